This is an optimization exercise on Yosys and OpenROAD, whose aim is small area and a short achievable clock period, not a production implementation. Function was checked by simulation only, so behaviour that the tests miss may differ from the original. The runs stand in the order in which they began. Some may have run side by side, so a run need not build on the results above it, and the first need not be the original design. The series may have gaps, and a smaller design here may also do less where the tests do not look. No activity file was given, so power comes from the tool's default toggle rates.

<file path="design.v">
module squall_q0 #(
    parameter DEPTH = 32,
    parameter AW    = 5
) (
    input  wire        clk,
    input  wire        rst,           
    input  wire        ev_valid,
    input  wire [63:0] ev_time,
    input  wire [15:0] ev_code,
    input  wire [7:0]  ev_src,
    input  wire [7:0]  ev_count,
    input  wire [31:0] ev_arg,
    input  wire        fr_ready,
    output wire        fr_valid,
    output wire [63:0] fr_time,
    output wire [15:0] fr_code,
    output wire [7:0]  fr_src,
    output wire [7:0]  fr_count,
    output wire [31:0] fr_arg,
    output reg  [AW:0] level,
    input  wire        lost_clr,
    output reg  [31:0] lost
);
    reg [63:0] e_time  [0:DEPTH-1];
    reg [15:0] e_code  [0:DEPTH-1];
    reg [7:0]  e_src   [0:DEPTH-1];
    reg [7:0]  e_count [0:DEPTH-1];
    reg [31:0] e_arg   [0:DEPTH-1];
    reg [AW-1:0] head;
    reg [AW-1:0] tail;
    assign fr_valid = (level != 0);
    assign fr_time  = e_time[head];
    assign fr_code  = e_code[head];
    assign fr_src   = e_src[head];
    assign fr_count = e_count[head];
    assign fr_arg   = e_arg[head];
    wire pop   = fr_valid && fr_ready;
    wire space = (level != DEPTH) || pop;
    wire [7:0] in_count = (ev_count == 8'd0) ? 8'd1 : ev_count;
    wire [1:0] in_sev   = ev_code[11:10];
    reg [DEPTH-1:0]   slot_match;
    reg [1:0]         low_sev;       
    reg [DEPTH-1:0]   slot_low;
    reg [2*DEPTH-1:0] match_2x;
    reg [2*DEPTH-1:0] low_2x;
    reg [DEPTH-1:0]   age_match;     
    reg [DEPTH-1:0]   age_low;       
    reg               merge_hit;
    reg [AW-1:0]      merge_age;
    reg               repl_hit;
    reg [AW-1:0]      repl_age;
    integer i;
    always @* begin
        low_sev = 2'b00;
        for (i = 0; i < DEPTH; i = i + 1) begin
            slot_match[i] = (e_code[i] == ev_code) && (e_src[i] == ev_src);
            if (e_code[i][11:10] > low_sev)
                low_sev = e_code[i][11:10];
        end
        for (i = 0; i < DEPTH; i = i + 1)
            slot_low[i] = (e_code[i][11:10] == low_sev);
        match_2x  = {slot_match, slot_match} >> head;
        low_2x    = {slot_low, slot_low} >> head;
        age_match = match_2x[DEPTH-1:0];
        age_low   = low_2x[DEPTH-1:0];
        merge_hit = 1'b0;
        merge_age = {AW{1'b0}};
        for (i = 0; i < DEPTH; i = i + 1)
            if (age_match[i]) begin
                merge_hit = 1'b1;
                merge_age = i[AW-1:0];      
            end
        repl_hit = 1'b0;
        repl_age = {AW{1'b0}};
        for (i = DEPTH - 1; i >= 0; i = i - 1)
            if (age_low[i]) begin
                repl_hit = 1'b1;
                repl_age = i[AW-1:0];       
            end
    end
    wire [AW-1:0] merge_idx = head + merge_age;
    wire [AW-1:0] repl_idx  = head + repl_age;
    wire do_append  = ev_valid && space;
    wire do_merge   = ev_valid && !space && merge_hit;
    wire do_replace = ev_valid && !space && !merge_hit && repl_hit && (low_sev >= in_sev);
    wire do_lose    = ev_valid && !space;
    wire [AW-1:0] wr_idx = do_append ? tail : repl_idx;
    wire          wr_en  = do_append || do_replace;
    always @(posedge clk) begin
        if (wr_en) begin
            e_time[wr_idx]  <= ev_time;
            e_code[wr_idx]  <= ev_code;
            e_src[wr_idx]   <= ev_src;
            e_count[wr_idx] <= in_count;
            e_arg[wr_idx]   <= ev_arg;
        end else if (do_merge) begin
            if (e_count[merge_idx] != 8'hFF)
                e_count[merge_idx] <= e_count[merge_idx] + 8'd1;
        end
    end
    always @(posedge clk) begin
        if (rst) begin
            head  <= {AW{1'b0}};
            tail  <= {AW{1'b0}};
            level <= {(AW+1){1'b0}};
            lost  <= 32'd0;
        end else begin
            if (pop)
                head <= head + 1'b1;
            if (do_append)
                tail <= tail + 1'b1;
            level <= level + {{AW{1'b0}}, do_append} - {{AW{1'b0}}, pop};
            if (lost_clr)
                lost <= {31'd0, do_lose};
            else if (do_lose && lost != 32'hFFFF_FFFF)
                lost <= lost + 32'd1;
        end
    end
endmodule
</file>
<file path="run.sh">
#!/bin/bash
# synth_recipe.tcl (not shown) runs the flow's synth.tcl, then flattens the netlist and writes it again
# the make line also repeats each setting of config.mk as NAME=value (left out here)
make -C /OpenROAD-flow-scripts/flow DESIGN_CONFIG=/design/flow/config.mk WORK_HOME=/design/flow/orfs CLKGATE_MAP_FILE= SYNTH_SCRIPT=/design/flow/synth_recipe.tcl finish
</file>
<file path="config.mk">
export PLATFORM = sky130hd
export DESIGN_NAME = squall_q0
export DESIGN_NICKNAME = squall_q0
export VERILOG_FILES = /design/flow/design.v
export SDC_FILE = /design/flow/constraint.sdc
export NUM_CORES = 4
export LEC_CHECK = 0
export CAP_MARGIN = 20
export CORE_MARGIN = 2
export CORE_UTILIZATION = 40
export SLEW_MARGIN = 20
</file>
<file path="constraint.sdc">
create_clock -name core_clock -period 36.0 [get_ports {clk}]
set_input_delay 7.2000 -clock core_clock [delete_from_list [all_inputs] [get_ports {clk}]]
set_output_delay 7.2000 -clock core_clock [all_outputs]
set_load 0.01 [all_outputs]
</file>
==> impl_metrics.csv, run 1 <==
group,metric,value,unit
outcome,status,"finished clean",
worst_setup_path,crit_path_end_kind,"flop",
detailed_routing,viasPerCell,6.001,
placement,placed_cell_area,196600,um^2
die,ios,300,
worst_setup_path,critPathMaxFanout,28,
synth,synth_edf_count,4096,
detailed_routing,drt-initial-drc-count,12700,
final_layout,mostFrequentLayoutCell,"edfxtp_1",
worst_setup_path,cpPeakStageDelay,560,ps
synth,ys_top_cells_by_area,"edfxtp_1, mux4_2, xor2_1",
synth,ys_seq_area_frac,0.6882,
timing,tightestPinTransition,1207,ps
synth,async_flop_share,0,
detailed_routing,wl_per_cell,34.28,um
clock_network,root_buffer,"clkbuf_16",
die,fp-row-count,246,
final_layout,nets,10280,
worst_setup_path,worstPathRequired,36590,ps
power,powerDensity,67.16,nW/um^2
final_layout,mostFrequentLayoutCells,"edfxtp_1, mux4_2, xor2_1",
timing,finalSetupViolations,0,
global_routing,grt-ovfl-total,0,
clock_network,clk_pin_slew,60,ps
detailed_routing,ant_nets,0,
timing,hold_violations,0,
worst_setup_path,critPathSlowestCell,"o21ai_0",
synth,syn_nets,9425,
clock_network,clock_latency,1000,ps
synth,syn_area,180300,um^2
die,coreArea,448800,um^2
clock_network,cts-htree-levels,5,
placement,globalplace.congestion,0.9355,
final_layout,final_area,210600,um^2
synth,yosys_warnings,1,
placement,io_buffers,299,
timing,finalCritPeriodShare,0.9302,
final_layout,fillers,37060,
clock_network,numCtsBuffers,422,
worst_setup_path,crit_type,"flop to flop",
detailed_routing,via_count,98100,
worst_setup_path,worst_path_most_repeated_cell,"ha_1",
detailed_routing,wl,560400,um
placement,dpl.hpwl,378500,um
worst_setup_path,crit_buf_inv,12,
die,die_w,675.3,um
worst_setup_path,rr_worst_depth,173,
synth,ys_types,96,
timing,period_needed,33490,ps
clock_network,cts_tree,"built",
worst_setup_path,reg2reg_to,"e_code[20][4]",
synth,synth-seq-cells,4149,
detailed_routing,first_pass_iters,5,
clock_network,clockBufferDepth,4,
die,initial_core_util,0.4017,
timing,tns,0,ps
synth,avgSynthCellArea,19.65,um^2
power,ir_worst_vdd,0.1001,mV
worst_hold_path,holdCritStartpoint,"lost[5]",
placement,place_ws,1960,ps
worst_hold_path,hp-class,"flop to flop",
worst_hold_path,hold-path-cell-count,2,
synth,netlist.top_cell.by_area,"edfxtp_1",
worst_setup_path,r2r-start,"e_code[1][11]",
global_routing,grt_max_degree,134,
timing,slew_violations,0,
final_layout,final_cell_count_no_fill,16350,
worst_setup_path,critPathArrivalTime,34070,ps
worst_setup_path,cp-start-kind,"flop",
die,die_area,456100,um^2
final_layout,area_growth,16.82,%
worst_setup_path,path_delay_family,"compound AO/OA/AOI/OAI gates",
timing,rsz0062_at_grt,"no",
flow_run,drv_cap,0,
global_routing,grt_pass1_vias,98010,
die,die_y,675.3,um
worst_hold_path,hold_end,"lost[5]",
global_routing,antenna_found_initial,54,
final_layout,drive_gt1_frac,0.2922,
worst_setup_path,r2r_slack,2510,ps
detailed_routing,drc_errors,0,
placement,dp_cells,15550,
power,leakagePower,65.46,nW
final_layout,utilization,0.4693,
global_routing,grt_pass1_wl,783600,um
timing,timing.fmax,29.86,MHz
clock_network,cts.sinks,4149,
timing,slew_headroom,0.1878,
timing,fin_ws,2514,ps
synth,synth_cells,9172,
synth,ys.flop_type,"edfxtp_1",
synth,netlist.area_leader.share,0.6823,
timing,fin_skew,106.5,ps
global_routing,gr-usage-all-layers,0.2425,
[cell type report]
cell class / instances / area (um^2) / area share
timing repair buffer: 972 / 10790 / 0.05122
clock inverter: 264 / 2824 / 0.01341
antenna: 16 / 40.04 / 0.0001901
inverter: 109 / 411.6 / 0.001955
tap: 5952 / 7447 / 0.03536
clock buffer: 516 / 11020 / 0.05234
sequential: 4149 / 124100 / 0.5892
multi-input combinational: 4369 / 53970 / 0.2563
[synth_stat cells (35+ instances only)]
cell type,count
mux4_2,1376
nand4_1,116
nand2_1,203
inv_1,104
a21oi_1,85
o22ai_1,40
o21ai_0,106
clkbuf_1,318
mux2i_1,123
xor2_1,514
nand2b_1,35
nor4_1,138
nand3_1,108
nor3_1,58
buf_4,37
mux2_2,203
buf_2,73
dfxtp_1,53
and2_1,37
a211oi_1,41
buf_1,114
edfxtp_1,4096
ha_1,117
nor2_1,253
xnor2_1,356
[what timing repair did]
action,CTS,global route
hold buffers,0,0
resized for setup,0,16
setup buffers,0,2
setup endpoints to repair,0,4096
[sequential cells by signal, summed over array words and instances, names as in the netlist, named ones only]
register,cells
level,6
lost,32
e_src,256
tail,5
head,5
e_count,256
e_time,2048
e_code,512
e_arg,1024
[logic make-up (layout without fill, tap and decap cells)]
logic type,Yosys count,in the layout,share of synthesized area
buf+inv,654,1861,0.01502
simple gates,1061,1061,0.02980
compound gates,613,613,0.02463
flops,4149,4149,0.6882
other cells,0,16,0
fa+ha+maj,120,120,0.008454
xor+xnor,871,871,0.04236
mux,1704,1704,0.1915
[worst reg2reg max path: cells and delay by family, from the launching register on]
| family | cells | cell delay (ps) |
|---|---|---|
| and+or+nand+nor | 64 | 7200 |
| xor gates and xnor gates | 1 | 140 |
| muxes | 12 | 4010 |
| DFF | 1 | 450 |
| AOI/OAI and AO/OA | 52 | 11270 |
| buffers and inverters | 12 | 1680 |
| adders and majority gates | 32 | 8380 |
[where the power goes]
group | internal (mW) | leakage (nW) | switching [mW]
combinational | 1.84 | 21.4 | 2.30
sequential | 5.51 | 37.3 | 0.0830
clock | 2.53 | 6.73 | 1.88
[metal layers]
| layer | track usage | vias up | part of all wire |
|---|---|---|---|
| met5 | 0 | - | 0.00037 |
| li1 | - | 39750 | - |
| met1 | 0.3317 | 52810 | 0.40 |
| met2 | 0.4008 | 4659 | 0.49 |
| met3 | 0.03419 | 844 | 0.072 |
| met4 | 0.08116 | 32 | 0.038 |
[how the worst max path moves through the flow]
stage | to | start | slack [ps] | cells after the start
finish | e_code[20][4] | e_code[1][11] | 2510 | 173
floorplan | e_arg[28][0] | e_code[1][10] | 1710 | 172
global route | e_code[20][4] | e_code[0][11] | 0.3 | 173
CTS | e_time[29][45] | e_code[0][10] | 1970 | 170
detailed placement | e_time[29][45] | e_code[0][10] | 1960 | 170
global placement | e_time[28][30] | e_code[0][10] | 1580 | 173
[stage by stage]
step / hold slack (ps) / total power [mW]
2_1_floorplan: 499.5 / 8.217
3_3_place_gp: 490.0 / 9.853
3_5_place_dp: 509.0 / 9.854
4_1_cts: 518.2 / 14.25
5_1_grt: 539.5 / 14.61
6_report: 519.2 / 14.14
==> inputs of run 2 (changes only) <==
==> design.v (replaced) <==
module squall_q0 #(
    parameter DEPTH = 32,
    parameter AW    = 5
) (
    input  wire        clk,
    input  wire        rst,           
    input  wire        ev_valid,
    input  wire [63:0] ev_time,
    input  wire [15:0] ev_code,
    input  wire [7:0]  ev_src,
    input  wire [7:0]  ev_count,
    input  wire [31:0] ev_arg,
    input  wire        fr_ready,
    output wire        fr_valid,
    output wire [63:0] fr_time,
    output wire [15:0] fr_code,
    output wire [7:0]  fr_src,
    output wire [7:0]  fr_count,
    output wire [31:0] fr_arg,
    output reg  [AW:0] level,
    input  wire        lost_clr,
    output reg  [31:0] lost
);
    reg [63:0] e_time  [0:DEPTH-1];
    reg [15:0] e_code  [0:DEPTH-1];
    reg [7:0]  e_src   [0:DEPTH-1];
    reg [7:0]  e_count [0:DEPTH-1];
    reg [31:0] e_arg   [0:DEPTH-1];
    reg [AW-1:0] head;
    reg [AW-1:0] tail;
    reg          full;
    assign fr_valid = (level != 0);
    assign fr_time  = e_time[head];
    assign fr_code  = e_code[head];
    assign fr_src   = e_src[head];
    assign fr_count = e_count[head];
    assign fr_arg   = e_arg[head];
    wire pop      = fr_valid && fr_ready;
    wire space    = !full || fr_ready;
    wire do_lose  = ev_valid && full && !fr_ready;
    wire [7:0] in_count = (ev_count == 8'd0) ? 8'd1 : ev_count;
    wire [1:0] in_sev   = ev_code[11:10];
    reg [DEPTH-1:0] has_sev3, has_sev2, has_sev1;
    reg [1:0]       low_sev;
    reg [DEPTH-1:0] slot_low;
    reg [DEPTH-1:0] at_head;         
    reg [DEPTH-1:0] below_tail;      
    reg [DEPTH-1:0] tail_oh;
    reg [DEPTH-1:0] low_hi;
    reg [DEPTH-1:0] repl_oh;         
    reg             any_hi;
    integer i;
    always @* begin
        for (i = 0; i < DEPTH; i = i + 1) begin
            has_sev3[i]   = (e_code[i][11:10] == 2'd3);
            has_sev2[i]   = (e_code[i][11:10] == 2'd2);
            has_sev1[i]   = (e_code[i][11:10] == 2'd1);
            at_head[i]    = (i >= head);
            below_tail[i] = (i < tail);
            tail_oh[i]    = (i == tail);
        end
        low_sev = (|has_sev3) ? 2'd3 : (|has_sev2) ? 2'd2 : (|has_sev1) ? 2'd1 : 2'd0;
        for (i = 0; i < DEPTH; i = i + 1)
            slot_low[i] = (e_code[i][11:10] == low_sev);
        low_hi = slot_low & at_head;
        any_hi = |low_hi;
        for (i = 0; i < DEPTH; i = i + 1)
            repl_oh[i] = any_hi ? (low_hi[i] && ((low_hi & ((32'd1 << i) - 32'd1)) == 0))
                                : (slot_low[i] && ((slot_low & ((32'd1 << i) - 32'd1)) == 0));
    end
    reg [DEPTH-1:0] match;
    reg [DEPTH-1:0] match_lo;
    reg             any_lo;
    reg [DEPTH-1:0] merge_oh;        
    always @* begin
        for (i = 0; i < DEPTH; i = i + 1)
            match[i] = (e_code[i] == ev_code) && (e_src[i] == ev_src);
        match_lo = match & below_tail;
        any_lo   = |match_lo;
        for (i = 0; i < DEPTH; i = i + 1)
            merge_oh[i] = any_lo ? (match_lo[i] && ((match_lo >> i) == 32'd1))
                                 : (match[i] && ((match >> i) == 32'd1));
    end
    wire merge_hit  = |match;
    wire repl_ok    = do_lose && !merge_hit && (low_sev >= in_sev);
    wire do_append  = ev_valid && space;
    wire do_merge   = do_lose && merge_hit;
    genvar g;
    generate
        for (g = 0; g < DEPTH; g = g + 1) begin : slot
            wire we  = (do_append && tail_oh[g]) || (repl_ok && repl_oh[g]);
            wire inc = do_merge && merge_oh[g];
            always @(posedge clk) begin
                if (we) begin
                    e_time[g] <= ev_time;
                    e_code[g] <= ev_code;
                    e_src[g]  <= ev_src;
                    e_arg[g]  <= ev_arg;
                end
                if (we)
                    e_count[g] <= in_count;
                else if (inc && e_count[g] != 8'hFF)
                    e_count[g] <= e_count[g] + 8'd1;
            end
        end
    endgenerate
    always @(posedge clk) begin
        if (rst) begin
            head  <= {AW{1'b0}};
            tail  <= {AW{1'b0}};
            full  <= 1'b0;
            level <= {(AW+1){1'b0}};
            lost  <= 32'd0;
        end else begin
            if (pop)
                head <= head + 1'b1;
            if (do_append)
                tail <= tail + 1'b1;
            level <= level + {{AW{1'b0}}, do_append} - {{AW{1'b0}}, pop};
            full  <= (level == DEPTH - 1) && do_append && !pop || full && !(pop && !do_append);
            if (lost_clr)
                lost <= {31'd0, do_lose};
            else if (do_lose && lost != 32'hFFFF_FFFF)
                lost <= lost + 32'd1;
        end
    end
endmodule
==> run 2 against run 1 <==
Effect of this change: sequential power decreased by 4.3%; non-clock buffer count decreased by 369; clock power decreased by 1%; synthesized cell count increased by 9.4%; utilization decreased by 1.1 points; area after synthesis decreased by 7.3%; clock skew increased by 0.86 ps; wire length increased by 23%; critical path depth decreased by 161; still clean; first-iteration DRC count increased by 58%; global-route usage increased by 7.3 points; design area decreased by 9.4%.
==> impl_metrics.csv, run 2 <==
group,metric,value,unit
die,die_area,422900,um^2
synth,synth_edf_count,4096,
synth,synth_cells,10040,
die,die_w,650.3,um
die,initial_core_util,0.4013,
placement,dp_cells,15460,
timing,rsz0062_at_grt,"no",
outcome,status,"finished clean",
placement,io_buffers,299,
timing,finalCritPeriodShare,0.4094,
timing,hold_violations,0,
detailed_routing,wl_per_cell,42.14,um
clock_network,postCtsSetupRepairBufs,0,
detailed_routing,drt-initial-drc-count,20010,
die,fp-row-count,237,
worst_setup_path,crit_path_end_kind,"output port",
synth,yosys_warnings,6,
detailed_routing,via_count,110300,
worst_setup_path,cp-start-kind,"flop",
placement,dpl.hpwl,405900,um
timing,tns,0,ps
final_layout,final-seq-area,124000,um^2
global_routing,grt_pass1_vias,103700,
final_layout,mostFrequentLayoutCells,"edfxtp_1, a22oi_1, a22o_1",
global_routing,antenna_found_initial,73,
clock_network,cts_resized,0,
synth,ys_top_cells_by_area,"edfxtp_1, a22o_1, a221oi_1",
die,coreArea,416300,um^2
final_layout,max_flop_register,"e_time",
timing,period_needed,14740,ps
flow_run,drv_cap,0,
timing,slew_violations,0,
power,p_sw,2.825,mW
synth,synth-seq-cells,4145,
timing,slew_headroom,0.07053,
detailed_routing,drc_errors,0,
final_layout,final_cell_count_no_fill,16330,
synth,syn_nets,10230,
final_layout,fillers,35610,
power,ir_worst_vdd,0.04308,mV
worst_setup_path,critPathMaxFanout,49,
timing,finalSetupViolations,0,
global_routing,grt_pass1_wl,923000,um
synth,avgSynthCellArea,16.65,um^2
synth,ys_seq_area_frac,0.7420,
detailed_routing,first_pass_iters,9,
power,powerDensity,57.67,nW/um^2
final_layout,final_area,190800,um^2
synth,syn_area,167100,um^2
final_layout,area_growth,14.16,%
detailed_routing,ant_nets,0,
power,power_frac_comb,0.117,
synth,netlist.top_cell.by_area,"edfxtp_1",
final_layout,mostFrequentLayoutCell,"edfxtp_1",
final_layout,multiInputGateArea,40540,um^2
worst_hold_path,hold-path-cell-count,2,
synth,netlist.area_leader.share,0.7361,
synth,ys_types,99,
clock_network,root_buffer,"clkbuf_16",
synth,synth.most_common_cell,"edfxtp_1",
synth,synth_common_cells,"edfxtp_1, a22oi_1, a22o_1, a221oi_1, xnor2_1",
power,p_seq_frac,0.487,
worst_hold_path,hp-class,"flop to flop",
clock_network,clk_pin_slew,60,ps
final_layout,reg_top3,"e_time x2048, e_arg x1024, e_code x512",
clock_network,clockBufferDepth,4,
worst_setup_path,rr_worst_depth,16,
power,p_sw_frac,0.2568,
die,die_y,650.3,um
detailed_routing,wl,688200,um
worst_setup_path,worstPathRequired,28800,ps
synth,async_flop_share,0,
global_routing,gr-usage-all-layers,0.3158,
timing,tightestPinTransition,1394,ps
worst_setup_path,critPathArrivalTime,7540,ps
die,ios,300,
clock_network,cts-htree-levels,5,
power,power.clock.fraction,0.397,
global_routing,grt-ovfl-total,0,
synth,ys.flop_type,"edfxtp_1",
clock_network,numCtsBuffers,424,
detailed_routing,viasPerCell,6.756,
final_layout,utilization,0.4582,
clock_network,cts_tree,"built",
final_layout,largest_reg_flops,2048,
placement,globalplace.congestion,1.056,
timing,fin_skew,107.3,ps
timing,timing.fmax,67.84,MHz
worst_setup_path,crit_type,"flop to output port",
final_layout,drive_gt1_frac,0.1200,
placement,placed_cell_area,177200,um^2
power,internal_power,8.176,mW
clock_network,clock_latency,1030,ps
final_layout,nets,10580,
clock_network,ctsHoldBuffers,0,
clock_network,cts.sinks,4145,
power,leakagePower,58.45,nW
power,p_total,11.00,mW
global_routing,grt_max_degree,104,
==> run 2: cell count changes after synthesis, sizes merged, moves of 129 or more <==
cell and delta:
xnor2 +174, mux4 -1376, nand4 +365, a221oi +551
clkbuf +129, a22oi +652, a22o +570
==> run 2: through the flow <==
stage | setup slack [ps] | hold slack, ps
2_1_floorplan | 20870 | 454.8
3_3_place_gp | 20820 | 473.1
3_5_place_dp | 20750 | 479.4
4_1_cts | 21320 | 493.4
5_1_grt | 21290 | 549.6
6_report | 21260 | 493.8
==> run 2: layer usage <==
metal  wire length (um)  up-vias  track usage
met3              87370     1665      0.08096
met4              42210       34       0.1634
met5                236        -            0
met1             255800    57200       0.4247
li1                   -    42470            -
met2             302700     8971       0.4729
==> run 2: final cells by class <==
type,instances,area share
Sequential cell,4145,0.6499
Multi-Input combinational cell,5128,0.2125
Clock buffer,534,0.05873
Tap cell,5497,0.03606
Timing Repair Buffer,603,0.02689
Clock inverter,247,0.01239
Inverter,86,0.002243
Antenna cell,93,0.001220
==> run 2: kinds of logic (layout without fill, tap and decap cells) <==
| kind of cell | after synthesis | in the layout | share of synthesized area |
|---|---|---|---|
| fa+ha+maj | 54 | 54 | 0.004088 |
| flops | 4145 | 4145 | 0.7420 |
| mux | 251 | 251 | 0.01671 |
| compound gates | 2410 | 2410 | 0.1204 |
| other cells | 0 | 93 | 0 |
| xor+xnor | 996 | 996 | 0.05221 |
| simple gates | 1417 | 1417 | 0.04621 |
| buf+inv | 765 | 1470 | 0.01840 |
==> run 2: worst paths after layout <==
check                  to  slack [ps]           start
min                  full         490            full
max           fr_time[36]       21260         head[0]
min reg2reg          full         490            full
max reg2reg  e_arg[16][1]       26910  e_code[10][10]
==> run 2: worst max-delay path, stage by stage, from the launching register on <==
cell and delay, ps:
dfxtp_1 700, ha_1 410, and3_1 240, ha_4 510
a211oi_1 160, o21ai_4 100, buf_4 560, buf_4 720
buf_4 550, buf_4 720, nand4_1 640, o32a_1 510
clkdlybuf4s50_1 490
==> run 2: power by group through the flow <==
stage	clock, mW	combinational [mW]	sequential, mW
floorplan	0	0.448	5.45
global placement	0	1.27	5.46
detailed placement	0	1.27	5.46
CTS	4.38	1.27	5.36
global route	4.57	1.30	5.35
finish	4.36	1.28	5.35
==> inputs of run 3 (changes only) <==
==> design.v (replaced) <==
module squall_q0 #(
    parameter DEPTH = 32,
    parameter AW    = 5
) (
    input  wire        clk,
    input  wire        rst,           
    input  wire        ev_valid,
    input  wire [63:0] ev_time,
    input  wire [15:0] ev_code,
    input  wire [7:0]  ev_src,
    input  wire [7:0]  ev_count,
    input  wire [31:0] ev_arg,
    input  wire        fr_ready,
    output reg         fr_valid,
    output wire [63:0] fr_time,
    output wire [15:0] fr_code,
    output wire [7:0]  fr_src,
    output wire [7:0]  fr_count,
    output wire [31:0] fr_arg,
    output reg  [AW:0] level,
    input  wire        lost_clr,
    output reg  [31:0] lost
);
    reg [63:0] e_time  [0:DEPTH-1];
    reg [15:0] e_code  [0:DEPTH-1];
    reg [7:0]  e_src   [0:DEPTH-1];
    reg [7:0]  e_count [0:DEPTH-1];
    reg [31:0] e_arg   [0:DEPTH-1];
    reg [63:0] hd_time;
    reg [15:0] hd_code;
    reg [7:0]  hd_src;
    reg [7:0]  hd_count;
    reg [31:0] hd_arg;
    reg [AW-1:0] head;
    reg [AW-1:0] tail;
    reg          full;
    reg          one;             
    assign fr_time  = hd_time;
    assign fr_code  = hd_code;
    assign fr_src   = hd_src;
    assign fr_count = hd_count;
    assign fr_arg   = hd_arg;
    wire pop       = fr_valid && fr_ready;
    wire space     = !full || fr_ready;
    wire do_lose   = ev_valid && full && !fr_ready;
    wire do_append = ev_valid && space;
    wire [7:0] in_count = (ev_count == 8'd0) ? 8'd1 : ev_count;
    wire [1:0] in_sev   = ev_code[11:10];
    reg [DEPTH-1:0] has_sev3, has_sev2, has_sev1;
    reg [1:0]       low_sev;
    reg [DEPTH-1:0] slot_low;
    reg [DEPTH-1:0] at_head;         
    reg [DEPTH-1:0] below_tail;      
    reg [DEPTH-1:0] tail_oh;
    reg [DEPTH-1:0] head_oh;
    reg [DEPTH-1:0] next_oh;         
    reg [2*DEPTH-1:0] low_2x;
    reg [2*DEPTH-1:0] low_pre;       
    reg [2*DEPTH-1:0] repl_2x;
    reg [DEPTH-1:0] repl_oh;         
    integer i, s;
    always @* begin
        for (i = 0; i < DEPTH; i = i + 1) begin
            has_sev3[i]   = (e_code[i][11:10] == 2'd3);
            has_sev2[i]   = (e_code[i][11:10] == 2'd2);
            has_sev1[i]   = (e_code[i][11:10] == 2'd1);
            at_head[i]    = (i >= head);
            below_tail[i] = (i < tail);
            tail_oh[i]    = (i == tail);
            head_oh[i]    = (i == head);
        end
        next_oh = {head_oh[DEPTH-2:0], head_oh[DEPTH-1]};
        low_sev = (|has_sev3) ? 2'd3 : (|has_sev2) ? 2'd2 : (|has_sev1) ? 2'd1 : 2'd0;
        for (i = 0; i < DEPTH; i = i + 1)
            slot_low[i] = (e_code[i][11:10] == low_sev);
        low_2x = {slot_low, slot_low & at_head};
        low_pre = low_2x << 1;
        for (s = 1; s < 2*DEPTH; s = s * 2)
            low_pre = low_pre | (low_pre << s);
        repl_2x = low_2x & ~low_pre;
        repl_oh = repl_2x[2*DEPTH-1:DEPTH] | repl_2x[DEPTH-1:0];
    end
    reg [DEPTH-1:0]   match;
    reg [2*DEPTH-1:0] match_2x;
    reg [2*DEPTH-1:0] match_suf;     
    reg [2*DEPTH-1:0] merge_2x;
    reg [DEPTH-1:0]   merge_oh;      
    always @* begin
        for (i = 0; i < DEPTH; i = i + 1)
            match[i] = (e_code[i] == ev_code) && (e_src[i] == ev_src);
        match_2x = {match & below_tail, match & ~below_tail};
        match_suf = match_2x >> 1;
        for (s = 1; s < 2*DEPTH; s = s * 2)
            match_suf = match_suf | (match_suf >> s);
        merge_2x = match_2x & ~match_suf;
        merge_oh = merge_2x[2*DEPTH-1:DEPTH] | merge_2x[DEPTH-1:0];
    end
    wire merge_hit = |match;
    wire repl_ok   = do_lose && !merge_hit && (low_sev >= in_sev);
    wire do_merge  = do_lose && merge_hit;
    genvar g;
    generate
        for (g = 0; g < DEPTH; g = g + 1) begin : slot
            wire we  = (do_append && tail_oh[g]) || (repl_ok && repl_oh[g]);
            wire inc = do_merge && merge_oh[g];
            always @(posedge clk) begin
                if (we) begin
                    e_time[g] <= ev_time;
                    e_code[g] <= ev_code;
                    e_src[g]  <= ev_src;
                    e_arg[g]  <= ev_arg;
                end
                if (we)
                    e_count[g] <= in_count;
                else if (inc && e_count[g] != 8'hFF)
                    e_count[g] <= e_count[g] + 8'd1;
            end
        end
    endgenerate
    reg [63:0] nx_time;
    reg [15:0] nx_code;
    reg [7:0]  nx_src;
    reg [7:0]  nx_count;
    reg [31:0] nx_arg;
    always @* begin
        nx_time = 64'd0; nx_code = 16'd0; nx_src = 8'd0; nx_count = 8'd0; nx_arg = 32'd0;
        for (i = 0; i < DEPTH; i = i + 1) begin
            nx_time  = nx_time  | (e_time[i]  & {64{next_oh[i]}});
            nx_code  = nx_code  | (e_code[i]  & {16{next_oh[i]}});
            nx_src   = nx_src   | (e_src[i]   & {8{next_oh[i]}});
            nx_count = nx_count | (e_count[i] & {8{next_oh[i]}});
            nx_arg   = nx_arg   | (e_arg[i]   & {32{next_oh[i]}});
        end
    end
    wire hd_from_ev  = (do_append && (!fr_valid || (one && fr_ready))) ||
                       (repl_ok && |(repl_oh & head_oh));
    wire hd_from_nx  = pop && !one;
    wire hd_inc      = do_merge && |(merge_oh & head_oh);
    always @(posedge clk) begin
        if (hd_from_ev) begin
            hd_time  <= ev_time;
            hd_code  <= ev_code;
            hd_src   <= ev_src;
            hd_arg   <= ev_arg;
            hd_count <= in_count;
        end else if (hd_from_nx) begin
            hd_time  <= nx_time;
            hd_code  <= nx_code;
            hd_src   <= nx_src;
            hd_arg   <= nx_arg;
            hd_count <= nx_count;
        end else if (hd_inc && hd_count != 8'hFF)
            hd_count <= hd_count + 8'd1;
    end
    wire [AW:0] level_n = level + {{AW{1'b0}}, do_append} - {{AW{1'b0}}, pop};
    always @(posedge clk) begin
        if (rst) begin
            head     <= {AW{1'b0}};
            tail     <= {AW{1'b0}};
            full     <= 1'b0;
            one      <= 1'b0;
            fr_valid <= 1'b0;
            level    <= {(AW+1){1'b0}};
            lost     <= 32'd0;
        end else begin
            if (pop)
                head <= head + 1'b1;
            if (do_append)
                tail <= tail + 1'b1;
            level    <= level_n;
            full     <= level_n[AW];
            one      <= (level_n == 1);
            fr_valid <= (level_n != 0);
            if (lost_clr)
                lost <= {31'd0, do_lose};
            else if (do_lose && lost != 32'hFFFF_FFFF)
                lost <= lost + 32'd1;
        end
    end
endmodule
==> run 3 against run 2 <==
Effect of this change: highest routed layer unchanged; utilization decreased by 0.21 points; still clean on timing, DRC and antenna; synthesized cell count increased by 6.9%; non-clock buffer count increased by 33; sequential power increased by 5.8%; wire length increased by 0.15%; design area increased by 3.7%; via count increased by 3.0%; critical endpoint is now hd_arg[20]; register-to-register slack got worse by 100 ps; clock-buffer cell count increased by 5; clock power increased by 1%.
==> impl_metrics.csv, run 3 <==
group,metric,value,unit
outcome,status,"finished clean",
synth,synth_common_cells,"edfxtp_1, a22oi_1, xor2_1, clkbuf_1, nand3_1",
synth,synth_edf_count,4224,
placement,dp_cells,16410,
synth,synth_cells,10730,
clock_network,numCtsBuffers,434,
clock_network,postCtsSetupRepairBufs,0,
final_layout,reg_top3,"e_time x2048, e_arg x1024, e_code x512",
timing,hold_ws,507.4,ps
synth,ys_seq_area_frac,0.7358,
synth,ys_types,105,
final_layout,final_area,197700,um^2
worst_setup_path,critPathArrivalTime,14210,ps
power,powerDensity,55.16,nW/um^2
worst_setup_path,worstPathRequired,36570,ps
placement,globalplace.congestion,1.013,
final_layout,mostFrequentLayoutCell,"edfxtp_1",
clock_network,ctsHoldBuffers,0,
global_routing,grt_pass1_wl,932800,um
detailed_routing,ant_nets,0,
synth,ys.flop_type,"edfxtp_1",
timing,period_needed,13640,ps
placement,place_ws,21610,ps
clock_network,cts_tree,"built",
global_routing,gr-usage-all-layers,0.3033,
worst_setup_path,cp-start-kind,"input pin",
global_routing,antenna_found_initial,40,
die,fp-row-count,242,
final_layout,final_cell_count_no_fill,17220,
timing,hold_violations,0,
final_layout,utilization,0.4560,
power,p_total,10.91,mW
detailed_routing,wl,689300,um
synth,async_flop_share,0,
timing,finalSetupViolations,0,
placement,dpl.hpwl,404600,um
clock_network,clockBufferDepth,4,
synth,netlist.top_cell.by_area,"edfxtp_1",
timing,fin_ws,22360,ps
clock_network,cts_resized,0,
timing,slew_violations,0,
die,initial_core_util,0.4007,
timing,rsz0062_at_grt,"no",
synth,avgSynthCellArea,16.20,um^2
synth,yosys_warnings,6,
synth,synth-seq-cells,4274,
detailed_routing,drt-initial-drc-count,20420,
power,leakagePower,61.96,nW
power,ir_worst_vdd,0.04200,mV
global_routing,grt-ovfl-total,0,
die,die_y,663.1,um
final_layout,drive_gt1_frac,0.1242,
worst_setup_path,worst_path_most_repeated_cell,"buf_4",
worst_setup_path,crit_path_end_kind,"flop",
worst_setup_path,critPathSlowestCell,"nor4_1",
placement,io_buffers,299,
die,ios,300,
clock_network,clk_pin_slew,60,ps
die,coreArea,433600,um^2
placement,placed_cell_area,184200,um^2
worst_setup_path,path_cells,"buf_2 -> buf_4 -> xor2_1 -> nor4_1 -> nand4_1 -> nor3_1 -> buf_4 -> nor4_1 -> nand4_1 -> nor3_1 -> and2_1 -> buf_4 -> a21oi_1 -> a41o_4 -> nand2_4 -> buf_4 -> buf_4",
synth,netlist.area_leader.share,0.7301,
timing,timing.fmax,73.30,MHz
final_layout,area_growth,13.81,%
final_layout,max_flop_register,"e_time",
timing,finalCritPeriodShare,0.3790,
timing,fin_skew,105.3,ps
worst_setup_path,cpPeakStageDelay,880,ps
synth,syn_nets,10910,
worst_setup_path,critPathMaxFanout,50,
synth,syn_area,173700,um^2
final_layout,nets,11290,
clock_network,root_buffer,"clkbuf_16",
detailed_routing,first_pass_iters,9,
global_routing,grt_max_degree,98,
detailed_routing,drc_errors,0,
synth,ys_top_cells_by_area,"edfxtp_1, a22oi_1, xor2_1",
worst_hold_path,hp-class,"flop to flop",
detailed_routing,wl_per_cell,40.04,um
global_routing,grt_pass1_vias,108800,
timing,tns,0,ps
timing,tightestPinTransition,1285,ps
worst_setup_path,crit_type,"input pin to flop",
flow_run,drv_cap,0,
clock_network,cts-htree-levels,5,
clock_network,cts.sinks,4274,
detailed_routing,via_count,113700,
die,die_area,439600,um^2
clock_network,clock_latency,1050,ps
final_layout,largest_reg_flops,2048,
detailed_routing,viasPerCell,6.604,
synth,synth.most_common_cell,"edfxtp_1",
final_layout,mostFrequentLayoutCells,"edfxtp_1, a22oi_1, xor2_1",
die,die_w,663.1,um
timing,slew_headroom,0.1399,
==> run 3: where the power goes <==
part	internal [mW]	switching [mW]	leakage, nW	total, mW
registers	5.60	0.0550	38.4	5.66
logic	0.283	0.545	16.9	0.828
clock network	2.47	1.95	6.68	4.42
==> run 3: critical path: cells and delay by family <==
kind	cells	cell delay (ps)
AOI/OAI and AO/OA	2	750
xor gates and xnor gates	1	150
buffers and inverters	6	2690
and+or+nand+nor	8	3150
==> run 3: metal layers <==
metal,global-route usage,vias to the layer above,part of all wire
met4,0.1270,28,0.048
li1,-,44790,-
met5,0,-,0.00055
met2,0.4671,8362,0.45
met3,0.05984,1398,0.12
met1,0.4212,59120,0.39
==> run 3: cells by family (layout without fill, tap and decap cells) <==
logic type      after synthesis  after routing  share of synthesized area
simple gates               1891           1891                    0.05750
fa+ha+maj                    51             51                   0.003716
flops                      4274           4274                     0.7358
compound gates             2379           2379                     0.1093
xor+xnor                    999            999                    0.05036
mux                         352            352                    0.02438
buf+inv                     780           1523                    0.01890
other cells                   0             14                          0
==> run 3: final cells by class <==
cell class | count | area [um^2]
sequential | 4274 | 127800
clock inverter | 257 | 2337
timing repair buffer | 636 | 5465
inverter | 91 | 461.7
antenna | 14 | 35.03
tap | 5734 | 7174
clock buffer | 539 | 11340
multi-input combinational | 5672 | 43080
fill | 37350 | 235900
==> run 3: worst paths after layout <==
check,start,endpoint,slack [ps],depth (start not counted)
setup reg to reg,e_code[19][11],hd_arg[20],26810,16
setup / recovery,ev_code[5],hd_arg[20],22360,17
hold reg to reg,lost[16],lost[16],510,2
hold / removal,lost[16],lost[16],510,2
==> inputs of run 4 (changes only) <==
--- a/config.mk
+++ b/config.mk
@@ -5,7 +5,8 @@
 export SDC_FILE = /design/flow/constraint.sdc
 export NUM_CORES = 4
 export LEC_CHECK = 0
-export CAP_MARGIN = 20
+export ABC_CLOCK_PERIOD_IN_PS = 2000
+export CAP_MARGIN = 40
 export CORE_MARGIN = 2
 export CORE_UTILIZATION = 40
-export SLEW_MARGIN = 20
+export SLEW_MARGIN = 60
==> run 4 against run 3 <==
Effect of this change: wire length fell by 0.18%; critical path type unchanged; combinational power increased by 4.1%; utilization increased by 1.2 points; sequential power is essentially flat; total power rose by 1.1%; sequential share of layout area fell by 1.7 points; setup slack better by 1200 ps.
==> impl_metrics.csv, run 4 <==
group,metric,value,unit
placement,place_ws,22700,ps
global_routing,antenna_found_initial,40,
final_layout,max_flop_register,"e_time",
power,ir_worst_vdd,0.04754,mV
worst_setup_path,cp-start-kind,"input pin",
die,die_y,663.1,um
synth,synth_comb_area_leader,"compound AO/OA/AOI/OAI gates",
placement,dpl.hpwl,425900,um
worst_setup_path,r2r-start,"e_code[19][11]",
synth,syn_nets,10910,
synth,ys.flop_type,"edfxtp_1",
timing,period_needed,12430,ps
timing,fin_ws,23570,ps
detailed_routing,wl_per_cell,39.62,um
final_layout,drive_gt1_frac,0.1554,
die,die_w,663.1,um
synth,synth_fa_ha_area_frac,0.003716,
synth,synthSimpleGateAreaFrac,0.05750,
timing,rsz0062_at_grt,"no",
final_layout,nets,11460,
synth,synth_cells,10730,
detailed_routing,ant_nets,0,
clock_network,postCtsSetupRepairBufs,0,
global_routing,grt_pass1_wl,932700,um
worst_setup_path,rr_worst_depth,18,
synth,synth_edf_count,4224,
clock_network,cts-htree-levels,5,
global_routing,top_usage_layer,"met2",
worst_hold_path,hold_end,"lost[16]",
worst_hold_path,holdCritStartpoint,"lost[16]",
worst_setup_path,r2r_slack,28630,ps
worst_setup_path,critPathMaxFanout,37,
worst_hold_path,hold-path-cell-count,2,
worst_setup_path,critPathArrivalTime,13130,ps
global_routing,grt_use_met1,0.4189,
global_routing,grt-ovfl-total,0,
worst_hold_path,hp-class,"flop to flop",
global_routing,grt_use_met3,0.06039,
synth,netlist.top_cell.by_area,"edfxtp_1",
synth,ys_types,105,
synth,synth.most_common_cell,"edfxtp_1",
die,fp-row-count,242,
synth,async_flop_share,0,
timing,finalSetupViolations,0,
clock_network,clock_latency,1040,ps
die,coreArea,433600,um^2
global_routing,grt_max_degree,81,
global_routing,grt_pass1_vias,109200,
final_layout,largest_reg_flops,2048,
final_layout,mostFrequentLayoutCell,"edfxtp_1",
timing,fin_skew,103.3,ps
detailed_routing,viasPerCell,6.579,
flow_run,drv_cap,0,
clock_network,cts.sinks,4274,
worst_setup_path,crit_type,"input pin to flop",
die,ios,300,
detailed_routing,drc_errors,0,
global_routing,grt_use_met2,0.4705,
global_routing,gr-usage-all-layers,0.3030,
final_layout,reg_top3,"e_time x2048, e_arg x1024, e_code x512",
clock_network,clk_pin_slew,60,ps
worst_setup_path,worstPathRequired,36700,ps
worst_setup_path,crit_path_end_kind,"flop",
detailed_routing,first_pass_iters,12,
clock_network,root_buffer,"clkbuf_16",
die,initial_core_util,0.4007,
clock_network,clockBufferDepth,4,
synth,ys_top_cells_by_area,"edfxtp_1, a22oi_1, xor2_1",
worst_setup_path,reg2reg_to,"hd_arg[20]",
timing,tightestPinTransition,707.8,ps
timing,slew_headroom,0.5245,
synth,synth_common_cells,"edfxtp_1, a22oi_1, xor2_1, clkbuf_1, nand3_1",
synth,syn_area,173700,um^2
synth,synth.mux.area_fraction,0.02438,
die,die_area,439600,um^2
synth,yosys_warnings,6,
synth,netlist.area_leader.share,0.7301,
synth,synth_xor_area_frac,0.05036,
synth,synth-seq-cells,4274,
timing,finalCritPeriodShare,0.3452,
power,leakagePower,64.01,nW
detailed_routing,wl,688100,um
clock_network,cts_tree,"built",
final_layout,area_growth,16.87,%
timing,hold_violations,0,
clock_network,cts_resized,0,
placement,globalplace.congestion,1.013,
synth,avgSynthCellArea,16.20,um^2
power,powerDensity,54.33,nW/um^2
detailed_routing,via_count,114300,
timing,tns,0,ps
synth,synth-compound-area-share,0.1093,
synth,ys_seq_area_frac,0.7358,
clock_network,numCtsBuffers,433,
placement,io_buffers,299,
timing,timing.fmax,80.48,MHz
final_layout,mostFrequentLayoutCells,"edfxtp_1, a22oi_1, xor2_1",
clock_network,ctsHoldBuffers,0,
outcome,status,"finished clean",
timing,slew_violations,0,
detailed_routing,drt-initial-drc-count,20390,
-- run 4: where the power goes --
group | internal, mW | switching [mW] | leakage [nW]
combinational | 0.307 | 0.555 | 18.8
sequential | 5.60 | 0.0550 | 38.4
clock | 2.56 | 1.96 | 6.85
-- run 4: area by class of cell --
class                      instances  area [um^2]
antenna                           10        25.02
clock buffer                     514        11340
clock inverter                   273         2713
fill                           36710       230500
inverter                          91        560.5
multi-input combinational       5672        44190
sequential                      4274       127800
tap                             5734         7174
timing repair buffer             801         9206
-- run 4: per-layer routing --
layer	wire, um	part of all wire	vias up
li1	-	-	45160
met1	265400	0.39	59230
met2	311600	0.45	8513
met3	79290	0.12	1354
met4	31700	0.046	26
met5	171	0.00025	-
-- run 4: through the flow --
step / cell area (um^2) / std cells / hold WS, ps / total power, mW / utilization
floorplan: 173700 / 10730 / 510.5 / 6.135 / -
global route: 203000 / 17360 / 564.7 / 11.28 / 0.4683
global placement: 184100 / 16400 / 474.8 / 6.568 / 0.4246
CTS: 202200 / 17330 / 512.7 / 11.04 / 0.4664
finish: 203100 / 17370 / 518.2 / 11.03 / 0.4683
detailed placement: 188200 / 16550 / 504.8 / 6.598 / 0.4340
-- run 4: how the worst max path moves through the flow --
stage	slack [ps]	from	cells past startpoint	end
3_3_place_gp	21640	ev_code[4]	17	hd_arg[20]
5_1_grt	23590	ev_code[14]	19	e_time[19][35]
4_1_cts	23730	ev_code[11]	19	e_time[20][21]
3_5_place_dp	22700	ev_code[11]	18	e_time[19][44]
6_report	23570	ev_code[11]	19	e_time[19][56]
2_1_floorplan	20170	ev_code[9]	15	e_count[6][0]
-- run 4: logic make-up after synthesis --
| kind of cell | Yosys count |
|---|---|
| buffers and inverters | 780 |
| XOR/XNOR | 999 |
| AND/OR/NAND/NOR | 1891 |
| multiplexers | 352 |
| AO/OA/AOI/OAI | 2379 |
| flip-flops | 4274 |
| adder cells (fa/ha/maj) | 51 |
-- run 4: critical path: stages --
cell	delay, ps
buf_2	110
buf_4	420
buf_6	450
xor2_1	360
nor4_1	120
nand4_1	320
nor2_1	140
or2_2	310
nor3b_1	230
nand4_1	140
nor3_2	400
and2_1	210
buf_4	330
nand2_1	270
o31ai_4	240
buf_4	500
buf_8	430
buf_6	400
buf_16	220
==> inputs of run 5 (changes only) <==
==> design.v (replaced) <==
module squall_q0 #(
    parameter DEPTH = 32,
    parameter AW    = 5
) (
    input  wire        clk,
    input  wire        rst,           
    input  wire        ev_valid,
    input  wire [63:0] ev_time,
    input  wire [15:0] ev_code,
    input  wire [7:0]  ev_src,
    input  wire [7:0]  ev_count,
    input  wire [31:0] ev_arg,
    input  wire        fr_ready,
    output reg         fr_valid,
    output reg  [63:0] fr_time,
    output reg  [15:0] fr_code,
    output reg  [7:0]  fr_src,
    output reg  [7:0]  fr_count,
    output reg  [31:0] fr_arg,
    output reg  [AW:0] level,
    input  wire        lost_clr,
    output reg  [31:0] lost
);
    reg [63:0] e_time  [0:DEPTH-1];
    reg [15:0] e_code  [0:DEPTH-1];
    reg [7:0]  e_src   [0:DEPTH-1];
    reg [7:0]  e_count [0:DEPTH-1];
    reg [31:0] e_arg   [0:DEPTH-1];
    reg [63:0]      pw_time;
    reg [15:0]      pw_code;
    reg [7:0]       pw_src;
    reg [7:0]       pw_count;
    reg [31:0]      pw_arg;
    reg [DEPTH-1:0] pw_oh;
    reg [AW-1:0] head;
    reg [AW-1:0] tail;
    reg          full;
    reg          one;             
    wire pop       = fr_valid && fr_ready;
    wire space     = !full || fr_ready;
    wire do_lose   = ev_valid && full && !fr_ready;
    wire do_append = ev_valid && space;
    wire [7:0] in_count = (ev_count == 8'd0) ? 8'd1 : ev_count;
    wire [1:0] in_sev   = ev_code[11:10];
    reg [1:0]       sev [0:DEPTH-1];
    reg [DEPTH-1:0] has_sev3, has_sev2, has_sev1;
    reg [1:0]       low_sev;
    reg [DEPTH-1:0] slot_low;
    reg [DEPTH-1:0] at_head;         
    reg [DEPTH-1:0] below_tail;      
    reg [DEPTH-1:0] tail_oh;
    reg [DEPTH-1:0] head_oh;
    reg [DEPTH-1:0] next_oh;         
    reg [2*DEPTH-1:0] low_2x;
    reg [2*DEPTH-1:0] low_pre;       
    reg [2*DEPTH-1:0] repl_2x;
    reg [DEPTH-1:0] repl_oh;         
    integer i, s;
    always @* begin
        for (i = 0; i < DEPTH; i = i + 1) begin
            sev[i]        = pw_oh[i] ? pw_code[11:10] : e_code[i][11:10];
            has_sev3[i]   = (sev[i] == 2'd3);
            has_sev2[i]   = (sev[i] == 2'd2);
            has_sev1[i]   = (sev[i] == 2'd1);
            at_head[i]    = (i >= head);
            below_tail[i] = (i < tail);
            tail_oh[i]    = (i == tail);
            head_oh[i]    = (i == head);
        end
        next_oh = {head_oh[DEPTH-2:0], head_oh[DEPTH-1]};
        low_sev = (|has_sev3) ? 2'd3 : (|has_sev2) ? 2'd2 : (|has_sev1) ? 2'd1 : 2'd0;
        for (i = 0; i < DEPTH; i = i + 1)
            slot_low[i] = (sev[i] == low_sev);
        low_2x = {slot_low, slot_low & at_head};
        low_pre = low_2x << 1;
        for (s = 1; s < 2*DEPTH; s = s * 2)
            low_pre = low_pre | (low_pre << s);
        repl_2x = low_2x & ~low_pre;
        repl_oh = repl_2x[2*DEPTH-1:DEPTH] | repl_2x[DEPTH-1:0];
    end
    wire              pw_match = (pw_code == ev_code) && (pw_src == ev_src);
    reg [DEPTH-1:0]   match;
    reg [2*DEPTH-1:0] match_2x;
    reg [2*DEPTH-1:0] match_suf;     
    reg [2*DEPTH-1:0] merge_2x;
    reg [DEPTH-1:0]   merge_oh;      
    always @* begin
        for (i = 0; i < DEPTH; i = i + 1)
            match[i] = pw_oh[i] ? pw_match : (e_code[i] == ev_code) && (e_src[i] == ev_src);
        match_2x = {match & below_tail, match & ~below_tail};
        match_suf = match_2x >> 1;
        for (s = 1; s < 2*DEPTH; s = s * 2)
            match_suf = match_suf | (match_suf >> s);
        merge_2x = match_2x & ~match_suf;
        merge_oh = merge_2x[2*DEPTH-1:DEPTH] | merge_2x[DEPTH-1:0];
    end
    wire merge_hit = |match;
    wire repl_ok   = do_lose && !merge_hit && (low_sev >= in_sev);
    wire do_merge  = do_lose && merge_hit;
    genvar g;
    generate
        for (g = 0; g < DEPTH; g = g + 1) begin : slot
            wire       inc  = do_merge && merge_oh[g];
            wire [7:0] base = pw_oh[g] ? pw_count : e_count[g];
            always @(posedge clk) begin
                if (pw_oh[g]) begin
                    e_time[g] <= pw_time;
                    e_code[g] <= pw_code;
                    e_src[g]  <= pw_src;
                    e_arg[g]  <= pw_arg;
                end
                if (inc)
                    e_count[g] <= (base == 8'hFF) ? base : base + 8'd1;
                else if (pw_oh[g])
                    e_count[g] <= pw_count;
            end
        end
    endgenerate
    always @(posedge clk) begin
        pw_time  <= ev_time;
        pw_code  <= ev_code;
        pw_src   <= ev_src;
        pw_count <= in_count;
        pw_arg   <= ev_arg;
        if (rst)
            pw_oh <= {DEPTH{1'b0}};
        else
            pw_oh <= ({DEPTH{do_append}} & tail_oh) | ({DEPTH{repl_ok}} & repl_oh);
    end
    reg [63:0] nx_time;
    reg [15:0] nx_code;
    reg [7:0]  nx_src;
    reg [7:0]  nx_count;
    reg [31:0] nx_arg;
    always @* begin
        if (|(pw_oh & next_oh)) begin
            nx_time = pw_time; nx_code = pw_code; nx_src = pw_src; nx_count = pw_count; nx_arg = pw_arg;
        end else begin
            nx_time = 64'd0; nx_code = 16'd0; nx_src = 8'd0; nx_count = 8'd0; nx_arg = 32'd0;
            for (i = 0; i < DEPTH; i = i + 1) begin
                nx_time  = nx_time  | (e_time[i]  & {64{next_oh[i]}});
                nx_code  = nx_code  | (e_code[i]  & {16{next_oh[i]}});
                nx_src   = nx_src   | (e_src[i]   & {8{next_oh[i]}});
                nx_count = nx_count | (e_count[i] & {8{next_oh[i]}});
                nx_arg   = nx_arg   | (e_arg[i]   & {32{next_oh[i]}});
            end
        end
    end
    wire hd_from_ev  = (do_append && (!fr_valid || (one && fr_ready))) ||
                       (repl_ok && |(repl_oh & head_oh));
    wire hd_from_nx  = pop && !one;
    wire hd_inc      = do_merge && |(merge_oh & head_oh);
    always @(posedge clk) begin
        if (hd_from_ev) begin
            fr_time  <= ev_time;
            fr_code  <= ev_code;
            fr_src   <= ev_src;
            fr_arg   <= ev_arg;
            fr_count <= in_count;
        end else if (hd_from_nx) begin
            fr_time  <= nx_time;
            fr_code  <= nx_code;
            fr_src   <= nx_src;
            fr_arg   <= nx_arg;
            fr_count <= nx_count;
        end else if (hd_inc && fr_count != 8'hFF)
            fr_count <= fr_count + 8'd1;
    end
    wire [AW:0] level_n = level + {{AW{1'b0}}, do_append} - {{AW{1'b0}}, pop};
    always @(posedge clk) begin
        if (rst) begin
            head     <= {AW{1'b0}};
            tail     <= {AW{1'b0}};
            full     <= 1'b0;
            one      <= 1'b0;
            fr_valid <= 1'b0;
            level    <= {(AW+1){1'b0}};
            lost     <= 32'd0;
        end else begin
            if (pop)
                head <= head + 1'b1;
            if (do_append)
                tail <= tail + 1'b1;
            level    <= level_n;
            full     <= level_n[AW];
            one      <= (level_n == 1);
            fr_valid <= (level_n != 0);
            if (lost_clr)
                lost <= {31'd0, do_lose};
            else if (do_lose && lost != 32'hFFFF_FFFF)
                lost <= lost + 32'd1;
        end
    end
endmodule
==> run 5 against run 4 <==
Effect of this change: still clean on timing, DRC and antenna; utilization grew 0.092 points; setup slack lost 560 ps; hold slack lost 84 ps; highest routed layer unchanged; cell count grew 9.4%.
==> impl_metrics.csv, run 5 <==
group,metric,value,unit
outcome,status,"finished clean",
clock_network,cts_resized,0,
timing,finalSetupViolations,0,
detailed_routing,drc_errors,0,
final_layout,area_growth,16.63,%
placement,globalplace.congestion,1.081,
timing,fin_ws,23010,ps
timing,slew_violations,0,
power,ir_worst_vdd,0.04113,mV
timing,period_needed,12990,ps
timing,rsz0062_at_grt,"no",
worst_setup_path,worst_path_most_repeated_cell,"buf_4",
clock_network,postCtsSetupRepairBufs,0,
final_layout,mostFrequentLayoutCell,"edfxtp_1",
worst_hold_path,holdCritStartpoint,"pw_src[5]",
synth,syn_area,182300,um^2
placement,place_ws,22330,ps
synth,ys_seq_area_frac,0.7049,
die,coreArea,453100,um^2
synth,synth_common_cells,"edfxtp_1, a22oi_1, xor2_1, nand2_1, clkbuf_1",
detailed_routing,via_count,127000,
detailed_routing,met1_length,272300,um
worst_setup_path,critPathSlowestCell,"or4b_2",
detailed_routing,top_layer,"met5",
power,p_total,11.38,mW
worst_setup_path,crit_buf_inv,8,
final_layout,max_flop_register,"e_time",
worst_setup_path,critPathArrivalTime,13710,ps
worst_setup_path,rr_worst_depth,23,
final_layout,mostFrequentLayoutCells,"edfxtp_1, a22oi_1, xor2_1",
worst_hold_path,hold_end,"e_src[3][5]",
detailed_routing,ant_nets,0,
synth,netlist.top_cell.by_area,"edfxtp_1",
placement,io_buffers,299,
die,die_w,679.1,um
worst_setup_path,path_cells,"buf_2 -> buf_4 -> xor2_1 -> nor4_2 -> buf_4 -> nand2_1 -> nor2_1 -> a21o_1 -> or2_2 -> or4b_2 -> nor4_2 -> buf_2 -> nor3b_2 -> buf_4 -> o32a_4 -> buf_12 -> buf_6 -> buf_6 -> mux2_4",
clock_network,ctsHoldBuffers,0,
worst_setup_path,cp-start-kind,"input pin",
final_layout,drive_gt1_frac,0.1422,
synth,synth-seq-cells,4434,
timing,hold_ws,434.5,ps
synth,ys_top_cells_by_area,"edfxtp_1, dfxtp_1, a22oi_1",
worst_setup_path,reg2reg_to,"fr_time[39]",
detailed_routing,wl_per_cell,38.41,um
power,leakagePower,67.68,nW
synth,synth_edf_count,3968,
worst_hold_path,hp-class,"flop to flop",
worst_setup_path,worstPathRequired,36730,ps
worst_setup_path,crit_path_end_kind,"flop",
synth,yosys_warnings,7,
detailed_routing,first_pass_iters,10,
synth,async_flop_share,0,
worst_setup_path,cpPeakStageDelay,620,ps
clock_network,cts.sinks,4434,
timing,tightestPinTransition,721.2,ps
clock_network,root_buffer,"clkbuf_16",
worst_setup_path,critPathMaxFanout,35,
clock_network,cts-htree-levels,5,
worst_setup_path,r2r_slack,27460,ps
die,die_y,679.1,um
timing,hold_violations,0,
die,initial_core_util,0.4023,
final_layout,nets,12810,
worst_setup_path,crit_type,"input pin to flop",
synth,ys_types,111,
detailed_routing,wl_met2,313400,um
clock_network,clk_pin_slew,60,ps
clock_network,numCtsBuffers,444,
detailed_routing,viasPerCell,6.678,
final_layout,largest_reg_flops,2048,
synth,synth.most_common_cell,"edfxtp_1",
global_routing,gr-usage-all-layers,0.3053,
detailed_routing,wl,730100,um
clock_network,clock_latency,1030,ps
detailed_routing,dr_wl_met3,102900,um
timing,timing.fmax,76.99,MHz
synth,ys.flop_type,"edfxtp_1",
flow_run,drv_cap,0,
timing,slew_headroom,0.5188,
synth,avgSynthCellArea,14.97,um^2
clock_network,cts_tree,"built",
clock_network,clockBufferDepth,4,
die,die_area,461100,um^2
worst_hold_path,hold-path-cell-count,0,
die,ios,300,
synth,synth_cells,12180,
global_routing,antenna_found_initial,36,
timing,fin_skew,69.58,ps
timing,finalCritPeriodShare,0.3608,
global_routing,grt_pass1_vias,117600,
timing,tns,0,ps
global_routing,grt_max_degree,76,
detailed_routing,drt-initial-drc-count,24330,
placement,dpl.hpwl,444000,um
die,fp-row-count,247,
power,powerDensity,53.53,nW/um^2
global_routing,grt-ovfl-total,0,
synth,netlist.area_leader.share,0.6537,
worst_setup_path,r2r-start,"pw_code[11]",
global_routing,grt_pass1_wl,987600,um
synth,syn_nets,12360,
worst_setup_path,path_delay_family,"buffers and inverters",
final_layout,reg_top3,"e_time x2048, e_arg x1024, e_code x512",
[run 5: cells by family after synthesis]
family	after synthesis	share of synthesized area
multiplexers	426	0.02867
AND/OR/NAND/NOR	2538	0.07324
buffers and inverters	914	0.02219
AO/OA/AOI/OAI	2810	0.1192
XOR/XNOR	1004	0.04824
flip-flops	4434	0.7049
adder cells (fa/ha/maj)	51	0.003542
[run 5: worst max-delay path by stage]
| stage | endpoint | slack [ps] | depth (start not counted) | startpoint |
|---|---|---|---|---|
| floorplan | fr_arg[0] | 22000 | 15 | ev_code[1] |
| global placement | fr_time[23] | 21430 | 17 | ev_src[0] |
| detailed placement | fr_time[27] | 22330 | 19 | ev_src[1] |
| CTS | fr_time[39] | 23370 | 19 | ev_src[1] |
| global route | fr_time[39] | 23060 | 19 | ev_src[1] |
| finish | fr_time[39] | 23010 | 19 | ev_src[1] |
[run 5: cell type report]
| cell class | instances | area [um^2] |
|---|---|---|
| inverter | 95 | 359.1 |
| fill | 38830 | 240500 |
| timing repair buffer | 824 | 10330 |
| clock buffer | 633 | 12610 |
| tap | 5976 | 7477 |
| multi-input combinational | 6829 | 51000 |
| clock inverter | 204 | 1924 |
| antenna | 15 | 37.54 |
| sequential | 4434 | 128900 |
[run 5: report_power, final]
group | switching [mW] | internal [mW] | leakage (nW) | total (mW)
clock network | 2.02 | 2.65 | 7.12 | 4.67
registers | 0.114 | 5.73 | 39.6 | 5.84
logic | 0.529 | 0.340 | 20.9 | 0.869
[run 5: metrics by stage]
| step | util | area, um^2 | cells |
|---|---|---|---|
| 5_1_grt | 0.4692 | 212600 | 19000 |
| 2_1_floorplan | - | 182300 | 12180 |
| 3_3_place_gp | 0.4242 | 192200 | 17960 |
| 3_5_place_dp | 0.4352 | 197200 | 18130 |
| 6_report | 0.4692 | 212600 | 19010 |
| 4_1_cts | 0.4673 | 211700 | 18970 |
[run 5: layer usage]
| metal | GRT usage | vias up |
|---|---|---|
| li1 | - | 50000 |
| met1 | 0.4143 | 64220 |
| met2 | 0.4516 | 10640 |
| met3 | 0.09107 | 2062 |
| met4 | 0.1384 | 24 |
| met5 | 0 | - |
[run 5: worst reg2reg max path, cell delays in order, from the launching register on]
cell       delay [ps]
dfxtp_2           310
buf_4             370
buf_4             540
nor2b_1           260
a2111oi_2         460
o2111ai_1         260
or4_4             620
nor2_4            320
buf_8             210
o21ai_4           140
buf_6             180
xnor2_1           310
o211ai_2          200
nor4_4            560
buf_2             260
nand4_1           300
o21a_1            300
o22a_1            220
o31ai_1           360
o32a_4            470
buf_12            240
buf_6             430
buf_6             510
mux2_4            420
==> inputs of run 6 (changes only) <==
--- a/design.v
+++ b/design.v
@@ -12,11 +12,11 @@
     input  wire [31:0] ev_arg,
     input  wire        fr_ready,
     output reg         fr_valid,
-    output reg  [63:0] fr_time,
-    output reg  [15:0] fr_code,
-    output reg  [7:0]  fr_src,
+    output wire [63:0] fr_time,
+    output wire [15:0] fr_code,
+    output wire [7:0]  fr_src,
     output reg  [7:0]  fr_count,
-    output reg  [31:0] fr_arg,
+    output wire [31:0] fr_arg,
     output reg  [AW:0] level,
     input  wire        lost_clr,
     output reg  [31:0] lost
@@ -87,21 +87,22 @@
     always @* begin
         for (i = 0; i < DEPTH; i = i + 1)
             match[i] = pw_oh[i] ? pw_match : (e_code[i] == ev_code) && (e_src[i] == ev_src);
-        match_2x = {match & below_tail, match & ~below_tail};
+        match_2x = {pm_match & below_tail, pm_match & ~below_tail};
         match_suf = match_2x >> 1;
         for (s = 1; s < 2*DEPTH; s = s * 2)
             match_suf = match_suf | (match_suf >> s);
         merge_2x = match_2x & ~match_suf;
         merge_oh = merge_2x[2*DEPTH-1:DEPTH] | merge_2x[DEPTH-1:0];
     end
+    reg [DEPTH-1:0] pm_match;        
+    reg             pm_valid;
     wire merge_hit = |match;
     wire repl_ok   = do_lose && !merge_hit && (low_sev >= in_sev);
     wire do_merge  = do_lose && merge_hit;
     genvar g;
     generate
         for (g = 0; g < DEPTH; g = g + 1) begin : slot
-            wire       inc  = do_merge && merge_oh[g];
-            wire [7:0] base = pw_oh[g] ? pw_count : e_count[g];
+            wire       inc  = pm_valid && merge_oh[g];
             always @(posedge clk) begin
                 if (pw_oh[g]) begin
                     e_time[g] <= pw_time;
@@ -109,8 +110,8 @@
                     e_src[g]  <= pw_src;
                     e_arg[g]  <= pw_arg;
                 end
-                if (inc)
-                    e_count[g] <= (base == 8'hFF) ? base : base + 8'd1;
+                if (inc && e_count[g] != 8'hFF)
+                    e_count[g] <= e_count[g] + 8'd1;
                 else if (pw_oh[g])
                     e_count[g] <= pw_count;
             end
@@ -122,10 +123,14 @@
         pw_src   <= ev_src;
         pw_count <= in_count;
         pw_arg   <= ev_arg;
-        if (rst)
-            pw_oh <= {DEPTH{1'b0}};
-        else
-            pw_oh <= ({DEPTH{do_append}} & tail_oh) | ({DEPTH{repl_ok}} & repl_oh);
+        pm_match <= match;
+        if (rst) begin
+            pw_oh    <= {DEPTH{1'b0}};
+            pm_valid <= 1'b0;
+        end else begin
+            pw_oh    <= ({DEPTH{do_append}} & tail_oh) | ({DEPTH{repl_ok}} & repl_oh);
+            pm_valid <= do_merge;
+        end
     end
     reg [63:0] nx_time;
     reg [15:0] nx_code;
@@ -144,26 +149,41 @@
                 nx_count = nx_count | (e_count[i] & {8{next_oh[i]}});
                 nx_arg   = nx_arg   | (e_arg[i]   & {32{next_oh[i]}});
             end
+            if (pm_valid && |(merge_oh & next_oh) && nx_count != 8'hFF)
+                nx_count = nx_count + 8'd1;
         end
     end
     wire hd_from_ev  = (do_append && (!fr_valid || (one && fr_ready))) ||
                        (repl_ok && |(repl_oh & head_oh));
     wire hd_from_nx  = pop && !one;
-    wire hd_inc      = do_merge && |(merge_oh & head_oh);
+    wire hd_inc      = do_lose && |(match & head_oh) && !(|(match & ~head_oh));
+    reg [63:0] hd_time;
+    reg [15:0] hd_code;
+    reg [7:0]  hd_src;
+    reg [31:0] hd_arg;
+    reg        sel;
+    assign fr_time = sel ? pw_time : hd_time;
+    assign fr_code = sel ? pw_code : hd_code;
+    assign fr_src  = sel ? pw_src  : hd_src;
+    assign fr_arg  = sel ? pw_arg  : hd_arg;
     always @(posedge clk) begin
-        if (hd_from_ev) begin
-            fr_time  <= ev_time;
-            fr_code  <= ev_code;
-            fr_src   <= ev_src;
-            fr_arg   <= ev_arg;
+        sel <= hd_from_ev;
+        if (hd_from_nx) begin
+            hd_time <= nx_time;
+            hd_code <= nx_code;
+            hd_src  <= nx_src;
+            hd_arg  <= nx_arg;
+        end else if (sel) begin
+            hd_time <= pw_time;
+            hd_code <= pw_code;
+            hd_src  <= pw_src;
+            hd_arg  <= pw_arg;
+        end
+        if (hd_from_ev)
             fr_count <= in_count;
-        end else if (hd_from_nx) begin
-            fr_time  <= nx_time;
-            fr_code  <= nx_code;
-            fr_src   <= nx_src;
-            fr_arg   <= nx_arg;
+        else if (hd_from_nx)
             fr_count <= nx_count;
-        end else if (hd_inc && fr_count != 8'hFF)
+        else if (hd_inc && fr_count != 8'hFF)
             fr_count <= fr_count + 8'd1;
     end
     wire [AW:0] level_n = level + {{AW{1'b0}}, do_append} - {{AW{1'b0}}, pop};
==> flow/run.sh (new file) <==
#!/bin/bash
# The standard layout, with every port on the bottom edge and timing repair
# after CTS and global routing aiming at a setup slack well above zero at
# the design's clock period.
set -euo pipefail
bash standard.sh IO_CONSTRAINTS=$PWD/flow/io.tcl SETUP_SLACK_MARGIN=27 finish > standard.log 2>&1
==> flow/io.tcl (new file) <==
# Keep every port on the bottom edge, so that the head copy, the event
# registers and the port buffers sit together.
set_io_pin_constraint -region bottom:* -pin_names [concat [get_object_name [all_inputs]] [get_object_name [all_outputs]]]
==> standard.sh (new file) <==
#!/bin/bash
# synth_recipe.tcl (not shown) runs the flow's synth.tcl, then flattens the netlist and writes it again
# the make line also repeats each setting of config.mk as NAME=value (left out here)
make -C /OpenROAD-flow-scripts/flow DESIGN_CONFIG=/design/flow/config.mk WORK_HOME=/design/flow/orfs CLKGATE_MAP_FILE= SYNTH_SCRIPT=/design/flow/synth_recipe.tcl "${@:-finish}"
--- a/config.mk
+++ b/config.mk
@@ -6,7 +6,7 @@
 export NUM_CORES = 4
 export LEC_CHECK = 0
 export ABC_CLOCK_PERIOD_IN_PS = 2000
-export CAP_MARGIN = 40
+export CAP_MARGIN = 20
 export CORE_MARGIN = 2
 export CORE_UTILIZATION = 40
-export SLEW_MARGIN = 60
+export SLEW_MARGIN = 20
removed: run.sh
==> run 6 against run 5 <==
Effect of this change: the run now fails in floorplan (2_1_floorplan); synthesized cell count is 0.89% lower; area after synthesis down 0.66%.
==> impl_metrics.csv, run 6 <==
group,metric,value,unit
outcome,status,"did not finish",
outcome,haltStage,"floorplan (2_1_floorplan)",
outcome,error,"Error: floorplan.tcl, 162 invalid command name \"get_object_name\"",
synth,ys_top_cells_by_area,"edfxtp_1, a22oi_1, dfxtp_1",
synth,netlist.top_cell.by_area,"edfxtp_1",
synth,syn_area,181100,um^2
die,fp-row-count,247,
synth,async_flop_share,0,
synth,yosys_warnings,7,
synth,syn_nets,12250,
die,die_y,676.8,um
synth,ys_seq_area_frac,0.7209,
synth,synth.most_common_cell,"edfxtp_1",
die,initial_core_util,0.4010,
synth,ys_types,93,
synth,synth-seq-cells,4468,
synth,synth_edf_count,4104,
synth,synth_common_cells,"edfxtp_1, a22oi_1, clkbuf_1, xor2_1, a21oi_1",
synth,synth_cells,12070,
die,die_w,676.8,um
synth,ys.flop_type,"edfxtp_1",
synth,avgSynthCellArea,15.00,um^2
synth,netlist.area_leader.share,0.6806,
## run 6: cell types whose count changed after synthesis, moves of 87 or more
cell / before / now
a221oi_1: 395 / 112
nand2_1: 535 / 302
clkbuf_1: 527 / 665
xor2_1: 818 / 620
nand3_1: 188 / 280
xnor2_1: 186 / 391
mux2_4: 97 / 0
mux2i_1: 159 / 72
dfxtp_1: 466 / 364
a21oi_1: 234 / 475
a22oi_1: 960 / 1520
edfxtp_1: 3968 / 4104
a22o_1: 419 / 113
## run 6: kinds of logic after synthesis
family                   Yosys count  share of synthesized area
AO/OA/AOI/OAI                   3059                     0.1246
XOR/XNOR                        1011                    0.04890
adder cells (fa/ha/maj)           51                   0.003566
AND/OR/NAND/NOR                 2338                    0.06831
flip-flops                      4468                     0.7209
buffers and inverters            895                    0.01891
multiplexers                     247                    0.01486
==> inputs of run 7 (changes only) <==
==> flow/run.sh (replaced) <==
#!/bin/bash
# The standard layout, with timing repair after CTS and global routing
# aiming at a setup slack well above zero at the design's clock period.
set -euo pipefail
bash standard.sh SETUP_SLACK_MARGIN=27 finish > standard.log 2>&1
removed: flow/io.tcl
==> run 7 against run 6 <==
Effect of this change: the run now finishes clean; area after synthesis unchanged; synthesized cell count unchanged.
==> impl_metrics.csv, run 7 <==
group,metric,value,unit
worst_setup_path,critPathSlowestCell,"dfxtp_4",
flow_run,drv_cap,0,
final_layout,largest_reg_flops,2048,
power,power.clock.fraction,0.399,
worst_setup_path,path_delay_family,"buffers and inverters",
synth,synth.most_common_cell,"edfxtp_1",
worst_setup_path,crit_type,"flop to output port",
synth,syn_area,181100,um^2
final_layout,area_growth,17.72,%
power,ir_worst_vdd,0.04896,mV
clock_network,cts_tree,"built",
worst_setup_path,critPathArrivalTime,2720,ps
detailed_routing,ant_nets,0,
power,powerDensity,56.04,nW/um^2
timing,slew_headroom,0.09337,
timing,period_needed,9924,ps
synth,syn_nets,12250,
timing,hold_violations,0,
timing,slew_violations,0,
timing,fin_ws,26080,ps
clock_network,numCtsBuffers,452,
power,leakagePower,68.19,nW
power,p_seq_frac,0.491,
die,fp-row-count,247,
clock_network,clk_pin_slew,60,ps
global_routing,grt_max_degree,119,
final_layout,mostFrequentLayoutCells,"edfxtp_1, a22oi_1, xor2_1",
die,die_area,458100,um^2
die,ios,300,
final_layout,final_area,213100,um^2
detailed_routing,wl_per_cell,40.60,um
synth,ys_seq_area_frac,0.7209,
timing,timing.fmax,100.8,MHz
synth,avgSynthCellArea,15.00,um^2
synth,async_flop_share,0,
worst_setup_path,crit_buf_inv,7,
global_routing,grt_pass1_vias,118800,
worst_setup_path,crit_path_end_kind,"output port",
timing,finalCritPeriodShare,0.2757,
worst_setup_path,worst_path_most_repeated_cell,"buf_12",
global_routing,grt_pass1_wl,1035000,um
worst_hold_path,hp-class,"flop to flop",
final_layout,drive_gt1_frac,0.1579,
worst_setup_path,critPathMaxFanout,5,
clock_network,ctsHoldBuffers,0,
final_layout,mostFrequentLayoutCell,"edfxtp_1",
outcome,status,"finished clean",
power,power_frac_comb,0.110,
final_layout,utilization,0.4721,
clock_network,cts-htree-levels,5,
timing,tightestPinTransition,1350,ps
detailed_routing,wl,774000,um
power,p_total,11.94,mW
synth,synth-seq-cells,4468,
worst_setup_path,cpPeakStageDelay,360,ps
detailed_routing,drt-initial-drc-count,24220,
placement,placed_cell_area,191900,um^2
detailed_routing,via_count,129000,
die,initial_core_util,0.4010,
die,die_w,676.8,um
die,coreArea,451500,um^2
placement,globalplace.congestion,1.055,
final_layout,max_flop_register,"e_time",
synth,ys_top_cells_by_area,"edfxtp_1, a22oi_1, dfxtp_1",
synth,yosys_warnings,7,
die,die_y,676.8,um
detailed_routing,drc_errors,0,
detailed_routing,first_pass_iters,7,
final_layout,reg_top3,"e_time x2048, e_arg x1024, e_code x512",
power,p_sw,2.925,mW
synth,ys.flop_type,"edfxtp_1",
placement,place_ws,23830,ps
worst_setup_path,path_cells,"buf_12 -> buf_16 -> buf_12 -> buf_16 -> buf_12 -> buf_6 -> mux2_4 -> buf_6",
synth,synth_edf_count,4104,
clock_network,cts.sinks,4468,
timing,fin_skew,109.4,ps
synth,ys_types,93,
synth,synth_cells,12070,
synth,netlist.top_cell.by_area,"edfxtp_1",
synth,netlist.area_leader.share,0.6806,
worst_setup_path,worstPathRequired,28800,ps
timing,finalSetupViolations,0,
power,p_sw_frac,0.2449,
power,internal_power,9.019,mW
clock_network,root_buffer,"clkbuf_16",
detailed_routing,viasPerCell,6.765,
global_routing,grt-ovfl-total,0,
final_layout,nets,12850,
global_routing,antenna_found_initial,40,
timing,tns,0,ps
clock_network,clockBufferDepth,4,
placement,io_buffers,299,
worst_setup_path,cp-start-kind,"flop",
synth,synth_common_cells,"edfxtp_1, a22oi_1, clkbuf_1, xor2_1, a21oi_1",
timing,rsz0062_at_grt,"yes",
placement,dpl.hpwl,438700,um
final_layout,fillers,38650,
clock_network,clock_latency,1060,ps
global_routing,gr-usage-all-layers,0.3248,
[run 7: worst reg2reg max path, cell delays in order, from the launching register on]
cell	delay, ps
edfxtp_1	740
nor3b_1	290
a2111oi_0	860
o2111ai_1	220
nor4b_1	800
a211o_1	820
nand2_1	240
buf_4	310
inv_2	440
a211oi_1	360
a211oi_1	570
nand4_1	250
nor3_2	230
buf_4	250
o311ai_0	290
nand4_1	300
o32ai_4	120
buf_12	180
buf_4	150
nand3_4	110
[run 7: path summary, 6_finish.rpt]
check / start / end / slack [ps] / cells after the start
worst max-delay path: sel / fr_time[42] / 26080 / 8
worst min-delay path: lost[5] / lost[5] / 510 / 2
worst max register to register: e_code[26][10] / fr_count[7] / 28150 / 19
worst min register to register: lost[5] / lost[5] / 510 / 2
[run 7: power by group through the flow]
| stage | Combinational [mW] | Sequential, mW | Clock, mW |
|---|---|---|---|
| floorplan | 0.490 | 5.97 | 0 |
| global route | 1.35 | 5.88 | 4.98 |
| finish | 1.31 | 5.87 | 4.77 |
| CTS | 1.20 | 5.86 | 4.78 |
| detailed placement | 1.06 | 5.97 | 0 |
| global placement | 1.05 | 5.97 | 0 |
[run 7: cell type report]
class	instances	area (um^2)	area share
multi-input combinational	6706	48850	0.2292
timing repair buffer	973	10890	0.05108
antenna	30	75.07	0.0003522
clock inverter	246	2589	0.01215
clock buffer	598	12270	0.05759
tap	5976	7477	0.03508
inverter	65	249.0	0.001168
sequential	4468	130700	0.6134
[run 7: cell families (layout without fill, tap and decap cells)]
kind of cell / after synthesis / after routing / synth area share
DFF: 4468 / 4468 / 0.7209
AOI/OAI and AO/OA: 3059 / 3059 / 0.1246
and+or+nand+nor: 2338 / 2338 / 0.06831
xor gates and xnor gates: 1011 / 1011 / 0.04890
buffers and inverters: 895 / 1882 / 0.01891
muxes: 247 / 247 / 0.01486
adders and majority gates: 51 / 51 / 0.003566
other: 0 / 30 / 0
[run 7: timing repair]
item | CTS | global route
resized for setup | 1061 | 251
gates cloned | 39 | 4
setup buffers | 185 | 82
pin swaps | 31 | 34
setup endpoints to repair | 300 | 182
[run 7: per-stage QoR]
stage / cells / hold slack [ps]
after floorplan: 12070 / 514.7
after global placement: 17870 / 486.2
after detailed placement: 17880 / 494.3
after CTS: 18950 / 502.9
after global routing: 19030 / 558.2
final: 19060 / 505.7
[run 7: per-layer routing]
metal,vias up,track usage,share of wire,wire length (um)
met5,-,0,0.00020,154
li1,50030,-,-,-
met1,65290,0.4335,0.36,281100
met4,26,0.1836,0.070,54090
met2,11270,0.4825,0.43,333300
met3,2344,0.08431,0.14,105300
==> inputs of run 8 (changes only) <==
--- a/config.mk
+++ b/config.mk
@@ -9,4 +9,6 @@
 export CAP_MARGIN = 20
 export CORE_MARGIN = 2
 export CORE_UTILIZATION = 40
+export CTS_BUF_LIST = sky130_fd_sc_hd__clkbuf_8 sky130_fd_sc_hd__clkbuf_16
+export CTS_CLUSTER_SIZE = 30
 export SLEW_MARGIN = 20
==> run 8 against run 7 <==
Effect of this change: combinational power barely moved; area after synthesis did not move; design area barely moved; first-iteration DRC count fell by 3.2%; flip-flop and latch count did not move; sequential share of layout area barely moved; register-to-register slack got worse by 40 ps; die area did not move; largest cell class unchanged.
==> impl_metrics.csv, run 8 <==
group,metric,value,unit
worst_setup_path,worstPathRequired,28800,ps
flow_run,drv_cap,0,
worst_setup_path,worst_path_most_repeated_cell,"buf_12",
worst_setup_path,cpPeakStageDelay,360,ps
die,initial_core_util,0.4010,
synth,ys.flop_type,"edfxtp_1",
global_routing,grt-ovfl-total,0,
timing,fin_skew,109.8,ps
detailed_routing,wl_per_cell,40.58,um
outcome,status,"finished clean",
synth,netlist.top_cell.by_area,"edfxtp_1",
synth,synth-seq-cells,4468,
clock_network,root_buffer,"clkbuf_16",
detailed_routing,wl,773300,um
synth,yosys_warnings,7,
final_layout,max_flop_register,"e_time",
clock_network,cts.sinks,4468,
worst_setup_path,critPathSlowestCell,"dfxtp_4",
timing,period_needed,9923,ps
worst_setup_path,critPathArrivalTime,2720,ps
die,die_y,676.8,um
global_routing,gr-usage-all-layers,0.3248,
worst_setup_path,crit_type,"flop to output port",
timing,fin_ws,26080,ps
final_layout,largest_reg_flops,2048,
placement,globalplace.congestion,1.055,
power,powerDensity,55.88,nW/um^2
die,fp-row-count,247,
synth,ys_top_cells_by_area,"edfxtp_1, a22oi_1, dfxtp_1",
detailed_routing,via_count,129000,
synth,netlist.area_leader.share,0.6806,
final_layout,mostFrequentLayoutCells,"edfxtp_1, a22oi_1, xor2_1",
power,p_total,11.91,mW
timing,rsz0062_at_grt,"yes",
timing,hold_ws,503.2,ps
synth,syn_nets,12250,
global_routing,antenna_found_initial,39,
detailed_routing,drt-initial-drc-count,23430,
worst_setup_path,crit_path_end_kind,"output port",
timing,tightestPinTransition,1438,ps
detailed_routing,first_pass_iters,10,
die,die_area,458100,um^2
die,die_w,676.8,um
synth,synth_cells,12070,
placement,place_ws,23830,ps
timing,tns,0,ps
synth,syn_area,181100,um^2
worst_setup_path,critPathMaxFanout,5,
detailed_routing,ant_nets,0,
final_layout,mostFrequentLayoutCell,"edfxtp_1",
worst_setup_path,path_delay_family,"buffers and inverters",
clock_network,ctsHoldBuffers,0,
final_layout,nets,12850,
worst_setup_path,cp-start-kind,"flop",
global_routing,grt_max_degree,119,
clock_network,cts_tree,"built",
clock_network,clk_pin_slew,50,ps
placement,io_buffers,299,
synth,avgSynthCellArea,15.00,um^2
timing,slew_headroom,0.03413,
worst_setup_path,crit_buf_inv,7,
synth,synth.most_common_cell,"edfxtp_1",
timing,hold_violations,0,
placement,dpl.hpwl,438700,um
global_routing,grt_pass1_vias,118800,
synth,ys_types,93,
synth,async_flop_share,0,
timing,finalSetupViolations,0,
timing,finalCritPeriodShare,0.2757,
detailed_routing,drc_errors,0,
detailed_routing,viasPerCell,6.768,
final_layout,reg_top3,"e_time x2048, e_arg x1024, e_code x512",
final_layout,drive_gt1_frac,0.1581,
clock_network,clockBufferDepth,4,
timing,slew_violations,0,
clock_network,numCtsBuffers,452,
final_layout,utilization,0.4721,
clock_network,cts-htree-levels,5,
clock_network,clock_latency,1070,ps
synth,synth_common_cells,"edfxtp_1, a22oi_1, clkbuf_1, xor2_1, a21oi_1",
worst_hold_path,hp-class,"flop to flop",
power,ir_worst_vdd,0.04837,mV
synth,synth_edf_count,4104,
final_layout,area_growth,17.72,%
synth,ys_seq_area_frac,0.7209,
die,coreArea,451500,um^2
worst_setup_path,path_cells,"buf_12 -> buf_16 -> buf_12 -> buf_16 -> buf_12 -> buf_6 -> mux2_4 -> buf_6",
die,ios,300,
global_routing,grt_pass1_wl,1035000,um
timing,timing.fmax,100.8,MHz
power,leakagePower,68.66,nW
-- run 8: worst paths after layout --
| check | start | endpoint | slack, ps | cells past startpoint |
|---|---|---|---|---|
| min | lost[5] | lost[5] | 500 | 2 |
| min reg2reg | lost[5] | lost[5] | 500 | 2 |
| max | sel | fr_time[50] | 26080 | 8 |
| max reg2reg | e_code[26][10] | fr_count[1] | 28110 | 19 |
-- run 8: per-stage QoR --
step                cell area [um^2]  std cells
finish                        213200      19060
global route                  213100      19040
CTS                           211200      18950
detailed placement            191900      17880
global placement              191800      17870
floorplan                     181800      12070
-- run 8: layout make-up --
class,count,area [um^2]
timing repair buffer,975,10910
inverter,65,249.0
sequential,4468,130700
clock inverter,355,2998
fill,38640,238400
antenna,21,52.55
clock buffer,489,11870
tap,5976,7477
multi-input combinational,6706,48860
-- run 8: kinds of logic after synthesis --
logic type / count (synthesis) / synth area share
AO/OA/AOI/OAI: 3059 / 0.1246
multiplexers: 247 / 0.01486
XOR/XNOR: 1011 / 0.04890
AND/OR/NAND/NOR: 2338 / 0.06831
adder cells (fa/ha/maj): 51 / 0.003566
flip-flops: 4468 / 0.7209
buffers and inverters: 895 / 0.01891
-- run 8: worst min-delay path, delay by kind of cell (launching register included) --
family	cells	cell delay, ps
DFF	1	320
AOI/OAI and AO/OA	2	130
-- run 8: what timing repair did --
item	4_1_cts	5_1_grt
pin swaps	31	34
setup buffers	185	84
setup endpoints to repair	300	182
cloned	39	4
resized for setup	1061	254
-- run 8: power breakdown --
| group | internal (mW) | total (mW) | switching (mW) | leakage (nW) |
|---|---|---|---|---|
| sequential | 5.78 | 5.87 | 0.0873 | 40.0 |
| clock | 2.66 | 4.74 | 2.07 | 7.67 |
| combinational | 0.542 | 1.31 | 0.766 | 21.0 |
-- run 8: layer usage --
layer / track usage / part of all wire
met1: 0.4329 / 0.36
met2: 0.4832 / 0.43
met3: 0.08455 / 0.14
met4: 0.1829 / 0.068
met5: 0 / 0.00018
==> inputs of run 9 (changes only) <==
--- a/config.mk
+++ b/config.mk
@@ -8,7 +8,5 @@
 export ABC_CLOCK_PERIOD_IN_PS = 2000
 export CAP_MARGIN = 20
 export CORE_MARGIN = 2
-export CORE_UTILIZATION = 40
-export CTS_BUF_LIST = sky130_fd_sc_hd__clkbuf_8 sky130_fd_sc_hd__clkbuf_16
-export CTS_CLUSTER_SIZE = 30
+export CORE_UTILIZATION = 52
 export SLEW_MARGIN = 20
==> run 9 against run 8 <==
Effect of this change: still clean on timing, DRC and antenna; total power grew 2.0%; register-to-register slack got worse by 180 ps; wire length grew 4.9%; combinational power is 9% higher; design area fell by 0.82%; critical path type is now input pin to flop; largest cell class unchanged.
==> impl_metrics.csv, run 9 <==
group,metric,value,unit
die,coreArea,346500,um^2
global_routing,top_usage_layer,"met2",
worst_setup_path,crit_type,"input pin to flop",
worst_setup_path,critPathArrivalTime,10770,ps
timing,timing.fmax,99.56,MHz
worst_hold_path,holdCritStartpoint,"pw_oh[11]",
final_layout,largest_reg_flops,2048,
clock_network,clockBufferDepth,4,
die,fp-row-count,216,
synth,synth_edf_count,4104,
worst_setup_path,worst_path_most_repeated_cell,"buf_12",
worst_hold_path,hp-class,"flop to flop",
worst_hold_path,hold-path-cell-count,0,
synth,syn_area,181100,um^2
worst_setup_path,path_delay_family,"simple AND/OR/NAND/NOR gates",
detailed_routing,drc_errors,0,
die,ios,300,
clock_network,clock_latency,1080,ps
synth,ys_top_cells_by_area,"edfxtp_1, a22oi_1, dfxtp_1",
worst_setup_path,path_cells,"buf_12 -> buf_16 -> buf_16 -> xnor2_4 -> nand4_1 -> nor3_2 -> nand3_1 -> o21ai_4 -> nor4_4 -> nand4_1 -> or2_4 -> nor3_4 -> buf_12 -> o32ai_4 -> buf_12 -> buf_6 -> buf_12 -> mux2_4",
detailed_routing,wl,811100,um
power,leakagePower,68.31,nW
timing,period_needed,10040,ps
clock_network,numCtsBuffers,450,
timing,slew_headroom,0.1282,
worst_setup_path,r2r_slack,27930,ps
clock_network,clk_pin_slew,60,ps
worst_setup_path,rr_worst_depth,19,
synth,ys_types,93,
global_routing,gr-usage-all-layers,0.4492,
synth,synth.most_common_cell,"edfxtp_1",
global_routing,grt-ovfl-total,0,
worst_setup_path,critPathSlowestCell,"nand4_1",
synth,async_flop_share,0,
placement,dpl.hpwl,467600,um
power,powerDensity,57.47,nW/um^2
global_routing,grt_use_met1,0.5911,
worst_hold_path,hold_end,"e_code[11][11]",
timing,tns,0,ps
die,die_area,352900,um^2
global_routing,grt_max_degree,98,
worst_setup_path,r2r-start,"pw_code[10]",
die,die_y,594.1,um
timing,hold_ws,472.1,ps
timing,fin_skew,135.0,ps
placement,io_buffers,299,
timing,tightestPinTransition,1298,ps
synth,yosys_warnings,7,
final_layout,utilization,0.6102,
worst_setup_path,reg2reg_to,"fr_count[2]",
power,p_total,12.15,mW
worst_setup_path,cp-start-kind,"input pin",
worst_setup_path,crit_buf_inv,7,
synth,avgSynthCellArea,15.00,um^2
synth,netlist.area_leader.share,0.6806,
worst_setup_path,critPathMaxFanout,5,
synth,ys.flop_type,"edfxtp_1",
synth,synth_common_cells,"edfxtp_1, a22oi_1, clkbuf_1, xor2_1, a21oi_1",
synth,synth-seq-cells,4468,
outcome,status,"finished clean",
placement,globalplace.congestion,1.061,
global_routing,grt_pass1_wl,1079000,um
synth,netlist.top_cell.by_area,"edfxtp_1",
global_routing,grt_use_met2,0.6581,
detailed_routing,drt-initial-drc-count,25870,
timing,slew_violations,0,
detailed_routing,ant_nets,0,
synth,synth_cells,12070,
detailed_routing,first_pass_iters,10,
final_layout,drive_gt1_frac,0.1598,
final_layout,reg_top3,"e_time x2048, e_arg x1024, e_code x512",
die,initial_core_util,0.5226,
global_routing,grt_pass1_vias,121900,
worst_setup_path,cp-startpoint,"ev_code[0]",
detailed_routing,wl_per_cell,45.99,um
synth,ys_seq_area_frac,0.7209,
worst_setup_path,crit_path_end_kind,"flop",
timing,rsz0062_at_grt,"yes",
worst_setup_path,worstPathRequired,36720,ps
worst_setup_path,cpPeakStageDelay,890,ps
final_layout,max_flop_register,"e_time",
timing,hold_violations,0,
final_layout,mostFrequentLayoutCells,"edfxtp_1, a22oi_1, xor2_1",
synth,syn_nets,12250,
clock_network,cts-htree-levels,5,
flow_run,drv_cap,0,
final_layout,nets,12820,
global_routing,antenna_found_initial,44,
clock_network,ctsHoldBuffers,0,
clock_network,cts_tree,"built",
die,die_w,594.1,um
power,ir_worst_vdd,0.06665,mV
final_layout,area_growth,16.76,%
detailed_routing,via_count,130600,
final_layout,mostFrequentLayoutCell,"edfxtp_1",
global_routing,grt_use_met3,0.1204,
timing,finalCritPeriodShare,0.2790,
detailed_routing,viasPerCell,7.403,
timing,finalSetupViolations,0,
clock_network,root_buffer,"clkbuf_16",
clock_network,cts.sinks,4468,
run 9: changes by cell type in the layout (fill, tap and decap cells not counted), moves of 20 or more:
cell	change
inv_1	-110
clkinv_2	+35
clkbuf_1	+65
buf_6	-55
buf_8	+20
run 9: worst max path at each step:
stage                  end  slack, ps  cells past startpoint
2_1_floorplan  fr_count[0]      26290                     14
3_3_place_gp   fr_count[1]      23490                     16
3_5_place_dp   fr_count[2]      23770                     16
4_1_cts        fr_time[61]      26010                      4
5_1_grt        fr_time[32]      25990                      6
6_report       fr_count[2]      25960                     18
run 9: logic make-up after synthesis:
group           synth area share
flops                     0.7209
compound gates            0.1246
simple gates             0.06831
xor+xnor                 0.04890
buf+inv                  0.01891
mux                      0.01486
fa+ha+maj               0.003566
run 9: final cells by class:
| type | count | area, um^2 |
|---|---|---|
| Clock inverter | 287 | 2954 |
| Inverter | 65 | 246.5 |
| Clock buffer | 566 | 12240 |
| Multi-Input combinational cell | 6706 | 48990 |
| Fill cell | 25970 | 135100 |
| Timing Repair Buffer | 946 | 10450 |
| Sequential cell | 4468 | 130700 |
| Antenna cell | 22 | 55.05 |
| Tap cell | 4578 | 5728 |
run 9: report_power, final:
part,total [mW],switching [mW],leakage (nW),internal (mW)
Clock,4.85,2.08,7.46,2.76
Combinational,1.43,0.886,20.9,0.547
Sequential,5.87,0.0890,40.0,5.78
run 9: through the flow:
stage / instances / instance area, um^2 / worst slack [ps]
finish: 17640 / 211400 / 25960
global route: 17620 / 211400 / 25990
CTS: 17560 / 209900 / 26010
detailed placement: 16490 / 190200 / 23770
global placement: 16490 / 190200 / 23490
floorplan: 12070 / 181800 / 26290
run 9: per-layer routing:
layer  routed length (um)  up-vias
li1                     -    49970
met1               282700    66140
met2               348800    11990
met3               113600     2460
met4                65910       18
met5                  192        -
run 9: worst reg2reg max path: cells and delay by family, from the launching register on:
kind | cells | cell delay, ps
buffers and inverters | 5 | 1500
flip-flops | 1 | 780
multiplexers | 1 | 300
AO/OA/AOI/OAI | 7 | 2870
AND/OR/NAND/NOR | 6 | 2290
run 9: what timing repair did:
action / 4_1_cts / 5_1_grt
resized for setup: 1168 / 206
pin swaps: 30 / 40
endpoints found under the setup margin: 333 / 218
setup buffers: 182 / 58
cloned: 29 / 2
==> inputs of run 10 (changes only) <==
--- a/config.mk
+++ b/config.mk
@@ -8,5 +8,7 @@
 export ABC_CLOCK_PERIOD_IN_PS = 2000
 export CAP_MARGIN = 20
 export CORE_MARGIN = 2
-export CORE_UTILIZATION = 52
+export CORE_UTILIZATION = 40
+export CTS_CLUSTER_DIAMETER = 80
+export CTS_CLUSTER_SIZE = 25
 export SLEW_MARGIN = 20
==> run 10 against run 9 <==
Effect of this change: design area decreased by 3.1%; largest power group unchanged; first-iteration DRC count decreased by 4.9%; area after synthesis unchanged; sequential share of layout area increased by 2.0 points; sequential power about the same.
==> impl_metrics.csv, run 10 <==
group,metric,value,unit
outcome,status,"finished clean",
detailed_routing,ant_nets,0,
detailed_routing,via_count,127400,
detailed_routing,first_pass_iters,9,
clock_network,ctsHoldBuffers,0,
final_layout,nets,12610,
worst_setup_path,crit_end,"fr_code[8]",
global_routing,top_usage_layer,"met2",
global_routing,grt_use_met1,0.4338,
synth,syn_area,181100,um^2
synth,synth-seq-cells,4468,
die,fp-row-count,247,
worst_hold_path,hp-class,"flop to flop",
timing,hold_violations,0,
timing,period_needed,9844,ps
global_routing,grt_pass1_wl,1028000,um
global_routing,antenna_found_initial,44,
timing,fin_skew,172.3,ps
final_layout,mostFrequentLayoutCells,"edfxtp_1, a22oi_1, xor2_1",
synth,netlist.top_cell.by_area,"edfxtp_1",
synth,async_flop_share,0,
worst_setup_path,cp-start-kind,"flop",
synth,ys_types,93,
synth,synth.most_common_cell,"edfxtp_1",
synth,synth_common_cells,"edfxtp_1, a22oi_1, clkbuf_1, xor2_1, a21oi_1",
global_routing,grt-ovfl-total,0,
global_routing,gr-usage-all-layers,0.3232,
timing,tns,0,ps
final_layout,utilization,0.4539,
worst_setup_path,crit_path_end_kind,"output port",
clock_network,clk_pin_slew,100,ps
synth,avgSynthCellArea,15.00,um^2
timing,slew_violations,0,
placement,dp_cells,17880,
detailed_routing,drc_errors,0,
timing,timing.fmax,101.6,MHz
global_routing,grt_use_met2,0.4815,
detailed_routing,wl,769000,um
power,powerDensity,49.51,nW/um^2
timing,finalCritPeriodShare,0.2734,
clock_network,cts_tree,"built",
die,initial_core_util,0.4010,
synth,ys_top_cells_by_area,"edfxtp_1, a22oi_1, dfxtp_1",
synth,syn_nets,12250,
die,coreArea,451500,um^2
worst_setup_path,reg2reg_to,"fr_count[4]",
detailed_routing,drt-initial-drc-count,24600,
final_layout,fillers,39410,
final_layout,max_flop_register,"e_time",
worst_setup_path,r2r-start,"e_code[26][10]",
timing,slew_headroom,0.1170,
power,ir_worst_vdd,0.05349,mV
global_routing,grt_pass1_vias,116600,
global_routing,grt_use_met3,0.07867,
synth,ys_seq_area_frac,0.7209,
flow_run,drv_cap,0,
worst_setup_path,crit_type,"flop to output port",
clock_network,numCtsBuffers,222,
detailed_routing,viasPerCell,6.843,
timing,fin_ws,26160,ps
worst_setup_path,rr_worst_depth,16,
placement,io_buffers,299,
clock_network,cts-htree-levels,4,
power,p_total,10.14,mW
die,die_w,676.8,um
final_layout,final_area,204900,um^2
placement,dpl.hpwl,438700,um
synth,synth_edf_count,4104,
worst_hold_path,hold-path-cell-count,0,
final_layout,area_growth,13.17,%
worst_setup_path,worstPathRequired,28800,ps
final_layout,drive_gt1_frac,0.1312,
synth,yosys_warnings,7,
worst_setup_path,critPathArrivalTime,2640,ps
final_layout,reg_top3,"e_time x2048, e_arg x1024, e_code x512",
final_layout,final_cell_count_no_fill,18620,
synth,netlist.area_leader.share,0.6806,
die,ios,300,
worst_setup_path,cp-startpoint,"sel",
final_layout,largest_reg_flops,2048,
detailed_routing,wl_per_cell,41.30,um
clock_network,clockBufferDepth,4,
clock_network,cts.sinks,4468,
timing,tightestPinTransition,1324,ps
clock_network,clock_latency,1060,ps
synth,ys.flop_type,"edfxtp_1",
timing,rsz0062_at_grt,"yes",
die,die_y,676.8,um
placement,place_ws,23830,ps
die,die_area,458100,um^2
placement,placed_cell_area,191900,um^2
final_layout,mostFrequentLayoutCell,"edfxtp_1",
synth,synth_cells,12070,
worst_setup_path,r2r_slack,28000,ps
clock_network,root_buffer,"clkbuf_16",
worst_setup_path,critPathMaxFanout,8,
power,leakagePower,64.14,nW
placement,globalplace.congestion,1.055,
global_routing,grt_max_degree,119,
timing,finalSetupViolations,0,
timing,hold_ws,501.8,ps
[run 10: changes by cell type in the layout (fill, tap and decap cells not counted), moves of 48 or more]
cell       delta
buf_6        +48
bufinv_16    -48
clkbuf_1     +65
clkbuf_16   -225
clkinv_1     -80
clkinv_2    -101
[run 10: worst min-delay path by stage]
stage | start | to | slack (ps)
floorplan | lost[5] | lost[5] | 510
global placement | lost[5] | lost[5] | 490
detailed placement | lost[5] | lost[5] | 490
CTS | lost[31] | lost[31] | 500
global route | pw_oh[13] | e_src[13][6] | 500
finish | pw_oh[13] | e_src[13][6] | 500
[run 10: area by class of cell]
class,instances,area (um^2),share of cell area
Tap cell,5976,7477,0.03649
Clock inverter,52,713.2,0.003480
Antenna cell,27,67.56,0.0003297
Inverter,65,246.5,0.001203
Timing Repair Buffer,967,10820,0.05281
Sequential cell,4468,130800,0.6381
Clock buffer,359,6207,0.03029
Multi-Input combinational cell,6706,48620,0.2373
[run 10: routing by layer]
metal	vias up	wire length, um
met5	-	411
met4	40	53140
li1	49310	-
met3	2272	103300
met1	64910	280100
met2	10900	332000
[run 10: repair_timing]
item,CTS,global route
endpoints found under the setup margin,300,189
endpoints found under the hold margin,0,0
setup buffers,178,82
gates cloned,40,2
resized for setup,1017,220
pin swaps,26,27
[run 10: critical path: stages, from the launching register on]
cell and delay (ps):
dfxtp_4 380, buf_12 160, buf_4 190, buf_16 160, buf_4 160, mux2_4 380
dlygate4sd2_1 310
[run 10: cells by family after synthesis]
kind of cell,Yosys count,synth area share
AND/OR/NAND/NOR,2338,0.06831
multiplexers,247,0.01486
AO/OA/AOI/OAI,3059,0.1246
adder cells (fa/ha/maj),51,0.003566
buffers and inverters,895,0.01891
XOR/XNOR,1011,0.04890
flip-flops,4468,0.7209
[run 10: report_power, final]
part / internal, mW / switching, mW / total (mW)
Sequential: 5.77 / 0.0877 / 5.86
Combinational: 0.540 / 0.766 / 1.31
Clock: 1.23 / 1.74 / 2.98
==> inputs of run 11 (changes only) <==
--- a/design.v
+++ b/design.v
@@ -162,12 +162,14 @@
     reg [7:0]  hd_src;
     reg [31:0] hd_arg;
     reg        sel;
-    assign fr_time = sel ? pw_time : hd_time;
-    assign fr_code = sel ? pw_code : hd_code;
-    assign fr_src  = sel ? pw_src  : hd_src;
-    assign fr_arg  = sel ? pw_arg  : hd_arg;
+    reg        hd_sel;           
+    assign fr_time = sel    ? pw_time : hd_time;
+    assign fr_code = hd_sel ? hd_code : pw_code;
+    assign fr_src  = hd_sel ? hd_src  : pw_src;
+    assign fr_arg  = hd_sel ? hd_arg  : pw_arg;
     always @(posedge clk) begin
-        sel <= hd_from_ev;
+        sel    <= hd_from_ev;
+        hd_sel <= !hd_from_ev;
         if (hd_from_nx) begin
             hd_time <= nx_time;
             hd_code <= nx_code;
==> run 11 against run 10 <==
Effect of this change: the layout now fails its checks (slew limit); design area is essentially flat; area after synthesis grew 0.33%; utilization shrank 0.10 points; highest routed layer unchanged.
==> impl_metrics.csv, run 11 <==
group,metric,value,unit
clock_network,root_buffer,"clkbuf_16",
final_layout,mostFrequentLayoutCells,"edfxtp_1, a22oi_1, xor2_1",
clock_network,cts.sinks,4469,
synth,avgSynthCellArea,15.07,um^2
flow_run,drv_cap,0,
synth,synth_edf_count,4160,
synth,synth_common_cells,"edfxtp_1, a22oi_1, clkbuf_1, xor2_1, xnor2_1",
timing,finalCritPeriodShare,0.2779,
detailed_routing,ant_nets,0,
timing,fin_ws,26000,ps
final_layout,final_cell_count_no_fill,18580,
worst_hold_path,holdCritStartpoint,"lost[13]",
power,power_frac_comb,0.109,
detailed_routing,wl,741000,um
timing,timing.fmax,99.97,MHz
outcome,so_faults,"slew limit",
clock_network,numCtsBuffers,221,
detailed_routing,viasPerCell,6.763,
global_routing,grt_pass1_vias,114800,
worst_setup_path,critPathSlowestCell,"nor3_4",
worst_hold_path,hp-class,"flop to flop",
final_layout,max_flop_register,"e_time",
synth,ys_types,99,
die,die_area,459500,um^2
timing,finalSetupViolations,0,
synth,synth-seq-cells,4469,
worst_setup_path,cpPeakStageDelay,760,ps
worst_setup_path,crit_path_end_kind,"flop",
clock_network,clockBufferDepth,4,
die,die_w,677.9,um
worst_setup_path,cp-startpoint,"ev_code[0]",
detailed_routing,first_pass_iters,9,
worst_setup_path,rr_worst_depth,19,
power,p_sw_frac,0.2470,
worst_setup_path,path_cells,"buf_4 -> buf_12 -> xor2_1 -> nor4_1 -> nand4_1 -> nor3_4 -> buf_6 -> a32o_2 -> buf_12 -> o21ai_1 -> o21ai_1 -> a221oi_1 -> nand3_1 -> nor4_1 -> nand2_1 -> o211ai_1 -> buf_4",
power,p_sw,2.450,mW
synth,netlist.area_leader.share,0.6877,
timing,slew_headroom,-0.03034,
synth,netlist.top_cell.by_area,"edfxtp_1",
synth,yosys_warnings,7,
worst_setup_path,cp-start-kind,"input pin",
placement,dp_cells,17890,
final_layout,largest_reg_flops,2048,
final_layout,area_growth,12.78,%
global_routing,grt_pass1_wl,991100,um
die,fp-row-count,247,
synth,syn_area,181700,um^2
timing,rsz0062_at_grt,"yes",
timing,hold_ws,530.3,ps
clock_network,clk_pin_slew,90,ps
worst_setup_path,worstPathRequired,36780,ps
power,leakagePower,64.61,nW
timing,hold_violations,0,
power,ir_worst_vdd,0.04965,mV
timing,fin_skew,64.98,ps
power,powerDensity,48.41,nW/um^2
synth,ys_seq_area_frac,0.7217,
placement,io_buffers,299,
synth,syn_nets,12240,
worst_setup_path,crit_type,"input pin to flop",
die,ios,300,
placement,place_ws,23110,ps
timing,tns,0,ps
synth,ys.flop_type,"edfxtp_1",
worst_setup_path,reg2reg_to,"fr_count[5]",
detailed_routing,wl_per_cell,39.88,um
global_routing,gr-usage-all-layers,0.3091,
timing,tightestPinTransition,1546,ps
final_layout,utilization,0.4528,
placement,globalplace.congestion,1.026,
worst_setup_path,r2r_slack,28370,ps
global_routing,grt-ovfl-total,0,
detailed_routing,drc_errors,0,
final_layout,reg_top3,"e_time x2048, e_arg x1024, e_code x512",
die,initial_core_util,0.4015,
final_layout,nets,12590,
global_routing,grt_max_degree,93,
final_layout,drive_gt1_frac,0.1293,
timing,period_needed,10000,ps
timing,slew_violations,26,
synth,async_flop_share,0,
clock_network,cts-htree-levels,4,
detailed_routing,drt-initial-drc-count,24510,
synth,ys_top_cells_by_area,"edfxtp_1, a22oi_1, dfxtp_1",
outcome,status,"failed layout checks",
worst_setup_path,critPathArrivalTime,10790,ps
placement,dpl.hpwl,418900,um
die,coreArea,452400,um^2
worst_setup_path,path_delay_family,"simple AND/OR/NAND/NOR gates",
clock_network,cts_tree,"built",
power,power.clock.fraction,0.301,
worst_setup_path,critPathMaxFanout,8,
die,die_y,677.9,um
worst_hold_path,hold_end,"lost[13]",
power,p_seq_frac,0.590,
worst_setup_path,r2r-start,"pw_oh[6]",
detailed_routing,via_count,125700,
worst_hold_path,hold-path-cell-count,2,
clock_network,clock_latency,1020,ps
synth,synth_cells,12060,
final_layout,mostFrequentLayoutCell,"edfxtp_1",
global_routing,antenna_found_initial,43,
clock_network,ctsHoldBuffers,0,
synth,synth.most_common_cell,"edfxtp_1",
power,internal_power,7.468,mW
worst_setup_path,crit_buf_inv,5,
run 11: changes by cell type in the layout (fill, tap and decap cells not counted), moves of 58 or more:
cell / before / now
nand3_1: 270 / 418
xnor2_1: 388 / 455
buf_4: 455 / 397
nand4_1: 469 / 357
a21oi_1: 465 / 322
o21ai_0: 132 / 239
a22o_1: 113 / 279
dfxtp_1: 248 / 177
xor2_1: 607 / 537
nand2_1: 291 / 405
a221oi_1: 111 / 284
nor2_1: 454 / 393
a22oi_1: 1516 / 1164
run 11: per-layer routing:
metal  GRT usage  share of wire  vias to the layer above
met5           0        0.00025                        -
met4      0.1336          0.054                       28
met3     0.08096           0.14                     1778
met2      0.4596           0.43                    10310
met1      0.4279           0.38                    64330
li1            -              -                    49210
run 11: logic make-up after synthesis:
family,after synthesis,synth area share
flip-flops,4469,0.7217
adder cells (fa/ha/maj),51,0.003554
AND/OR/NAND/NOR,2458,0.07025
XOR/XNOR,1008,0.04860
AO/OA/AOI/OAI,2964,0.1230
multiplexers,237,0.01439
buffers and inverters,871,0.01852
run 11: metrics by stage:
step	total power, mW	instance area [um^2]
final	9.917	204900
after CTS	9.822	202800
after detailed placement	6.844	192400
after global routing	10.14	204800
after global placement	6.836	192400
after floorplan	6.399	182600
run 11: timing repair:
| item | in CTS | in global routing |
|---|---|---|
| gates cloned | 26 | 7 |
| pin swaps | 34 | 34 |
| setup buffers | 136 | 97 |
| endpoints found under the setup margin | 351 | 192 |
| gates resized for setup | 993 | 278 |
run 11: layout make-up:
cell class	instances	area (um^2)
Sequential cell	4469	131400
Timing Repair Buffer	919	10040
Antenna cell	34	85.08
Clock buffer	337	6112
Fill cell	39710	247600
Inverter	69	269.0
Tap cell	5976	7477
Clock inverter	56	820.8
Multi-Input combinational cell	6721	48690
run 11: power by group through the flow:
stage          Clock [mW]  Sequential (mW)  Combinational [mW]
3_5_place_dp            0             5.98               0.868
3_3_place_gp            0             5.97               0.865
4_1_cts              2.99             5.85               0.981
2_1_floorplan           0             5.97               0.432
6_report             2.98             5.85                1.08
5_1_grt              3.15             5.86                1.12
run 11: how the worst max path moves through the flow:
stage                  endpoint  slack (ps)  cells after the start
floorplan           fr_count[0]       25580                     15
global placement    fr_count[3]       23270                     15
detailed placement  fr_count[4]       23110                     15
CTS                 fr_count[3]       26070                     16
global route        fr_count[2]       26030                     14
finish              fr_count[5]       26000                     17
run 11: tightest hold or removal path, stage by stage (launching register included):
cell and delay [ps]:
dfxtp_2 360, xor2_1 70, nor2_1 70
==> inputs of run 12 (changes only) <==
--- a/design.v
+++ b/design.v
@@ -15,7 +15,7 @@
     output wire [63:0] fr_time,
     output wire [15:0] fr_code,
     output wire [7:0]  fr_src,
-    output reg  [7:0]  fr_count,
+    output wire [7:0]  fr_count,
     output wire [31:0] fr_arg,
     output reg  [AW:0] level,
     input  wire        lost_clr,
@@ -31,7 +31,10 @@
     reg [7:0]       pw_src;
     reg [7:0]       pw_count;
     reg [31:0]      pw_arg;
-    reg [DEPTH-1:0] pw_oh;
+    reg [DEPTH-1:0] pw_slot;         
+    reg             pw_app;          
+    reg             pw_rep;          
+    wire [DEPTH-1:0] pw_oh = pw_slot & {DEPTH{pw_app | pw_rep}};
     reg [AW-1:0] head;
     reg [AW-1:0] tail;
     reg          full;
@@ -124,11 +127,14 @@
         pw_count <= in_count;
         pw_arg   <= ev_arg;
         pm_match <= match;
+        pw_slot  <= space ? tail_oh : repl_oh;
         if (rst) begin
-            pw_oh    <= {DEPTH{1'b0}};
+            pw_app   <= 1'b0;
+            pw_rep   <= 1'b0;
             pm_valid <= 1'b0;
         end else begin
-            pw_oh    <= ({DEPTH{do_append}} & tail_oh) | ({DEPTH{repl_ok}} & repl_oh);
+            pw_app   <= do_append;
+            pw_rep   <= repl_ok;
             pm_valid <= do_merge;
         end
     end
@@ -157,6 +163,12 @@
                        (repl_ok && |(repl_oh & head_oh));
     wire hd_from_nx  = pop && !one;
     wire hd_inc      = do_lose && |(match & head_oh) && !(|(match & ~head_oh));
+    reg  [7:0] hd_cnt;
+    reg  [7:0] hd_cnt1;
+    reg        hd_merged;
+    wire [7:0] hd_count = hd_merged ? hd_cnt1 : hd_cnt;
+    assign fr_count = hd_sel ? hd_count : pw_count;
+    wire [7:0] cnt_n  = hd_from_nx ? nx_count : fr_count;
     reg [63:0] hd_time;
     reg [15:0] hd_code;
     reg [7:0]  hd_src;
@@ -181,12 +193,9 @@
             hd_src  <= pw_src;
             hd_arg  <= pw_arg;
         end
-        if (hd_from_ev)
-            fr_count <= in_count;
-        else if (hd_from_nx)
-            fr_count <= nx_count;
-        else if (hd_inc && fr_count != 8'hFF)
-            fr_count <= fr_count + 8'd1;
+        hd_cnt    <= cnt_n;
+        hd_cnt1   <= (cnt_n == 8'hFF) ? cnt_n : cnt_n + 8'd1;
+        hd_merged <= hd_inc;
     end
     wire [AW:0] level_n = level + {{AW{1'b0}}, do_append} - {{AW{1'b0}}, pop};
     always @(posedge clk) begin
==> run 12 against run 11 <==
Effect of this change: the run now finishes clean; synthesized cell count grew 0.57%; global-route usage grew 1.1 points; register-to-register slack gained 180 ps; sequential share of layout area shrank 0.42 points; non-clock buffer count shrank 37; fmax grew 2.8%; setup slack gained 270 ps; critical path depth shrank 11; critical endpoint is now fr_time[12].
==> impl_metrics.csv, run 12 <==
group,metric,value,unit
synth,ys.flop_type,"edfxtp_1",
global_routing,antenna_found_initial,44,
clock_network,clockBufferDepth,4,
final_layout,fillers,39490,
power,ir_worst_vdd,0.05131,mV
final_layout,drive_gt1_frac,0.1265,
timing,fin_skew,105.7,ps
worst_setup_path,crit_end,"fr_time[12]",
worst_setup_path,cp-startpoint,"sel",
synth,ys_types,115,
synth,synth_cells,12130,
timing,rsz0062_at_grt,"yes",
die,die_w,679.3,um
detailed_routing,viasPerCell,6.775,
synth,synth_xor_area_frac,0.05034,
timing,tns,0,ps
final_layout,final_area,206300,um^2
placement,io_buffers,299,
global_routing,gr-usage-all-layers,0.3198,
synth,synth_common_cells,"edfxtp_1, a221oi_1, a22o_1, clkbuf_1, xnor2_1",
synth,synth_fa_ha_area_frac,0.003607,
timing,timing.fmax,102.8,MHz
synth,synthSimpleGateAreaFrac,0.07065,
final_layout,reg_top3,"e_time x2048, e_arg x1024, e_code x512",
synth,synth-compound-area-share,0.1238,
worst_setup_path,crit_type,"flop to output port",
worst_hold_path,hp-class,"flop to flop",
global_routing,grt-ovfl-total,0,
final_layout,multiInputGateArea,49400,um^2
placement,dpl.hpwl,437100,um
synth,synth-seq-cells,4480,
outcome,status,"finished clean",
synth,synth_edf_count,4152,
clock_network,cts_tree,"built",
placement,dp_cells,18010,
worst_setup_path,rr_worst_depth,17,
synth,yosys_warnings,7,
placement,place_ws,24520,ps
clock_network,cts-htree-levels,4,
worst_setup_path,worstPathRequired,28800,ps
detailed_routing,wl_met2,326300,um
clock_network,numCtsBuffers,236,
worst_setup_path,critPathMaxFanout,5,
global_routing,grt_max_degree,110,
final_layout,final_cell_count_no_fill,18680,
placement,globalplace.congestion,1.038,
clock_network,cts.sinks,4480,
detailed_routing,dr_wl_met3,106400,um
detailed_routing,wl_per_cell,40.99,um
worst_hold_path,hold-path-cell-count,2,
timing,finalCritPeriodShare,0.2703,
timing,fin_ws,26270,ps
detailed_routing,ant_nets,0,
synth,netlist.top_cell.by_area,"edfxtp_1",
final_layout,nets,12640,
die,initial_core_util,0.4008,
detailed_routing,drt-initial-drc-count,24450,
synth,avgSynthCellArea,15.04,um^2
worst_setup_path,reg2reg_to,"sel",
detailed_routing,top_layer,"met5",
final_layout,mostFrequentLayoutCell,"edfxtp_1",
power,leakagePower,65.31,nW
synth,syn_nets,12310,
synth,async_flop_share,0,
die,coreArea,455200,um^2
worst_setup_path,r2r_slack,28550,ps
synth,synth.most_common_cell,"edfxtp_1",
worst_setup_path,crit_path_end_kind,"output port",
power,powerDensity,50.03,nW/um^2
synth,synth.mux.area_fraction,0.01314,
synth,netlist.area_leader.share,0.6834,
timing,slew_violations,0,
timing,hold_violations,0,
synth,syn_area,182400,um^2
timing,tightestPinTransition,1282,ps
timing,hold_ws,496.3,ps
clock_network,clk_pin_slew,80,ps
final_layout,final-seq-area,131400,um^2
final_layout,area_growth,13.07,%
synth,ys_seq_area_frac,0.7194,
timing,period_needed,9731,ps
placement,placed_cell_area,193600,um^2
clock_network,root_buffer,"clkbuf_16",
detailed_routing,met1_length,287500,um
detailed_routing,via_count,126500,
detailed_routing,wl,765500,um
global_routing,grt_pass1_wl,1022000,um
worst_setup_path,r2r-start,"pw_rep",
worst_setup_path,critPathArrivalTime,2530,ps
worst_hold_path,holdCritStartpoint,"lost[24]",
final_layout,largest_reg_flops,2048,
power,p_total,10.32,mW
final_layout,max_flop_register,"e_time",
clock_network,clock_latency,1070,ps
synth,synth_comb_area_leader,"compound AO/OA/AOI/OAI gates",
timing,finalSetupViolations,0,
die,fp-row-count,248,
detailed_routing,first_pass_iters,10,
synth,ys_top_cells_by_area,"edfxtp_1, dfxtp_1, a221oi_1",
final_layout,mostFrequentLayoutCells,"edfxtp_1, a221oi_1, a22o_1",
die,ios,300,
die,die_area,461500,um^2
worst_setup_path,cp-start-kind,"flop",
global_routing,grt_pass1_vias,115900,
detailed_routing,drc_errors,0,
clock_network,ctsHoldBuffers,0,
timing,slew_headroom,0.1452,
final_layout,utilization,0.4532,
flow_run,drv_cap,0,
die,die_y,679.3,um
## run 12: changes by cell type in the layout (fill, tap and decap cells not counted), sizes merged, moves of 59 or more
| cell | before | now |
|---|---|---|
| nand2 | 415 | 547 |
| a221oi | 284 | 672 |
| a22oi | 1166 | 503 |
| nand4 | 359 | 447 |
| o21ai | 271 | 336 |
| xor2 | 548 | 477 |
| xnor2 | 460 | 569 |
| a222oi | 260 | 135 |
| inv | 86 | 145 |
| a22o | 281 | 652 |
| a21oi | 335 | 266 |
## run 12: cell type report
| cell class | instances | share of cell area |
|---|---|---|
| Tap cell | 6000 | 0.03639 |
| Timing Repair Buffer | 882 | 0.04661 |
| Inverter | 112 | 0.003209 |
| Antenna cell | 19 | 0.0002305 |
| Sequential cell | 4480 | 0.6370 |
| Multi-Input combinational cell | 6746 | 0.2395 |
| Clock inverter | 85 | 0.006144 |
| Clock buffer | 354 | 0.03093 |
## run 12: layer usage
layer  global-route usage  vias up
met5                    0        -
met4               0.1532       36
met3              0.09078     1899
met2               0.4696    10380
met1               0.4371    64850
li1                     -    49380
## run 12: logic make-up after synthesis
kind of cell             Yosys count
flip-flops                      4480
AO/OA/AOI/OAI                   2907
AND/OR/NAND/NOR                 2520
XOR/XNOR                        1046
buffers and inverters            902
multiplexers                     220
adder cells (fa/ha/maj)           52
## run 12: timing repair
item	in CTS	in global routing
pin swaps	12	16
setup buffers	132	52
gates cloned	24	4
gates resized for setup	1089	200
endpoints found under the setup margin	227	200
## run 12: worst min-delay path by stage
stage | slack (ps) | end
after floorplan | 500 | hd_time[63]
after global placement | 480 | lost[22]
after detailed placement | 490 | lost[24]
after CTS | 500 | lost[22]
after global routing | 530 | lost[22]
final | 500 | lost[24]
## run 12: critical path: stages, from the launching register on
cell and delay, ps:
dfxtp_4 380, buf_6 110, buf_16 180, buf_16 190, buf_8 140, mux2_2 340, buf_4 150
## run 12: power breakdown
part           leakage [nW]  switching, mW  internal (mW)
clock                  3.63           1.84           1.32
sequential             40.1         0.0801           5.81
combinational          21.6          0.755          0.522
==> inputs of run 13 (changes only) <==
--- a/config.mk
+++ b/config.mk
@@ -11,4 +11,4 @@
 export CORE_UTILIZATION = 40
 export CTS_CLUSTER_DIAMETER = 80
 export CTS_CLUSTER_SIZE = 25
-export SLEW_MARGIN = 20
+export SLEW_MARGIN = 30
==> run 13 against run 12 <==
Effect of this change: setup slack improved by 11 ps; total power barely moved; die area did not move; critical path type unchanged; still clean; critical path depth did not move; clock skew barely moved; clock-buffer cell count rose by 6; fmax rose by 0.11%; largest power group unchanged; highest routed layer unchanged; sequential power barely moved; register-to-register slack got worse by 100 ps.
==> impl_metrics.csv, run 13 <==
group,metric,value,unit
timing,period_needed,9720,ps
timing,slew_headroom,0.1880,
clock_network,cts.sinks,4480,
placement,place_ws,24460,ps
clock_network,cts_tree,"built",
die,die_area,461500,um^2
final_layout,largest_reg_flops,2048,
die,die_y,679.3,um
final_layout,area_growth,12.93,%
placement,dp_cells,18010,
power,p_total,10.31,mW
timing,timing.fmax,102.9,MHz
placement,dpl.hpwl,438400,um
clock_network,clk_pin_slew,80,ps
clock_network,numCtsBuffers,235,
die,ios,300,
detailed_routing,via_count,126700,
final_layout,reg_top3,"e_time x2048, e_arg x1024, e_code x512",
worst_setup_path,crit_path_end_kind,"output port",
timing,fin_skew,106.1,ps
worst_setup_path,path_delay_family,"buffers and inverters",
final_layout,mostFrequentLayoutCell,"edfxtp_1",
detailed_routing,drc_errors,0,
global_routing,grt_pass1_vias,115700,
worst_setup_path,crit_type,"flop to output port",
outcome,status,"finished clean",
power,powerDensity,50.05,nW/um^2
synth,syn_nets,12310,
synth,avgSynthCellArea,15.04,um^2
worst_setup_path,critPathArrivalTime,2520,ps
final_layout,final_cell_count_no_fill,18660,
detailed_routing,first_pass_iters,12,
synth,synth-seq-cells,4480,
synth,synth_cells,12130,
global_routing,gr-usage-all-layers,0.3198,
die,fp-row-count,248,
clock_network,ctsHoldBuffers,0,
worst_setup_path,crit_buf_inv,5,
timing,hold_violations,0,
synth,async_flop_share,0,
detailed_routing,viasPerCell,6.792,
global_routing,grt_max_degree,110,
timing,tightestPinTransition,1212,ps
worst_setup_path,worstPathRequired,28800,ps
worst_setup_path,cpPeakStageDelay,390,ps
power,ir_worst_vdd,0.05067,mV
synth,syn_area,182400,um^2
placement,globalplace.congestion,1.038,
timing,fin_ws,26280,ps
final_layout,drive_gt1_frac,0.1257,
clock_network,clock_latency,1050,ps
detailed_routing,wl,764400,um
worst_setup_path,cp-start-kind,"flop",
synth,ys_types,115,
global_routing,grt_pass1_wl,1023000,um
timing,finalCritPeriodShare,0.2700,
placement,io_buffers,299,
worst_setup_path,critPathMaxFanout,6,
timing,finalSetupViolations,0,
power,leakagePower,65.14,nW
final_layout,max_flop_register,"e_time",
die,die_w,679.3,um
timing,rsz0062_at_grt,"yes",
timing,slew_violations,0,
flow_run,drv_cap,0,
global_routing,grt-ovfl-total,0,
worst_setup_path,critPathSlowestCell,"dfxtp_4",
synth,yosys_warnings,7,
global_routing,antenna_found_initial,32,
synth,synth_common_cells,"edfxtp_1, a221oi_1, a22o_1, clkbuf_1, xnor2_1",
synth,ys.flop_type,"edfxtp_1",
timing,tns,0,ps
final_layout,mostFrequentLayoutCells,"edfxtp_1, a221oi_1, a22o_1",
synth,synth.most_common_cell,"edfxtp_1",
final_layout,nets,12620,
synth,ys_top_cells_by_area,"edfxtp_1, dfxtp_1, a221oi_1",
clock_network,cts-htree-levels,4,
synth,ys_seq_area_frac,0.7194,
synth,netlist.top_cell.by_area,"edfxtp_1",
detailed_routing,drt-initial-drc-count,25150,
clock_network,clockBufferDepth,4,
detailed_routing,ant_nets,0,
detailed_routing,wl_per_cell,40.97,um
synth,synth_edf_count,4152,
die,coreArea,455200,um^2
synth,netlist.area_leader.share,0.6834,
worst_hold_path,hp-class,"flop to flop",
clock_network,root_buffer,"clkbuf_16",
worst_setup_path,path_cells,"buf_16 -> buf_6 -> buf_16 -> buf_12 -> mux2_4 -> buf_6",
die,initial_core_util,0.4008,
run 13: cell counts after synthesis:
Identical to the previous run, type by type.
run 13: what timing repair did:
action,CTS,global route
setup buffers,122,38
gates cloned,24,2
resized for setup,1052,194
pin swaps,10,16
endpoints found under the setup margin,213,168
run 13: logic make-up (layout without fill, tap and decap cells):
logic type,after synthesis,in the layout,synth area share
buf+inv,902,1412,0.01909
flops,4480,4480,0.7194
simple gates,2520,2521,0.07065
fa+ha+maj,52,52,0.003607
compound gates,2907,2907,0.1238
xor+xnor,1046,1046,0.05034
other cells,0,20,0
mux,220,220,0.01314
run 13: final timing paths:
path / start / to / slack [ps] / cells after the start
setup / recovery: sel / fr_time[62] / 26280 / 6
hold / removal: lost[24] / lost[24] / 500 / 2
setup reg to reg: head[1] / hd_cnt1[1] / 28450 / 22
hold reg to reg: lost[24] / lost[24] / 500 / 2
run 13: layout make-up:
cell class	instances	area, um^2
Antenna cell	20	50.05
Fill cell	39550	249200
Tap cell	6000	7507
Clock inverter	78	1216
Inverter	112	661.9
Multi-Input combinational cell	6746	49470
Sequential cell	4480	131400
Timing Repair Buffer	862	9251
Clock buffer	360	6465
run 13: power breakdown:
group	switching, mW	internal, mW	total (mW)
Clock	1.83	1.33	3.16
Sequential	0.0804	5.81	5.89
Combinational	0.756	0.507	1.26
run 13: tightest hold or removal path: stages, from the launching register on:
cell and delay (ps):
dfxtp_1 330, o21ai_0 70, a21oi_1 60
run 13: per-stage QoR:
step / instance area (um^2) / utilization / hold WS (ps)
after floorplan: 183200 / - / 501.1
after global placement: 193500 / 0.4252 / 477.0
after detailed placement: 193700 / 0.4256 / 490.8
after CTS: 204900 / 0.4502 / 500.1
after global routing: 206000 / 0.4525 / 528.5
final: 206000 / 0.4526 / 497.3
run 13: per-layer routing:
layer  global-route usage  up-vias  wire (um)
met3              0.08971     1991     105600
li1                     -    49330          -
met2               0.4665    10410     324600
met1               0.4402    64960     289000
met4               0.1545       20      45060
met5                    0        -        162

separate check: timing with driven ports:
Ports are ideal in the flow. The routed layouts listed here were re-timed in OpenROAD.
Step 1 (the two cells are an assumption about what drives the block):
set clk [get_ports {clk}]
set_driving_cell -lib_cell sky130_fd_sc_hd__clkbuf_16 $clk
set_driving_cell -lib_cell sky130_fd_sc_hd__buf_2 [delete_from_list [all_inputs] $clk]
Step 2 adds t to the input delays and takes it off the output delays; t is the mean of the earliest and latest rising clock arrival at the registers after step 1. Input paths then give back, and output paths get back, about the clock's delay inside the block.
Three values: ideal, step 1, step 2; two values: the first two.
| run | t (ns) | slack for setup (ns) | hold WS [ns] | latest minus earliest clock arrival (ns) |
|---|---|---|---|---|
| run 1 | 1.057 | 2.514 / 2.514 / 2.514 | 0.519 / 0.519 / 0.519 | 0.107 / 0.106 |
| run 2 | 1.099 | 21.260 / 21.134 / 20.269 | 0.494 / 0.494 / 0.494 | 0.107 / 0.107 |
| run 3 | 1.104 | 22.357 / 22.437 / 21.333 | 0.507 / 0.507 / 0.507 | 0.106 / 0.106 |
| run 4 | 1.099 | 23.574 / 23.646 / 22.548 | 0.518 / 0.518 / 0.518 | 0.106 / 0.107 |
| run 5 | 1.105 | 23.011 / 23.090 / 21.984 | 0.435 / 0.435 / 0.435 | 0.070 / 0.069 |
| run 7 | 1.126 | 26.076 / 25.954 / 25.272 | 0.506 / 0.506 / 0.506 | 0.122 / 0.122 |
| run 8 | 1.124 | 26.077 / 25.953 / 25.275 | 0.503 / 0.503 / 0.503 | 0.133 / 0.132 |
| run 9 | 1.148 | 25.956 / 25.847 / 24.894 | 0.472 / 0.472 / 0.472 | 0.135 / 0.135 |
| run 10 | 1.094 | 26.156 / 26.032 / 25.186 | 0.502 / 0.502 / 0.502 | 0.179 / 0.178 |
| run 11 | 1.109 | 25.997 / 26.019 / 24.942 | 0.530 / 0.530 / 0.530 | 0.092 / 0.093 |
| run 12 | 1.123 | 26.269 / 26.146 / 25.412 | 0.496 / 0.496 / 0.496 | 0.139 / 0.138 |
| run 13 | 1.125 | 26.280 / 26.175 / 25.417 | 0.497 / 0.497 / 0.497 | 0.149 / 0.148 |
For run 9, which loses most, drivers alone change the setup slack by -0.109 ns; drivers and shift together by -1.062 ns.
